Source: an optimization exercise on an open RTL-to-GDS flow (aim: small area). Production flows keep margins and buffers that such runs may drop. Where RTL was checked, it was by simulation tests only, not by an equivalence proof against the original. Runs are listed by start time; runs that overlapped did not see each other's results, and the first one shown may already differ from the original design. Some runs may be left out. An edit can pass the tests and still lose a function that they never use. For runs 4 to 8, only the layout was checked, not whether the RTL still works. Power is estimated from default activity; no workload was simulated.

`flow/design.v`:
```
module dec_stage (
    input  wire        clk,
    input  wire        rst,
    input  wire        clr,         
    input  wire [4:0]  len,         
    input  wire [3:0]  log2_q,      
    input  wire [23:0] gcorr,
    input  wire        in_valid,
    input  wire [31:0] in_data,
    input  wire [7:0]  in_pos,      
    input  wire        in_tag,      
    output reg         out_valid,
    output reg  [31:0] out_data,
    output reg  [7:0]  out_pos,
    output reg         out_tag,
    output reg         out_sat
);
    reg [511:0] hist;
    reg [3:0]   wp;
    reg signed [35:0] sum;
    wire [3:0]  old_idx = wp - len[3:0];
    wire [31:0] oldest  = hist[old_idx*32 +: 32];
    wire signed [35:0] sum_new = sum + {{4{in_data[31]}}, in_data}
                                     - {{4{oldest[31]}}, oldest};
    wire [8:0] q_mask = (9'd1 << log2_q) - 9'd1;
    wire       keep   = (({1'b0, in_pos} & q_mask) == q_mask);
    reg [2:0] f;
    always @(*) begin
        if (len[4])      f = 3'd4;
        else if (len[3]) f = 3'd3;
        else if (len[2]) f = 3'd2;
        else if (len[1]) f = 3'd1;
        else             f = 3'd0;
    end
    wire pow2 = ((len & (len - 5'd1)) == 5'd0);
    wire signed [60:0] prod   = sum_new * $signed({1'b0, gcorr});
    wire signed [60:0] scaled = pow2 ? {{25{sum_new[35]}}, sum_new} : prod;
    wire [4:0]         sh     = pow2 ? {2'b00, f} : (5'd24 + {2'b00, f});
    wire signed [60:0] q    = scaled >>> sh;
    wire [60:0]        mask = (61'd1 << sh) - 61'd1;
    wire [60:0]        rem  = scaled & mask;
    wire [60:0]        half = (sh == 5'd0) ? 61'd0 : (61'd1 << (sh - 5'd1));
    wire               up   = (sh != 5'd0) && ((rem > half) || ((rem == half) && q[0]));
    wire signed [61:0] r    = {q[60], q} + {61'd0, up};
    wire pos_ovf = (r > 62'sd2147483647);
    wire neg_ovf = (r < -62'sd2147483648);
    wire [31:0] r_sat = pos_ovf ? 32'h7FFF_FFFF :
                        neg_ovf ? 32'h8000_0000 : r[31:0];
    always @(posedge clk) begin
        if (rst || clr) begin
            hist <= 512'd0;
            wp   <= 4'd0;
            sum  <= 36'sd0;
        end else if (in_valid) begin
            hist[wp*32 +: 32] <= in_data;
            wp  <= wp + 4'd1;
            sum <= sum_new;
        end
    end
    always @(posedge clk) begin
        if (rst) begin
            out_valid <= 1'b0;
            out_data  <= 32'd0;
            out_pos   <= 8'd0;
            out_tag   <= 1'b0;
            out_sat   <= 1'b0;
        end else begin
            out_valid <= in_valid && keep && !clr;
            if (in_valid && keep) begin
                out_data <= r_sat;
                out_pos  <= in_pos;
                out_tag  <= in_tag;
                out_sat  <= pos_ovf || neg_ovf;
            end
        end
    end
endmodule
module dec_chain (
    input  wire        clk,
    input  wire        rst,
    input  wire        in_valid,
    input  wire        in_first,       
    input  wire        in_clear,       
    input  wire [31:0] in_data,
    input  wire [31:0] cfg_st01,       
    input  wire [31:0] cfg_st23,       
    input  wire [95:0] cfg_gcorr,      
    input  wire        cfg_hold_zero,
    output reg         out_valid,
    output reg  [31:0] out_data,
    output reg         out_settled,
    output reg         out_sat
);
    reg [4:0]  len0, len1, len2, len3;    
    reg [2:0]  rc0, rc1, rc2, rc3;        
    reg [95:0] gcorr;
    reg        hold_zero;
    always @(posedge clk) begin
        if (rst) begin
            len0 <= 5'd1; len1 <= 5'd1; len2 <= 5'd1; len3 <= 5'd1;
            rc0  <= 3'd0; rc1  <= 3'd0; rc2  <= 3'd0; rc3  <= 3'd0;
            gcorr     <= {4{24'h80_0000}};
            hold_zero <= 1'b0;
        end else if (in_valid && in_clear) begin
            len0 <= cfg_st01[4:0];   rc0 <= cfg_st01[14:12];
            len1 <= cfg_st01[20:16]; rc1 <= cfg_st01[30:28];
            len2 <= cfg_st23[4:0];   rc2 <= cfg_st23[14:12];
            len3 <= cfg_st23[20:16]; rc3 <= cfg_st23[30:28];
            gcorr     <= cfg_gcorr;
            hold_zero <= cfg_hold_zero;
        end
    end
    wire [3:0] lq0 = {1'b0, rc0};
    wire [3:0] lq1 = lq0 + {1'b0, rc1};
    wire [3:0] lq2 = lq1 + {1'b0, rc2};
    wire [3:0] lq3 = lq2 + {1'b0, rc3};
    wire [15:0] span = {11'd0, len0 - 5'd1}
                     + ({11'd0, len1 - 5'd1} << lq0)
                     + ({11'd0, len2 - 5'd1} << lq1)
                     + ({11'd0, len3 - 5'd1} << lq2);
    reg        i_valid;
    reg [31:0] i_data;
    reg [7:0]  i_pos;
    reg [15:0] n_since;     
    reg        fresh;       
    always @(posedge clk) begin
        if (rst) begin
            i_valid <= 1'b0;
            i_data  <= 32'd0;
            i_pos   <= 8'hFF;
            n_since <= 16'd0;
            fresh   <= 1'b1;
        end else begin
            i_valid <= in_valid;
            if (in_valid) begin
                i_data <= in_data;
                i_pos  <= in_first ? 8'd0 : i_pos + 8'd1;
                fresh <= 1'b0;
                if (in_clear || fresh)
                    n_since <= 16'd0;
                else if (n_since != 16'hFFFF)
                    n_since <= n_since + 16'd1;
            end
        end
    end
    wire clr = in_valid && in_clear;
    wire i_settled = (n_since >= span);
    wire        v0, v1, v2, v3;
    wire [31:0] d0, d1, d2, d3;
    wire [7:0]  p0, p1, p2, p3;
    wire        t0, t1, t2, t3;
    wire        s0, s1, s2, s3;
    dec_stage u_st0 (
        .clk(clk), .rst(rst), .clr(clr),
        .len(len0), .log2_q(lq0), .gcorr(gcorr[23:0]),
        .in_valid(i_valid), .in_data(i_data), .in_pos(i_pos), .in_tag(i_settled),
        .out_valid(v0), .out_data(d0), .out_pos(p0), .out_tag(t0), .out_sat(s0)
    );
    dec_stage u_st1 (
        .clk(clk), .rst(rst), .clr(clr),
        .len(len1), .log2_q(lq1), .gcorr(gcorr[47:24]),
        .in_valid(v0), .in_data(d0), .in_pos(p0), .in_tag(t0),
        .out_valid(v1), .out_data(d1), .out_pos(p1), .out_tag(t1), .out_sat(s1)
    );
    dec_stage u_st2 (
        .clk(clk), .rst(rst), .clr(clr),
        .len(len2), .log2_q(lq2), .gcorr(gcorr[71:48]),
        .in_valid(v1), .in_data(d1), .in_pos(p1), .in_tag(t1),
        .out_valid(v2), .out_data(d2), .out_pos(p2), .out_tag(t2), .out_sat(s2)
    );
    dec_stage u_st3 (
        .clk(clk), .rst(rst), .clr(clr),
        .len(len3), .log2_q(lq3), .gcorr(gcorr[95:72]),
        .in_valid(v2), .in_data(d2), .in_pos(p2), .in_tag(t2),
        .out_valid(v3), .out_data(d3), .out_pos(p3), .out_tag(t3), .out_sat(s3)
    );
    reg  sat_sticky;
    wire sat_now = sat_sticky | (v0 & s0) | (v1 & s1) | (v2 & s2) | (v3 & s3);
    always @(posedge clk) begin
        if (rst) begin
            sat_sticky  <= 1'b0;
            out_valid   <= 1'b0;
            out_data    <= 32'd0;
            out_settled <= 1'b0;
            out_sat     <= 1'b0;
        end else begin
            sat_sticky <= clr ? 1'b0 : sat_now;
            out_valid  <= v3;
            if (v3) begin
                out_data    <= (hold_zero && !t3) ? 32'd0 : d3;
                out_settled <= t3;
                out_sat     <= sat_now;
            end
        end
    end
endmodule
```
`flow/run.sh`:
```
#!/bin/bash
# synth_recipe.tcl (not shown) runs the flow's synth.tcl, then flattens the netlist and writes it again
# the make line also repeats each setting of config.mk as NAME=value (left out here)
make -C /OpenROAD-flow-scripts/flow DESIGN_CONFIG=/design/flow/config.mk WORK_HOME=/design/flow/orfs CLKGATE_MAP_FILE= SYNTH_SCRIPT=/design/flow/synth_recipe.tcl finish
```
`flow/config.mk`:
```
export PLATFORM = sky130hd
export DESIGN_NAME = dec_chain
export DESIGN_NICKNAME = dec_chain
export VERILOG_FILES = /design/flow/design.v
export SDC_FILE = /design/flow/constraint.sdc
export NUM_CORES = 4
export LEC_CHECK = 0
export CAP_MARGIN = 20
export CORE_MARGIN = 2
export CORE_UTILIZATION = 40
export SLEW_MARGIN = 20
```
`flow/constraint.sdc`:
```
create_clock -name core_clock -period 20.0 [get_ports {clk}]
set_input_delay 4.0000 -clock core_clock [delete_from_list [all_inputs] [get_ports {clk}]]
set_output_delay 4.0000 -clock core_clock [all_outputs]
set_load 0.01 [all_outputs]
```
==> impl_metrics.tcl, run 1 <==
set metrics [dict create \
    drtPass1Iterations 6 \
    die_x_um 827 \
    hold_path.class "register to register" \
    netlist_instances 31600 \
    fillers 66400 \
    grt_max_degree 219 \
    portBuffers 200 \
    synth_simple_gate_area_share_pct 18.9 \
    wire_per_inst_um 24.2 \
    timing.hold.ws_ns 0.448 \
    synth.avg_cell_area_um2 8.56 \
    syn_area_um2 271000 \
    fp.coreArea_um2 675000 \
    dpl_worst_slack_ns 1.84 \
    synth_comb_area_leader "adder cells" \
    area.sequential_um2 52000 \
    fin_crit_ns 18.66 \
    worstSetupPathType "register to register" \
    cts_tree "done" \
    arrival_ns 19.44 \
    totalWireLength_um 964000 \
    rsz0062_at_grt "no" \
    h-tree-depth 5 \
    cts_resized 0 \
    drt_iter0_markers 21600 \
    finalHoldViolCount 0 \
    ys.flop_type "dfxtp_1" \
    synth_xor_area_share_pct 1.82 \
    start_kind "register" \
    cts-buffers-inserted 303 \
    crit_path_end_kind "register" \
    ys_seq_elements 2595 \
    drc_errors 0 \
    num_io_pins 233 \
    multiInputGateArea_um2 198000 \
    synthAdderAreaFrac_pct 31.7 \
    ys_async_sr_fraction_pct 0 \
    synth_seq_area_share_pct 19.2 \
    grt_antenna_before_repair 28 \
    relSlewSlack_pct 14.1 \
    die_h_um 827 \
    initial_core_util_pct 40.1 \
    nets 35500 \
    hpwl_um 712000 \
    critPathTopFamily "adder cells" \
    grt.overflow.total 0 \
    synth_mux_area_share_pct 5.58 \
    setup_viol 0 \
    skew_ns 0.148 \
    vias 230000 \
    rrSetupSlack_ns 1.34 \
    maxCapViolCount 0 \
    grt_pass1_vias 232000 \
    path_max_fanout 31 \
    clkTransAtPathRegs_ns 0.08 \
    cts_buffer_depth 4 \
    crit_top_cell "fa_1" \
    max_stage_delay_ns 1.14 \
    vias_per_cell 5.77 \
    fmax_ghz 0.0536 \
    num_rows 302 \
    hold_buffers 0 \
    cts_root_buffer "clkbuf_16" \
    final_layout_size_suffix_gt1_share_pct 7.65 \
    fin_crit_sh_pct 93.3 \
    synth-compound-area-share_pct 14.3 \
    path_buf_inv 8 \
    cts_setup_buffers 0 \
    grt_pass1_wl_um 1470000 \
    track_usage_pct 27.7 \
    cp.required_ns 20.78 \
    worst_slew_pin_slew_ns 1.27 \
    fin_setup_tns_ns 0 \
    drtAntennaViolNets 0 \
    place_congestion 0.994 \
    yosysWarnings 2 \
    synth_edf_count 0 \
    clock_latency_ns 1.02 \
    critPathSlowestCell "fa_4" \
    synth.distinct_cells 129 \
    finalMaxSlewViolations 0 \
    status "timing/DRC/antenna clean" \
    dieArea_um2 684000 \
    clock-sinks 2595 \
    setup_ws_ns 1.34 \
    fin_util_pct 43.4 \
    area_growth_pct 8.31 \
]
-- cell families after synthesis --
| family | after synthesis |
|---|---|
| AND/OR/NAND/NOR | 11200 |
| multiplexers | 850 |
| XOR/XNOR | 563 |
| AO/OA/AOI/OAI | 5773 |
| flip-flops | 2595 |
| other | 2 |
| adder cells (fa/ha/maj) | 4720 |
| buffers and inverters | 5992 |
-- per-stage QoR --
| step | std cells | instance area [um^2] |
|---|---|---|
| detailed placement | 39300 | 283000 |
| finish | 39800 | 293000 |
| global route | 39800 | 293000 |
| global placement | 39300 | 283000 |
| CTS | 39800 | 293000 |
| floorplan | 31700 | 271000 |
-- area by class of cell --
class / count / share of cell area [%]
clock inverter: 101 / 0.411
antenna: 8 / 0.00683
inverter: 3488 / 4.46
multi-input combinational: 23200 / 67.5
clock buffer: 439 / 2.99
sequential: 2595 / 17.7
timing repair buffer: 1065 / 3.06
tap: 8968 / 3.83
-- layout by cell type (no fill, tap or decap), drive strengths merged, types with 148 or more instances in the layout --
cell type / synthesis / final
mux2i: 296 / 296
xnor2: 369 / 369
o21a: 148 / 148
mux4: 525 / 525
ha: 1140 / 1140
nand2: 4702 / 4702
and2: 1847 / 1847
o21ai: 747 / 747
a211oi: 262 / 262
clkdlybuf4s50: 0 / 198
nor2: 2646 / 2646
o211ai: 161 / 161
nor3: 273 / 273
nand4: 257 / 257
nand3: 392 / 392
a21o: 206 / 206
dfxtp: 2595 / 2595
a32oi: 148 / 148
fa: 3580 / 3580
buf: 284 / 866
a22oi: 1327 / 1327
a21oi: 1655 / 1655
clkbuf: 2220 / 440
and3: 252 / 252
inv: 3483 / 3504
xor2: 194 / 194
-- cell usage after synthesis (194+ instances only) --
library cell / n / share of area [%]
a211oi_1: 252 / 0.70
dfxtp_1: 2595 / 19
mux4_2: 525 / 4.4
ha_1: 1140 / 5.3
and3_1: 252 / 0.58
o21ai_0: 717 / 1.3
nand3_1: 392 / 0.72
clkbuf_1: 2190 / 3.0
a22oi_1: 1327 / 3.7
a21o_1: 206 / 0.57
fa_1: 3580 / 26
xnor2_1: 368 / 1.2
and2_1: 1832 / 4.2
a21oi_1: 1651 / 3.1
xor2_1: 194 / 0.63
nand4_1: 254 / 0.59
inv_1: 3479 / 4.8
mux2i_1: 296 / 1.1
nor2_1: 2646 / 3.7
nor3_1: 270 / 0.50
nand2_1: 4701 / 6.5
-- flip-flops by register name, summed over array words and instances (netlist names), 8 cells and up --
name	flops
u_st3.hist	512
i_pos	8
u_st3.out_data	32
u_st0.sum	36
u_st3.sum	36
u_st1.out_pos	8
u_st2.hist	512
gcorr	96
u_st2.sum	36
u_st0.hist	512
out_data	32
u_st0.out_data	32
u_st2.out_data	32
u_st1.hist	512
u_st2.out_pos	8
n_since	16
u_st0.out_pos	8
i_data	32
u_st1.out_data	32
u_st1.sum	36
-- worst register-to-register path: cells and delay by family (launching register included) --
family,cells,cell delay (ns)
fa+ha+maj,14,7.08
compound gates,16,5.66
mux,2,0.74
flops,1,0.43
buf+inv,8,1.50
simple gates,18,2.79
xor+xnor,1,0.22
-- path summary, 6_finish.rpt --
path	from	endpoint	cells past startpoint
setup / recovery	len0[1]	u_st0.out_data[26]	59
hold / removal	u_st1.hist[11]	u_st1.hist[11]	2
setup reg to reg	len0[1]	u_st0.out_data[26]	59
hold reg to reg	u_st1.hist[11]	u_st1.hist[11]	2
-- layer usage --
metal  part of all wire, %  wire length, um  GRT usage [%]  vias to the layer above
li1                      -                -              -                   102000
met1                    42           405000           37.3                   117000
met2                    46           443000           44.9                     9198
met3                   7.5            72100           4.25                     1839
met4                   4.5            43900           10.8                       10
met5                0.0068               66              0                        -
Power of run 1 is left out: the tool's default activity adds up to more than one toggle a clock period on the data nets, which glitch-free logic cannot reach.
==> run 2: changes to the inputs <==
==> flow/design.v (replaced) <==
module dec_stage (
    input  wire        clk,
    input  wire        clr,       
    input  wire [3:0]  m,         
    input  wire [3:0]  ph,        
    input  wire        take,      
    input  wire [31:0] x_in,      
    input  wire [35:0] sum_in,    
    output reg  [35:0] s          
);
    reg [479:0] ring;             
    reg [31:0]  x;                
    reg [3:0]   wp;               
    reg         full;             
    reg         pend;             
    wire        upd  = pend && (ph == wp);
    wire [31:0] tap  = ring[479:448];
    wire [31:0] old  = full ? tap : 32'd0;
    wire        last = (wp == m - 4'd1);
    always @(posedge clk)
        ring <= {ring[447:0], upd ? x : tap};
    always @(posedge clk)
        if (take)
            x <= x_in;
    always @(posedge clk) begin
        if (clr) begin
            s    <= 36'd0;
            wp   <= 4'd0;
            full <= 1'b0;
            pend <= 1'b0;
        end else if (take) begin
            if (m != 4'd0) begin
                s    <= sum_in;
                pend <= 1'b1;
            end
        end else if (upd) begin
            s    <= s - {{4{old[31]}}, old};
            wp   <= last ? 4'd0 : wp + 4'd1;
            full <= full | last;
            pend <= 1'b0;
        end
    end
endmodule
module dec_chain (
    input  wire        clk,
    input  wire        rst,
    input  wire        in_valid,
    input  wire        in_first,       
    input  wire        in_clear,       
    input  wire [31:0] in_data,
    input  wire [31:0] cfg_st01,       
    input  wire [31:0] cfg_st23,       
    input  wire [95:0] cfg_gcorr,      
    input  wire        cfg_hold_zero,
    output reg         out_valid,
    output wire [31:0] out_data,
    output wire        out_settled,
    output wire        out_sat
);
    wire ld = in_valid && in_clear;
    wire [3:0] c_m0 = cfg_st01[3:0]   - 4'd1;
    wire [3:0] c_m1 = cfg_st01[19:16] - 4'd1;
    wire [3:0] c_m2 = cfg_st23[3:0]   - 4'd1;
    wire [3:0] c_m3 = cfg_st23[19:16] - 4'd1;
    wire [3:0] c_lq0 = {1'b0, cfg_st01[14:12]};
    wire [3:0] c_lq1 = c_lq0 + {1'b0, cfg_st01[30:28]};
    wire [3:0] c_lq2 = c_lq1 + {1'b0, cfg_st23[14:12]};
    wire [3:0] c_lq3 = c_lq2 + {1'b0, cfg_st23[30:28]};
    function [23:0] gain(input [3:0] mm, input [23:0] gc);
        gain = ((mm & (mm + 4'd1)) == 4'd0) ? 24'h80_0000 : gc;
    endfunction
    wire [13:0] c_span = {10'd0, c_m0} + ({10'd0, c_m1} << c_lq0)
                       + ({10'd0, c_m2} << c_lq1) + ({10'd0, c_m3} << c_lq2);
    reg [3:0]  m0, m1, m2, m3;           
    reg [3:0]  lq0, lq1, lq2, lq3;       
    reg [23:0] g0, g1, g2, g3;           
    reg        hold_zero;
    always @(posedge clk) begin
        if (rst) begin
            m0 <= 4'd0; m1 <= 4'd0; m2 <= 4'd0; m3 <= 4'd0;
            lq0 <= 4'd0; lq1 <= 4'd0; lq2 <= 4'd0; lq3 <= 4'd0;
            g0 <= 24'h80_0000; g1 <= 24'h80_0000; g2 <= 24'h80_0000; g3 <= 24'h80_0000;
            hold_zero <= 1'b0;
        end else if (ld) begin
            m0 <= c_m0; m1 <= c_m1; m2 <= c_m2; m3 <= c_m3;
            lq0 <= c_lq0; lq1 <= c_lq1; lq2 <= c_lq2; lq3 <= c_lq3;
            g0 <= gain(c_m0, cfg_gcorr[23:0]);
            g1 <= gain(c_m1, cfg_gcorr[47:24]);
            g2 <= gain(c_m2, cfg_gcorr[71:48]);
            g3 <= gain(c_m3, cfg_gcorr[95:72]);
            hold_zero <= cfg_hold_zero;
        end
    end
    reg [7:0]  pos;
    reg [13:0] left;        
    reg        settled;
    wire [13:0] left_n = ld ? c_span : (left == 14'd0) ? 14'd0 : left - 14'd1;
    always @(posedge clk) begin
        if (rst) begin
            left <= 14'd0;
        end else if (in_valid) begin
            pos     <= in_first ? 8'd0 : pos + 8'd1;
            left    <= left_n;
            settled <= (left_n == 14'd0);
        end
    end
    reg       active;
    reg [2:0] j;
    reg [1:0] p;
    reg [3:0]  lq_j, m_j;
    reg [23:0] g_j;
    reg [35:0] s_j;
    wire [35:0] s0, s1, s2, s3;
    always @(*) begin
        case (j[1:0])
            2'd0: begin lq_j = lq0; m_j = m0; g_j = g0; s_j = s0; end
            2'd1: begin lq_j = lq1; m_j = m1; g_j = g1; s_j = s1; end
            2'd2: begin lq_j = lq2; m_j = m2; g_j = g2; s_j = s2; end
            default: begin lq_j = lq3; m_j = m3; g_j = g3; s_j = s3; end
        endcase
    end
    wire [7:0] q_mask = ~(8'hFF << lq_j);
    wire       keep   = ((pos & q_mask) == q_mask);
    always @(posedge clk) begin
        if (rst) begin
            active <= 1'b0;
        end else if (in_valid) begin
            active <= 1'b1;
            j      <= 3'd0;
            p      <= 2'd0;
        end else if (active) begin
            case (p)
                2'd0: if (j[2] || !keep) active <= 1'b0; else p <= 2'd1;
                2'd1: p <= 2'd2;
                default: begin p <= 2'd0; j <= j + 3'd1; end
            endcase
        end
    end
    wire r_step = active && (p == 2'd0);
    reg  [35:0] acc;        
    reg         st;         
    reg  [35:0] sumr;       
    wire [32:0] trunc = acc[35:3];
    wire        up    = acc[2] & (st | acc[1] | acc[0] | acc[3]);
    wire [33:0] r     = {trunc[32], trunc} + {33'd0, up};
    wire        povf  = !r[33] & (r[32] | r[31]);
    wire        novf  = r[33] & !(r[32] & r[31]);
    wire        sat   = povf | novf;
    wire [31:0] xres  = povf ? 32'h7FFF_FFFF : novf ? 32'h8000_0000 : r[31:0];
    wire [35:0] sum = s_j + {{4{xres[31]}}, xres};
    wire [2:0]  c   = m_j[3] ? 3'd4 : m_j[2] ? 3'd3 : m_j[1] ? 3'd2 : m_j[0] ? 3'd1 : 3'd0;
    wire [35:0] sum_sc = sum << (3'd4 - c);
    wire [11:0] dig = (p == 2'd1) ? g_j[11:0] : g_j[23:12];
    wire        mfirst = (p == 2'd1);
    wire signed [47:0] y = $signed(sumr) * $signed({1'b0, dig})
                         + $signed(mfirst ? 36'd0 : acc);
    always @(posedge clk) begin
        if (in_valid) begin
            acc <= {in_data[31], in_data, 3'd0};
            st  <= 1'b0;
        end else begin
            acc <= y[47:12];
            st  <= (st & !mfirst) | (|y[11:0]);
        end
        if (r_step)
            sumr <= sum_sc;
    end
    wire clr = rst || ld;
    wire tk0 = r_step && (j == 3'd0);
    wire tk1 = r_step && (j == 3'd1);
    wire tk2 = r_step && (j == 3'd2);
    wire tk3 = r_step && (j == 3'd3);
    reg [3:0] ph;
    always @(posedge clk)
        if (rst || ph == 4'd14) ph <= 4'd0;
        else                    ph <= ph + 4'd1;
    dec_stage u_st0 (.clk(clk), .clr(clr), .m(m0), .ph(ph), .take(tk0), .x_in(xres), .sum_in(sum), .s(s0));
    dec_stage u_st1 (.clk(clk), .clr(clr), .m(m1), .ph(ph), .take(tk1), .x_in(xres), .sum_in(sum), .s(s1));
    dec_stage u_st2 (.clk(clk), .clr(clr), .m(m2), .ph(ph), .take(tk2), .x_in(xres), .sum_in(sum), .s(s2));
    dec_stage u_st3 (.clk(clk), .clr(clr), .m(m3), .ph(ph), .take(tk3), .x_in(xres), .sum_in(sum), .s(s3));
    reg sticky;
    always @(posedge clk) begin
        if (clr)         sticky <= 1'b0;
        else if (r_step) sticky <= sticky | sat;
    end
    always @(posedge clk) begin
        if (rst) out_valid <= 1'b0;
        else     out_valid <= active && (j == 3'd3) && (p == 2'd2);
    end
    assign out_data    = (hold_zero && !settled) ? 32'd0 : xres;
    assign out_settled = settled;
    assign out_sat     = sticky | sat;
endmodule
--- a/flow/config.mk
+++ b/flow/config.mk
@@ -5,6 +5,7 @@
 export SDC_FILE = /design/flow/constraint.sdc
 export NUM_CORES = 4
 export LEC_CHECK = 0
+export ABC_AREA = 1
 export CAP_MARGIN = 20
 export CORE_MARGIN = 2
 export CORE_UTILIZATION = 40
==> impl_metrics.tcl, run 2 <==
set metrics [dict create \
    status "timing/DRC/antenna clean" \
    critPathSlowestCell "xnor2_1" \
    ys_seq_elements 2452 \
    track_usage_pct 25.3 \
    crit_path_end_kind "register" \
    yosys.area.top_type "dfxtp_1" \
    fin_crit_ns 9.77 \
    worstSetupPathType "input port to register" \
    dpl_worst_slack_ns 9.18 \
    grt_pass1_wl_um 455000 \
    wire_per_inst_um 22.5 \
    grt_pass1_vias 69000 \
    cts-buffers-inserted 228 \
    finalHoldViolCount 0 \
    setup_viol 0 \
    cp.required_ns 20.69 \
    synth_edf_count 178 \
    clkTransAtPathRegs_ns 0.07 \
    ys.flop_type "dfxtp_1" \
    cts_tree "done" \
    finalMaxSlewViolations 0 \
    hold_path.class "register to register" \
    netlist_instances 10300 \
    ys_top_cells_by_area "dfxtp_1, fa_1, nand2_1" \
    cts_root_buffer "clkbuf_16" \
    drtAntennaViolNets 0 \
    crit_top_cell "nand2_1" \
    path_buf_inv 5 \
    skew_ns 0.134 \
    area_growth_pct 14.2 \
    synth_top_area_share_pct 47.5 \
    grt_antenna_before_repair 39 \
    h-tree-depth 4 \
    num_rows 179 \
    yosysWarnings 2 \
    die_x_um 493 \
    max_stage_delay_ns 0.61 \
    cts_buffer_depth 3 \
    fmax_ghz 0.102 \
    p_per_area_nw_per_um2 172 \
    relSlewSlack_pct 21.9 \
    final_layout_size_suffix_gt1_share_pct 6.04 \
    die_h_um 493 \
    fp.coreArea_um2 238000 \
    drc_errors 0 \
    hpwl_um 234000 \
    setup_ws_ns 10.23 \
    worst_slew_pin_slew_ns 1.17 \
    drt_iter0_markers 6601 \
    clock_latency_ns 0.93 \
    power.total_w 0.0188 \
    initial_core_util_pct 40.2 \
    totalWireLength_um 313000 \
    cts_setup_buffers 0 \
    synth_common_cells "dfxtp_1, nand2_1, inv_1" \
    drtPass1Iterations 6 \
    peakVddDrop_v 0.000230 \
    grt_max_degree 97 \
    vias_per_cell 5.10 \
    cts_resized 0 \
    ys_async_sr_fraction_pct 0 \
    clock-sinks 2452 \
    syn_area_um2 95800 \
    synth.avg_cell_area_um2 9.32 \
    maxCapViolCount 0 \
    arrival_ns 10.45 \
    synth.distinct_cells 69 \
    start_kind "input port" \
    nets 11500 \
    fin_crit_sh_pct 48.8 \
    synth.most_common_cell "dfxtp_1" \
    portBuffers 196 \
    synth_seq_area_share_pct 53.1 \
    critPathTopFamily "adder cells" \
    grt.overflow.total 0 \
    path_max_fanout 9 \
    hold_buffers 0 \
    dieArea_um2 243000 \
    place_congestion 1.05 \
    final_common_cell "dfxtp_1" \
    final_cell_mix "dfxtp_1, nand2_1, inv_1" \
    vias 70800 \
    rsz0062_at_grt "no" \
    num_io_pins 233 \
    p_leak_nw 49.5 \
    fin_setup_tns_ns 0 \
]
[run 2: cell type report]
cell class	count	area, um^2
fillers	22700	129000
flip-flops and latches	2452	50900
multi-input cells	6228	38900
clock buffers	314	6610
inverters	1301	4880
well taps	3167	3960
repair buffers	280	2590
clock inverters	114	1530
diodes	30	75.1
[run 2: worst paths after layout]
check,slack [ns],from,to,depth (start not counted)
max reg2reg,10.65,j[0],acc[35],31
min reg2reg,0.24,u_st3.ring[332],u_st3.ring[364],0
max,10.23,cfg_st01[12],settled,27
min,0.24,u_st3.ring[332],u_st3.ring[364],0
[run 2: stage by stage]
step           hold slack [ns]  instance area [um^2]  utilization [%]  cells
2_1_floorplan            0.310                 95800                -  10300
3_3_place_gp             0.310                101000             42.5  13400
3_5_place_dp             0.312                101000             42.5  13400
4_1_cts                  0.245                109000             45.9  13900
5_1_grt                  0.238                109000             46.0  13900
6_report                 0.241                109000             46.0  13900
[run 2: power by group]
part / switching, W / internal [W] / total, W
logic: 0.00635 / 0.00264 / 0.00899
registers: 0.000162 / 0.00515 / 0.00531
clock network: 0.00196 / 0.00255 / 0.00451
total: 0.00847 / 0.0103 / 0.0188
[run 2: per-layer routing]
layer  GRT usage [%]  vias up  part of all wire (%)
li1                -    33400                     -
met1            34.8    34300                    44
met2            39.9     2512                    45
met3            3.62      560                   6.7
met4            10.8        6                   4.6
met5               0        -                 0.011
[run 2: cells by family after synthesis]
| family | after synthesis | share of synthesized area (%) |
|---|---|---|
| AO/OA/AOI/OAI | 1518 | 9.07 |
| adder cells (fa/ha/maj) | 795 | 13.8 |
| multiplexers | 6 | 0.0627 |
| buffers and inverters | 1602 | 6.41 |
| flip-flops | 2452 | 53.1 |
| XOR/XNOR | 112 | 1.03 |
| AND/OR/NAND/NOR | 3797 | 16.5 |
==> run 3: changes to the inputs <==
==> flow/design.v (replaced) <==
module dec_stage (
    input  wire        clk,
    input  wire        clr,       
    input  wire [3:0]  m,         
    input  wire [3:0]  ph,        
    input  wire        take,      
    input  wire [31:0] x_in,      
    input  wire [35:0] sum_in,    
    output reg  [35:0] s,         
    output reg  [31:0] x,         
    output reg         ev         
);
    reg [479:0] ring;             
    reg [3:0]   wp;               
    reg         full;             
    reg         pend;             
    wire        upd  = pend && (ph == wp);
    wire [31:0] tap  = ring[479:448];
    wire        last = (wp == m - 4'd1);
    always @(posedge clk)
        ring <= {ring[447:0], upd ? x : tap};
    always @(posedge clk)
        if (take)
            x <= x_in;
        else if (upd)
            x <= full ? tap : 32'd0;
    always @(posedge clk) begin
        if (clr) begin
            s    <= 36'd0;
            wp   <= 4'd0;
            full <= 1'b0;
            pend <= 1'b0;
            ev   <= 1'b0;
        end else if (upd) begin
            wp   <= last ? 4'd0 : wp + 4'd1;
            full <= full | last;
            pend <= 1'b0;
            ev   <= 1'b1;
        end
        if (take && m != 4'd0) begin
            s    <= sum_in;
            pend <= 1'b1;
            ev   <= 1'b0;
        end
    end
endmodule
module dec_chain (
    input  wire        clk,
    input  wire        rst,
    input  wire        in_valid,
    input  wire        in_first,       
    input  wire        in_clear,       
    input  wire [31:0] in_data,
    input  wire [31:0] cfg_st01,       
    input  wire [31:0] cfg_st23,       
    input  wire [95:0] cfg_gcorr,      
    input  wire        cfg_hold_zero,
    output reg         out_valid,
    output wire [31:0] out_data,
    output wire        out_settled,
    output wire        out_sat
);
    wire ld = in_valid && in_clear;
    wire [3:0] c_m0 = cfg_st01[3:0]   - 4'd1;
    wire [3:0] c_m1 = cfg_st01[19:16] - 4'd1;
    wire [3:0] c_m2 = cfg_st23[3:0]   - 4'd1;
    wire [3:0] c_m3 = cfg_st23[19:16] - 4'd1;
    wire [3:0] c_lq0 = {1'b0, cfg_st01[14:12]};
    wire [3:0] c_lq1 = c_lq0 + {1'b0, cfg_st01[30:28]};
    wire [3:0] c_lq2 = c_lq1 + {1'b0, cfg_st23[14:12]};
    wire [3:0] c_lq3 = c_lq2 + {1'b0, cfg_st23[30:28]};
    reg [3:0]  m0, m1, m2, m3;           
    reg [3:0]  lq0, lq1, lq2, lq3;       
    reg [23:0] g0, g1, g2, g3;           
    reg        hold_zero;
    always @(posedge clk) begin
        if (rst) begin
            m0 <= 4'd0; m1 <= 4'd0; m2 <= 4'd0; m3 <= 4'd0;
            lq0 <= 4'd0; lq1 <= 4'd0; lq2 <= 4'd0; lq3 <= 4'd0;
            hold_zero <= 1'b0;
        end else if (ld) begin
            m0 <= c_m0; m1 <= c_m1; m2 <= c_m2; m3 <= c_m3;
            lq0 <= c_lq0; lq1 <= c_lq1; lq2 <= c_lq2; lq3 <= c_lq3;
            hold_zero <= cfg_hold_zero;
        end
        if (ld) begin
            g0 <= cfg_gcorr[23:0];
            g1 <= cfg_gcorr[47:24];
            g2 <= cfg_gcorr[71:48];
            g3 <= cfg_gcorr[95:72];
        end
    end
    reg       active;
    reg [3:0] k;
    reg       clr_d;        
    always @(posedge clk) begin
        if (rst) begin
            active <= 1'b0;
            clr_d  <= 1'b0;
        end else if (in_valid) begin
            active <= 1'b1;
            k      <= 4'd1;
            clr_d  <= in_clear;
        end else if (active) begin
            k <= k + 4'd1;
            if (k == 4'd15)
                active <= 1'b0;
        end
    end
    wire [3:0] step = in_valid ? 4'd0 : k;
    wire [1:0] sj   = step[3:2];           
    wire [1:0] sub  = step[1:0];           
    wire       run  = in_valid || active;
    wire       first = (sub == 2'd0);
    reg [7:0]  pos;
    reg [13:0] left;        
    reg [3:0] sp_m, sp_lq;
    always @(*) begin
        case (sub)
            2'd1:    begin sp_m = m1; sp_lq = lq0; end
            2'd2:    begin sp_m = m2; sp_lq = lq1; end
            default: begin sp_m = m3; sp_lq = lq2; end
        endcase
    end
    wire [13:0] sp_add = {10'd0, sp_m} << sp_lq;
    always @(posedge clk) begin
        if (rst) begin
            left <= 14'd0;
        end else if (in_valid) begin
            pos  <= in_first ? 8'd0 : pos + 8'd1;
            left <= in_clear ? {10'd0, c_m0} : (left == 14'd0) ? 14'd0 : left - 14'd1;
        end else if (active && clr_d && sj == 2'd0) begin
            left <= left + sp_add;
        end
    end
    wire settled = (left == 14'd0);
    function keep_at(input [7:0] ps, input [3:0] lq);
        keep_at = &(ps | (8'hFF << lq));
    endfunction
    wire [3:0] m0_e = ld ? c_m0 : m0;     
    reg [3:0]  m_j, lq_p;
    reg [23:0] g_j;
    reg [35:0] s_j;
    reg [31:0] x_j;
    wire [35:0] s0, s1, s2, s3;
    wire [31:0] x0, x1, x2, x3;
    wire        e0, e1, e2, e3;
    always @(*) begin
        case (sj)
            2'd0: begin m_j = m0_e; g_j = g0; s_j = ld ? 36'd0 : s0; x_j = (e0 && !ld) ? x0 : 32'd0; lq_p = 4'd0; end
            2'd1: begin m_j = m1; g_j = g1; s_j = s1; x_j = e1 ? x1 : 32'd0; lq_p = lq0; end
            2'd2: begin m_j = m2; g_j = g2; s_j = s2; x_j = e2 ? x2 : 32'd0; lq_p = lq1; end
            default: begin m_j = m3; g_j = g3; s_j = s3; x_j = e3 ? x3 : 32'd0; lq_p = lq2; end
        endcase
    end
    wire kp = keep_at(pos, lq_p);          
    wire k3 = keep_at(pos, lq3);           
    reg  [35:0] acc;        
    reg         st;         
    reg  [35:0] sumr;       
    wire [31:0] xin   = in_valid ? in_data : acc[31:0];
    wire        satin = !in_valid && acc[32];
    wire [35:0] sum    = s_j + {{4{xin[31]}}, xin} - {{4{x_j[31]}}, x_j};
    wire [2:0]  c      = m_j[3] ? 3'd4 : m_j[2] ? 3'd3 : m_j[1] ? 3'd2 : m_j[0] ? 3'd1 : 3'd0;
    wire [35:0] sum_sc = sum << (3'd4 - c);
    wire [35:0] mcand  = first ? sum_sc : sumr;
    wire        pw2 = ((m_j & (m_j + 4'd1)) == 4'd0);
    reg  [5:0]  gd;
    always @(*) begin
        case (sub)
            2'd0:    gd = ld ? cfg_gcorr[5:0] : g_j[5:0];
            2'd1:    gd = g_j[11:6];
            2'd2:    gd = g_j[17:12];
            default: gd = g_j[23:18];
        endcase
    end
    wire [5:0] dig = pw2 ? ((sub == 2'd3) ? 6'b100000 : 6'd0) : gd;
    wire signed [41:0] y = $signed(mcand) * $signed({1'b0, dig})
                         + $signed(first ? 36'd0 : acc);
    wire        stk   = st | (|y[7:0]);
    wire [32:0] trunc = y[41:9];
    wire        up    = y[8] & (stk | y[9]);
    wire [33:0] r     = {trunc[32], trunc} + {33'd0, up};
    wire        povf  = !r[33] & (r[32] | r[31]);
    wire        novf  = r[33] & !(r[32] & r[31]);
    wire        sat   = povf | novf;
    wire [31:0] xres  = povf ? 32'h7FFF_FFFF : novf ? 32'h8000_0000 : r[31:0];
    always @(posedge clk) begin
        if (sub == 2'd3)
            acc <= {3'd0, sat, xres};
        else
            acc <= y[41:6];
        st <= (st & !first) | (|y[5:0]);
        if (first)
            sumr <= sum_sc;
    end
    wire clr = rst || ld;
    wire tk0 = in_valid && !rst;
    wire tk1 = active && first && (sj == 2'd1) && kp;
    wire tk2 = active && first && (sj == 2'd2) && kp;
    wire tk3 = active && first && (sj == 2'd3) && kp;
    reg [3:0] ph;
    always @(posedge clk)
        if (rst || ph == 4'd14) ph <= 4'd0;
        else                    ph <= ph + 4'd1;
    dec_stage u_st0 (.clk(clk), .clr(clr), .m(m0_e),.ph(ph), .take(tk0), .x_in(xin), .sum_in(sum), .s(s0), .x(x0), .ev(e0));
    dec_stage u_st1 (.clk(clk), .clr(clr), .m(m1),  .ph(ph), .take(tk1), .x_in(xin), .sum_in(sum), .s(s1), .x(x1), .ev(e1));
    dec_stage u_st2 (.clk(clk), .clr(clr), .m(m2),  .ph(ph), .take(tk2), .x_in(xin), .sum_in(sum), .s(s2), .x(x2), .ev(e2));
    dec_stage u_st3 (.clk(clk), .clr(clr), .m(m3),  .ph(ph), .take(tk3), .x_in(xin), .sum_in(sum), .s(s3), .x(x3), .ev(e3));
    reg sticky;
    always @(posedge clk) begin
        if (clr)
            sticky <= 1'b0;
        else if (active && first && kp && satin)
            sticky <= 1'b1;
        else if (out_valid && sat)
            sticky <= 1'b1;
    end
    always @(posedge clk) begin
        if (rst) out_valid <= 1'b0;
        else     out_valid <= active && (k == 4'd14) && k3;
    end
    assign out_data    = (hold_zero && !settled) ? 32'd0 : xres;
    assign out_settled = settled;
    assign out_sat     = sticky | sat;
endmodule
--- a/flow/config.mk
+++ b/flow/config.mk
@@ -5,7 +5,6 @@
 export SDC_FILE = /design/flow/constraint.sdc
 export NUM_CORES = 4
 export LEC_CHECK = 0
-export ABC_AREA = 1
 export CAP_MARGIN = 20
 export CORE_MARGIN = 2
 export CORE_UTILIZATION = 40
==> impl_metrics.tcl, run 3 <==
set metrics [dict create \
    final_layout_size_suffix_gt1_share_pct 16.3 \
    path_max_fanout 15 \
    crit_top_cell "buf_4" \
    fin_cells 9839 \
    hpwl_um 128000 \
    fin_crit_sh_pct 98.1 \
    cts-buffers-inserted 229 \
    hold_buffers 0 \
    finalHoldViolCount 0 \
    skew_ns 0.0620 \
    grt_pass1_wl_um 283000 \
    drtAntennaViolNets 0 \
    cts_root_buffer "clkbuf_16" \
    synth_edf_count 380 \
    clkTransAtPathRegs_ns 0.06 \
    max_stage_delay_ns 0.60 \
    ys_seq_elements 2455 \
    ys.flop_type "dfxtp_1" \
    top_layer_used "met4" \
    dieArea_um2 201000 \
    finalMaxSlewViolations 0 \
    num_rows 163 \
    post-place-cells 9380 \
    relSlewSlack_pct 24.3 \
    area_growth_pct 20.9 \
    totalWireLength_um 186000 \
    fp.coreArea_um2 197000 \
    wl_met1_um 87200 \
    synth_top_area_share_pct 52.5 \
    ys_async_sr_fraction_pct 0 \
    start_kind "input port" \
    grt_pass1_vias 47600 \
    hold_path.class "register to register" \
    die_x_um 449 \
    cts_buffer_depth 3 \
    setup_viol 0 \
    h-tree-depth 4 \
    portBuffers 196 \
    grt.overflow.total 0 \
    syn_area_um2 79100 \
    fillers 17200 \
    crit_path_end_kind "output pin" \
    num_io_pins 233 \
    arrival_ns 15.61 \
    drt_iter0_markers 3532 \
    met2_length_um 83300 \
    grt_antenna_before_repair 12 \
    synth.distinct_cells 105 \
    final_cell_mix "dfxtp_1, nor2_1, buf_4" \
    netlist_instances 6350 \
    cp.required_ns 16.00 \
    place_congestion 0.878 \
    wire_per_inst_um 18.9 \
    wl_met3_um 9820 \
    synth.most_common_cell "dfxtp_1" \
    ys_top_cells_by_area "dfxtp_1, edfxtp_1, fa_1" \
    final_common_cell "dfxtp_1" \
    track_usage_pct 18.2 \
    status "timing/DRC/antenna clean" \
    grt_max_degree 122 \
    drc_errors 0 \
    worstSetupPathType "input port to output pin" \
    drtPass1Iterations 6 \
    die_h_um 449 \
    fin_crit_ns 19.61 \
    fmax_ghz 0.0510 \
    nets 7575 \
    critPathSlowestCell "and3b_1" \
    vias_per_cell 4.81 \
    clock_latency_ns 0.88 \
    synth_common_cells "dfxtp_1, nor2_1, inv_1" \
    cts_tree "done" \
    worst_slew_pin_slew_ns 1.14 \
    initial_core_util_pct 40.2 \
    synth.avg_cell_area_um2 12.5 \
    yosys.area.top_type "dfxtp_1" \
    clock-sinks 2455 \
    vias 47300 \
    fin_setup_tns_ns 0 \
    maxCapViolCount 0 \
    synth_seq_area_share_pct 67.0 \
    yosysWarnings 2 \
]
## run 3: cells by family (layout without fill, tap and decap cells)
logic type / count (synthesis) / in the layout / synth area share (%)
flops: 2455 / 2455 / 67.0
simple gates: 1391 / 1391 / 7.93
compound gates: 1033 / 1033 / 8.24
buf+inv: 668 / 1506 / 3.23
fa+ha+maj: 392 / 392 / 8.32
mux: 230 / 230 / 3.29
xor+xnor: 181 / 181 / 2.01
other cells: 0 / 11 / 0
## run 3: repair_timing
| item | 4_1_cts | 5_1_grt |
|---|---|---|
| gates cloned | 0 | 1 |
| setup buffers | 1 | 12 |
| hold endpoints to repair | 0 | 0 |
| pin swaps | 5 | 26 |
| setup endpoints to repair | 32 | 33 |
| resized for setup | 19 | 97 |
## run 3: routing by layer
layer | up-vias | track usage (%)
li1 | 22700 | -
met1 | 23100 | 25.6
met2 | 1250 | 28.6
met3 | 315 | 2.84
met4 | 0 | 6.04
met5 | - | 0
## run 3: worst paths after layout
path,startpoint,end,slack [ns],depth (start not counted)
min,u_st3.ring[372],u_st3.ring[404],0.30,0
min reg2reg,u_st3.ring[372],u_st3.ring[404],0.30,0
max,in_valid,out_data[25],0.39,46
max reg2reg,k[2],acc[25],7.61,48
## run 3: cell type report
type,instances,area [um^2],area share [%]
multi-input combinational,3227,24100,25.3
clock buffer,341,6850,7.17
antenna,11,27.5,0.0288
inverter,396,1490,1.56
clock inverter,93,1150,1.20
tap,2640,3300,3.46
sequential,2455,53000,55.4
timing repair buffer,676,5660,5.92
## run 3: critical path, delay by kind of cell
family                     cells  cell delay (ns)
muxes                          1             0.52
buffers and inverters         13             2.39
and+or+nand+nor               13             2.81
xor gates and xnor gates       1             0.16
adders and majority gates      7             3.25
AOI/OAI and AO/OA             11             2.38
## run 3: metrics by stage
step	setup WS (ns)	cell area, um^2	hold WS, ns	util (%)
floorplan	1.22	79100	0.310	-
global placement	-0.450	86900	0.310	44.2
detailed placement	-0.390	86900	0.312	44.2
CTS	0.00573	95000	0.294	48.3
global route	-0.0225	95500	0.295	48.5
finish	0.386	95600	0.301	48.6
Power of run 3 is not shown: default switching activity piles up to over one toggle a cycle in this logic, so the estimate is an artifact.
==> run 4: changes to the inputs <==
--- a/flow/design.v
+++ b/flow/design.v
@@ -7,6 +7,7 @@
     input  wire [31:0] x_in,      
     input  wire [35:0] sum_in,    
     output reg  [35:0] s,         
+    output reg         z,         
     output reg  [31:0] x,         
     output reg         ev         
 );
@@ -26,7 +27,7 @@
             x <= full ? tap : 32'd0;
     always @(posedge clk) begin
         if (clr) begin
-            s    <= 36'd0;
+            z    <= 1'b1;
             wp   <= 4'd0;
             full <= 1'b0;
             pend <= 1'b0;
@@ -39,6 +40,7 @@
         end
         if (take && m != 4'd0) begin
             s    <= sum_in;
+            z    <= 1'b0;
             pend <= 1'b1;
             ev   <= 1'b0;
         end
@@ -145,12 +147,13 @@
     wire [35:0] s0, s1, s2, s3;
     wire [31:0] x0, x1, x2, x3;
     wire        e0, e1, e2, e3;
+    wire        z0, z1, z2, z3;
     always @(*) begin
         case (sj)
-            2'd0: begin m_j = m0_e; g_j = g0; s_j = ld ? 36'd0 : s0; x_j = (e0 && !ld) ? x0 : 32'd0; lq_p = 4'd0; end
-            2'd1: begin m_j = m1; g_j = g1; s_j = s1; x_j = e1 ? x1 : 32'd0; lq_p = lq0; end
-            2'd2: begin m_j = m2; g_j = g2; s_j = s2; x_j = e2 ? x2 : 32'd0; lq_p = lq1; end
-            default: begin m_j = m3; g_j = g3; s_j = s3; x_j = e3 ? x3 : 32'd0; lq_p = lq2; end
+            2'd0: begin m_j = m0_e; g_j = g0; s_j = (ld || z0) ? 36'd0 : s0; x_j = (e0 && !ld) ? x0 : 32'd0; lq_p = 4'd0; end
+            2'd1: begin m_j = m1; g_j = g1; s_j = z1 ? 36'd0 : s1; x_j = e1 ? x1 : 32'd0; lq_p = lq0; end
+            2'd2: begin m_j = m2; g_j = g2; s_j = z2 ? 36'd0 : s2; x_j = e2 ? x2 : 32'd0; lq_p = lq1; end
+            default: begin m_j = m3; g_j = g3; s_j = z3 ? 36'd0 : s3; x_j = e3 ? x3 : 32'd0; lq_p = lq2; end
         endcase
     end
     wire kp = keep_at(pos, lq_p);          
@@ -203,10 +206,10 @@
     always @(posedge clk)
         if (rst || ph == 4'd14) ph <= 4'd0;
         else                    ph <= ph + 4'd1;
-    dec_stage u_st0 (.clk(clk), .clr(clr), .m(m0_e),.ph(ph), .take(tk0), .x_in(xin), .sum_in(sum), .s(s0), .x(x0), .ev(e0));
-    dec_stage u_st1 (.clk(clk), .clr(clr), .m(m1),  .ph(ph), .take(tk1), .x_in(xin), .sum_in(sum), .s(s1), .x(x1), .ev(e1));
-    dec_stage u_st2 (.clk(clk), .clr(clr), .m(m2),  .ph(ph), .take(tk2), .x_in(xin), .sum_in(sum), .s(s2), .x(x2), .ev(e2));
-    dec_stage u_st3 (.clk(clk), .clr(clr), .m(m3),  .ph(ph), .take(tk3), .x_in(xin), .sum_in(sum), .s(s3), .x(x3), .ev(e3));
+    dec_stage u_st0 (.clk(clk), .clr(clr), .m(m0_e),.ph(ph), .take(tk0), .x_in(xin), .sum_in(sum), .s(s0), .z(z0), .x(x0), .ev(e0));
+    dec_stage u_st1 (.clk(clk), .clr(clr), .m(m1),  .ph(ph), .take(tk1), .x_in(xin), .sum_in(sum), .s(s1), .z(z1), .x(x1), .ev(e1));
+    dec_stage u_st2 (.clk(clk), .clr(clr), .m(m2),  .ph(ph), .take(tk2), .x_in(xin), .sum_in(sum), .s(s2), .z(z2), .x(x2), .ev(e2));
+    dec_stage u_st3 (.clk(clk), .clr(clr), .m(m3),  .ph(ph), .take(tk3), .x_in(xin), .sum_in(sum), .s(s3), .z(z3), .x(x3), .ev(e3));
     reg sticky;
     always @(posedge clk) begin
         if (clr)
--- a/flow/config.mk
+++ b/flow/config.mk
@@ -8,4 +8,5 @@
 export CAP_MARGIN = 20
 export CORE_MARGIN = 2
 export CORE_UTILIZATION = 40
+export CTS_BUF_LIST = sky130_fd_sc_hd__clkbuf_8
 export SLEW_MARGIN = 20
==> impl_metrics.tcl, run 4 <==
set metrics [dict create \
    final_layout_size_suffix_gt1_share_pct 15.7 \
    critPathTopFamily "adder cells" \
    die_x_um 448 \
    fmax_ghz 0.0509 \
    wire_per_inst_um 18.5 \
    crit_path_end_kind "output pin" \
    hpwl_um 124000 \
    cts_buffer_depth 4 \
    track_usage_pct 17.7 \
    die_h_um 448 \
    vias 46700 \
    critPathSlowestCell "or4b_4" \
    h-tree-depth 5 \
    crit_top_cell "fa_1" \
    path_max_fanout 35 \
    num_rows 162 \
    portBuffers 196 \
    worstRegToRegCells 41 \
    max_stage_delay_ns 0.61 \
    min_from "u_st1.ring[226]" \
    start_kind "input port" \
    status "timing/DRC/antenna clean" \
    worstSetupPathType "input port to output pin" \
    finalMaxSlewViolations 0 \
    skew_ns 0.121 \
    fillers 17400 \
    synth_common_cells "dfxtp_1, inv_1, edfxtp_1" \
    synth.distinct_cells 103 \
    cts_root_buffer "clkbuf_8" \
    worstHoldPathCells 0 \
    synth_edf_count 380 \
    hold_path.class "register to register" \
    drt_iter0_markers 3287 \
    cts-buffers-inserted 371 \
    grt_antenna_before_repair 5 \
    final_common_cell "dfxtp_1" \
    clock_latency_ns 1.06 \
    vias_per_cell 4.85 \
    reg2reg_from "k[2]" \
    clock-sinks 2459 \
    grt_pass1_wl_um 274000 \
    grt_pass1_vias 47000 \
    fin_crit_sh_pct 98.2 \
    r2r-end "acc[20]" \
    setup_viol 0 \
    dieArea_um2 201000 \
    ys_async_sr_fraction_pct 0 \
    num_io_pins 233 \
    drc_errors 0 \
    ys.flop_type "dfxtp_1" \
    hold_buffers 0 \
    initial_core_util_pct 40.4 \
    final_cell_mix "dfxtp_1, inv_1, clkbuf_8" \
    arrival_ns 15.64 \
    fin_crit_ns 19.64 \
    yosysWarnings 2 \
    cts_tree "done" \
    path_buf_inv 10 \
    drtPass1Iterations 8 \
    area_growth_pct 18.0 \
    cp.required_ns 16.00 \
    syn_area_um2 78900 \
    grt.overflow.total 0 \
    drtAntennaViolNets 0 \
    finalHoldViolCount 0 \
    maxCapViolCount 0 \
    yosys.area.top_type "dfxtp_1" \
    relSlewSlack_pct 26.7 \
    synth_top_area_share_pct 52.8 \
    rrSetupSlack_ns 7.76 \
    fin_setup_tns_ns 0 \
    fin_util_pct 47.6 \
    clkTransAtPathRegs_ns 0.06 \
    nets 7326 \
    worst_slew_pin_slew_ns 1.10 \
    netlist_instances 6134 \
    synth.avg_cell_area_um2 12.9 \
    synth_seq_area_share_pct 67.2 \
    holdPathEnd "u_st1.ring[258]" \
    ys_top_cells_by_area "dfxtp_1, edfxtp_1, fa_1" \
    place_congestion 0.897 \
    ys_seq_elements 2459 \
    grt_max_degree 68 \
    fp.coreArea_um2 195000 \
    totalWireLength_um 179000 \
    synth.most_common_cell "dfxtp_1" \
]
run 4: what timing repair did:
action                                 in CTS  in global routing
endpoints found under the hold margin       0                  0
setup buffers                               0                  4
setup endpoints to repair                   0                 33
resized for setup                           0                 75
run 4: worst max-delay path by stage:
stage	startpoint	to	slack (ns)	cells after the start
after floorplan	in_valid	out_data[0]	0.89	43
after global placement	in_clear	out_data[24]	0.09	38
after detailed placement	in_clear	out_data[24]	0.15	38
after CTS	in_clear	out_data[30]	0.03	39
after global routing	in_clear	out_data[12]	-0.08	45
final	in_clear	out_data[0]	0.36	43
run 4: area by class of cell:
class	count	area [um^2]	area share, %
flip-flops and latches	2459	53000	57.0
clock inverters	209	1100	1.18
well taps	2624	3280	3.53
multi-input cells	3025	23900	25.7
repair buffers	491	4220	4.54
diodes	4	10.0	0.0108
inverters	388	1460	1.57
clock buffers	439	6040	6.49
run 4: metrics by stage:
step / worst slack (ns) / hold WS (ns) / cells / cell area, um^2
final: 0.362 / 0.284 / 9639 / 93000
after global routing: -0.0756 / 0.290 / 9637 / 93000
after CTS: 0.0270 / 0.285 / 9630 / 92600
after detailed placement: 0.149 / 0.312 / 8982 / 85400
after global placement: 0.0894 / 0.310 / 8982 / 85400
after floorplan: 0.886 / 0.310 / 6134 / 78900
run 4: per-layer routing:
metal	track usage, %	vias to the layer above	part of all wire, %
met4	7.09	2	3.4
met2	27.3	1217	44
met1	24.5	22900	47
li1	-	22300	-
met3	3.52	329	5.4
met5	0	-	0.010
run 4: worst reg2reg max path, delay by kind of cell, from the launching register on:
kind                       cells  cell delay (ns)
DFF                            1             0.55
and+or+nand+nor               13             4.14
buffers and inverters          8             1.39
muxes                          1             0.47
AOI/OAI and AO/OA             12             2.38
adders and majority gates      7             3.10
run 4: cell families after synthesis:
group                    after synthesis  synth area share [%]
XOR/XNOR                             164                  1.83
adder cells (fa/ha/maj)              392                  8.34
buffers and inverters                650                  3.20
AO/OA/AOI/OAI                        995                  8.54
flip-flops                          2459                  67.2
AND/OR/NAND/NOR                     1250                  7.57
multiplexers                         224                  3.27
Power of run 4 is left out for the same reason.
==> run 5: changes to the inputs <==
--- a/flow/design.v
+++ b/flow/design.v
@@ -38,10 +38,10 @@
             pend <= 1'b0;
             ev   <= 1'b1;
         end
-        if (take && m != 4'd0) begin
-            s    <= sum_in;
-            z    <= 1'b0;
-            pend <= 1'b1;
+        if (take) begin
+            s    <= sum_in;           
+            z    <= (m == 4'd0);
+            pend <= (m != 4'd0);
             ev   <= 1'b0;
         end
     end
@@ -92,27 +92,22 @@
             g3 <= cfg_gcorr[95:72];
         end
     end
-    reg       active;
     reg [3:0] k;
     reg       clr_d;        
     always @(posedge clk) begin
         if (rst) begin
-            active <= 1'b0;
-            clr_d  <= 1'b0;
-        end else if (in_valid) begin
-            active <= 1'b1;
-            k      <= 4'd1;
-            clr_d  <= in_clear;
-        end else if (active) begin
-            k <= k + 4'd1;
-            if (k == 4'd15)
-                active <= 1'b0;
-        end
-    end
-    wire [3:0] step = in_valid ? 4'd0 : k;
-    wire [1:0] sj   = step[3:2];           
-    wire [1:0] sub  = step[1:0];           
-    wire       run  = in_valid || active;
+            k     <= 4'd0;
+            clr_d <= 1'b0;
+        end else begin
+            if (in_valid || k != 4'd0)
+                k <= k + 4'd1;
+            if (in_valid)
+                clr_d <= in_clear;
+        end
+    end
+    wire       active = (k != 4'd0);       
+    wire [1:0] sj   = k[3:2];              
+    wire [1:0] sub  = k[1:0];              
     wire       first = (sub == 2'd0);
     reg [7:0]  pos;
     reg [13:0] left;        
@@ -142,7 +137,8 @@
     wire [3:0] m0_e = ld ? c_m0 : m0;     
     reg [3:0]  m_j, lq_p;
     reg [23:0] g_j;
-    reg [35:0] s_j;
+    reg [35:0] s_j;        
+    reg        z_j;
     reg [31:0] x_j;
     wire [35:0] s0, s1, s2, s3;
     wire [31:0] x0, x1, x2, x3;
@@ -150,23 +146,21 @@
     wire        z0, z1, z2, z3;
     always @(*) begin
         case (sj)
-            2'd0: begin m_j = m0_e; g_j = g0; s_j = (ld || z0) ? 36'd0 : s0; x_j = (e0 && !ld) ? x0 : 32'd0; lq_p = 4'd0; end
-            2'd1: begin m_j = m1; g_j = g1; s_j = z1 ? 36'd0 : s1; x_j = e1 ? x1 : 32'd0; lq_p = lq0; end
-            2'd2: begin m_j = m2; g_j = g2; s_j = z2 ? 36'd0 : s2; x_j = e2 ? x2 : 32'd0; lq_p = lq1; end
-            default: begin m_j = m3; g_j = g3; s_j = z3 ? 36'd0 : s3; x_j = e3 ? x3 : 32'd0; lq_p = lq2; end
+            2'd0: begin m_j = m0_e; g_j = g0; s_j = s0; z_j = ld || z0; x_j = (e0 && !ld) ? x0 : 32'd0; lq_p = 4'd0; end
+            2'd1: begin m_j = m1; g_j = g1; s_j = s1; z_j = z1; x_j = e1 ? x1 : 32'd0; lq_p = lq0; end
+            2'd2: begin m_j = m2; g_j = g2; s_j = s2; z_j = z2; x_j = e2 ? x2 : 32'd0; lq_p = lq1; end
+            default: begin m_j = m3; g_j = g3; s_j = s3; z_j = z3; x_j = e3 ? x3 : 32'd0; lq_p = lq2; end
         endcase
     end
     wire kp = keep_at(pos, lq_p);          
     wire k3 = keep_at(pos, lq3);           
     reg  [35:0] acc;        
     reg         st;         
-    reg  [35:0] sumr;       
     wire [31:0] xin   = in_valid ? in_data : acc[31:0];
     wire        satin = !in_valid && acc[32];
-    wire [35:0] sum    = s_j + {{4{xin[31]}}, xin} - {{4{x_j[31]}}, x_j};
+    wire [35:0] sum    = (z_j ? 36'd0 : s_j) + {{4{xin[31]}}, xin} - {{4{x_j[31]}}, x_j};
     wire [2:0]  c      = m_j[3] ? 3'd4 : m_j[2] ? 3'd3 : m_j[1] ? 3'd2 : m_j[0] ? 3'd1 : 3'd0;
-    wire [35:0] sum_sc = sum << (3'd4 - c);
-    wire [35:0] mcand  = first ? sum_sc : sumr;
+    wire [35:0] mcand  = (first ? sum : s_j) << (3'd4 - c);
     wire        pw2 = ((m_j & (m_j + 4'd1)) == 4'd0);
     reg  [5:0]  gd;
     always @(*) begin
@@ -179,23 +173,20 @@
     end
     wire [5:0] dig = pw2 ? ((sub == 2'd3) ? 6'b100000 : 6'd0) : gd;
     wire signed [41:0] y = $signed(mcand) * $signed({1'b0, dig})
-                         + $signed(first ? 36'd0 : acc);
-    wire        stk   = st | (|y[7:0]);
+                         + $signed(first ? 36'h000_400_0000 : acc);
+    wire        tie   = !(st | (|y[8:0]));
     wire [32:0] trunc = y[41:9];
-    wire        up    = y[8] & (stk | y[9]);
-    wire [33:0] r     = {trunc[32], trunc} + {33'd0, up};
-    wire        povf  = !r[33] & (r[32] | r[31]);
-    wire        novf  = r[33] & !(r[32] & r[31]);
+    wire [31:0] r     = {trunc[31:1], trunc[0] & !tie};
+    wire        povf  = !trunc[32] & trunc[31];
+    wire        novf  = trunc[32] & !trunc[31];
     wire        sat   = povf | novf;
-    wire [31:0] xres  = povf ? 32'h7FFF_FFFF : novf ? 32'h8000_0000 : r[31:0];
+    wire [31:0] xres  = povf ? 32'h7FFF_FFFF : novf ? 32'h8000_0000 : r;
     always @(posedge clk) begin
         if (sub == 2'd3)
             acc <= {3'd0, sat, xres};
         else
             acc <= y[41:6];
         st <= (st & !first) | (|y[5:0]);
-        if (first)
-            sumr <= sum_sc;
     end
     wire clr = rst || ld;
     wire tk0 = in_valid && !rst;
==> impl_metrics.tcl, run 5 <==
set metrics [dict create \
    synth_comb_area_leader "adder cells" \
    holdPathEnd "u_st3.ring[142]" \
    num_rows 162 \
    final_layout_size_suffix_gt1_share_pct 14.2 \
    synth-compound-area-share_pct 7.75 \
    synth_xor_area_share_pct 1.63 \
    yosysWarnings 2 \
    synth_mux_area_share_pct 5.14 \
    maxCapViolCount 0 \
    finalMaxSlewViolations 0 \
    ys_top_cells_by_area "dfxtp_1, edfxtp_1, fa_1" \
    drt_iter0_markers 3221 \
    synth_simple_gate_area_share_pct 7.06 \
    grt_antenna_before_repair 9 \
    ys_async_sr_fraction_pct 0 \
    ys.flop_type "dfxtp_1" \
    cts-buffers-inserted 373 \
    final_cell_mix "dfxtp_1, inv_1, clkbuf_8" \
    grt.overflow.total 0 \
    vias 45800 \
    die_x_um 447 \
    max_stage_delay_ns 0.59 \
    nets 7049 \
    r2r-end "acc[25]" \
    hold_buffers 0 \
    fillers 17500 \
    critPathSlowestCell "clkdlybuf4s50_1" \
    finalHoldViolCount 0 \
    cts_buffer_depth 4 \
    arrival_ns 15.53 \
    skew_ns 0.0970 \
    yosys.area.top_type "dfxtp_1" \
    rrSetupSlack_ns 7.57 \
    cp.required_ns 16.00 \
    fin_crit_sh_pct 97.6 \
    die_h_um 447 \
    dieArea_um2 200000 \
    rsz0062_at_grt "no" \
    final_common_cell "dfxtp_1" \
    drtPass1Iterations 9 \
    synth.distinct_cells 103 \
    cts_tree "done" \
    path_max_fanout 24 \
    fmax_ghz 0.0512 \
    crit_path_end_kind "output pin" \
    netlist_instances 6005 \
    ys_seq_elements 2422 \
    min_from "u_st3.ring[110]" \
    num_io_pins 233 \
    setup_viol 0 \
    drc_errors 0 \
    start_kind "input port" \
    grt_pass1_wl_um 282000 \
    area_growth_pct 16.5 \
    wire_per_inst_um 19.8 \
    synth_top_area_share_pct 51.9 \
    h-tree-depth 5 \
    worst_slew_pin_slew_ns 1.04 \
    grt_pass1_vias 46700 \
    place_congestion 0.921 \
    fin_setup_tns_ns 0 \
    synth_seq_area_share_pct 66.6 \
    synth.avg_cell_area_um2 13.1 \
    worstHoldPathCells 0 \
    initial_core_util_pct 40.3 \
    drtAntennaViolNets 0 \
    syn_area_um2 78600 \
    relSlewSlack_pct 30.4 \
    portBuffers 196 \
    reg2reg_from "k[2]" \
    worstRegToRegCells 38 \
    clkTransAtPathRegs_ns 0.06 \
    grt_max_degree 65 \
    fin_crit_ns 19.53 \
    clock_latency_ns 1.04 \
    fp.coreArea_um2 195000 \
    synth_edf_count 384 \
    synth.most_common_cell "dfxtp_1" \
    clock-sinks 2422 \
    vias_per_cell 4.88 \
    totalWireLength_um 185000 \
    worstSetupPathType "input port to output pin" \
    hold_path.class "register to register" \
    synthAdderAreaFrac_pct 8.57 \
    hpwl_um 130000 \
    status "timing/DRC/antenna clean" \
    cts_root_buffer "clkbuf_8" \
    synth_common_cells "dfxtp_1, edfxtp_1, inv_1" \
    track_usage_pct 18.6 \
]
-- run 5: changes by cell type after synthesis, sizes merged, moves of 25 or more --
cell    before   now
a211oi      33    60
a21boi      37    12
a222oi      75    34
a31oi       55    19
buf         67    97
clkbuf     195   159
dfxtp     2079  2038
mux2i       75   118
mux4        13    55
nor2       376   301
-- run 5: worst max path at each step --
| stage | start | end | cells after the start |
|---|---|---|---|
| 6_report | in_clear | out_data[1] | 37 |
| 5_1_grt | in_clear | out_data[1] | 37 |
| 4_1_cts | in_clear | out_data[1] | 37 |
| 3_5_place_dp | in_clear | out_data[1] | 37 |
| 3_3_place_gp | in_clear | out_data[1] | 36 |
| 2_1_floorplan | in_clear | out_data[30] | 41 |
-- run 5: critical path, delay by kind of cell --
family	cells	cell delay (ns)
adders and majority gates	8	3.72
and+or+nand+nor	10	2.37
buffers and inverters	9	1.87
AOI/OAI and AO/OA	6	1.65
muxes	3	1.45
xor gates and xnor gates	1	0.38
-- run 5: cell families after synthesis --
family / Yosys count
DFF: 2422
and+or+nand+nor: 1163
AOI/OAI and AO/OA: 917
buffers and inverters: 633
adders and majority gates: 409
muxes: 316
xor gates and xnor gates: 145
-- run 5: area by class of cell --
type,instances,area (um^2),share of cell area [%]
Sequential cell,2422,52300,57.2
Multi-Input combinational cell,2950,23800,26.0
Clock buffer,453,6230,6.82
Tap cell,2624,3280,3.59
Timing Repair Buffer,337,3050,3.34
Inverter,377,1420,1.55
Clock inverter,202,1360,1.49
Antenna cell,5,12.5,0.0137
-- run 5: repair_timing --
action                                  CTS  global route
endpoints found under the setup margin    0             3
resized for setup                         0             4
setup buffers                             0             0
-- run 5: stage by stage --
stage / setup WS, ns / hold slack, ns / area, um^2 / util, % / cells
floorplan: 2.55 / 0.310 / 78600 / - / 6005
global placement: 0.402 / 0.310 / 83900 / 43.0 / 8710
detailed placement: 0.479 / 0.312 / 83900 / 43.0 / 8710
CTS: 0.385 / 0.286 / 91500 / 46.9 / 9365
global route: 0.0588 / 0.282 / 91500 / 46.9 / 9367
finish: 0.470 / 0.285 / 91500 / 46.9 / 9370
-- run 5: metal layers --
metal / up-vias / wire (um) / global-route usage [%]
met5: - / 42 / 0
met4: 6 / 4300 / 5.60
met3: 311 / 11500 / 4.39
met2: 1340 / 82100 / 28.7
met1: 22400 / 87300 / 26.0
li1: 21600 / - / -
Power of run 5 is left out for the same reason.
==> run 6: changes to the inputs <==
--- a/flow/config.mk
+++ b/flow/config.mk
@@ -9,4 +9,5 @@
 export CORE_MARGIN = 2
 export CORE_UTILIZATION = 40
 export CTS_BUF_LIST = sky130_fd_sc_hd__clkbuf_8
+export GPL_TIMING_DRIVEN = 0
 export SLEW_MARGIN = 20
==> impl_metrics.tcl, run 6 <==
set metrics [dict create \
    cp.required_ns 16.00 \
    ys_top_cells_by_area "dfxtp_1, edfxtp_1, fa_1" \
    finalHoldViolCount 0 \
    fillers 17600 \
    die_h_um 447 \
    h-tree-depth 5 \
    rrSetupSlack_ns 6.49 \
    area.sequential_um2 52300 \
    grt_pass1_wl_um 316000 \
    place_congestion 0.921 \
    syn_area_um2 78600 \
    vias 47600 \
    netlist_instances 6005 \
    crit_path_end_kind "output pin" \
    synth_top_area_share_pct 51.9 \
    critPathTopFamily "adder cells" \
    setup_ws_ns 0.362 \
    maxCapViolCount 0 \
    portBuffers 192 \
    synth_seq_area_share_pct 66.6 \
    wire_per_inst_um 22.9 \
    totalWireLength_um 218000 \
    final_cell_mix "dfxtp_1, inv_1, clkbuf_8" \
    area_growth_pct 17.1 \
    grt.overflow.total 0 \
    cts-buffers-inserted 373 \
    grt_max_degree 35 \
    relSlewSlack_pct 13.9 \
    clock-sinks 2422 \
    final_layout_size_suffix_gt1_share_pct 14.2 \
    grt_pass1_vias 47600 \
    initial_core_util_pct 40.3 \
    worstRegToRegCells 46 \
    critPathSlowestCell "mux4_2" \
    grt_antenna_before_repair 12 \
    max_stage_delay_ns 0.56 \
    cts_root_buffer "clkbuf_8" \
    synth.most_common_cell "dfxtp_1" \
    drc_errors 0 \
    num_io_pins 233 \
    yosys.area.top_type "dfxtp_1" \
    timing.hold.ws_ns 0.245 \
    worstSetupPathType "input port to output pin" \
    hpwl_um 163000 \
    ys.flop_type "dfxtp_1" \
    path_buf_inv 14 \
    worst_slew_pin_slew_ns 1.29 \
    setup_viol 0 \
    finalMaxSlewViolations 0 \
    r2r-end "acc[23]" \
    status "timing/DRC/antenna clean" \
    worst-path-stages 43 \
    synth.distinct_cells 103 \
    hold_path.class "register to register" \
    dpl_worst_slack_ns -1.45 \
    die_x_um 447 \
    cts_buffer_depth 4 \
    min_from "u_st2.ring[193]" \
    crit_start "in_clear" \
    reg2reg_from "k[3]" \
    synth_common_cells "dfxtp_1, edfxtp_1, inv_1" \
    fp.coreArea_um2 195000 \
    track_usage_pct 21.7 \
    worstHoldPathCells 0 \
    nets 7186 \
    ys_seq_elements 2422 \
    yosysWarnings 2 \
    clock_latency_ns 1.08 \
    fin_crit_sh_pct 98.2 \
    drtAntennaViolNets 0 \
    cts_tree "done" \
    holdPathEnd "u_st2.ring[225]" \
    arrival_ns 15.64 \
    skew_ns 0.111 \
    ys_async_sr_fraction_pct 0 \
    synth_edf_count 384 \
    multiInputGateArea_um2 24200 \
    synth.avg_cell_area_um2 13.1 \
    final_common_cell "dfxtp_1" \
    drt_iter0_markers 4044 \
    vias_per_cell 5.00 \
    clkTransAtPathRegs_ns 0.06 \
    dieArea_um2 200000 \
    start_kind "input port" \
    path_max_fanout 10 \
    hold_buffers 0 \
    num_rows 162 \
    fmax_ghz 0.0509 \
    fin_util_pct 47.2 \
    fin_crit_ns 19.64 \
    drtPass1Iterations 8 \
]
[run 6: cell counts after synthesis]
No cell type changed its count.
[run 6: kinds of logic after synthesis]
logic type               share of synthesized area (%)
adder cells (fa/ha/maj)                           8.57
AO/OA/AOI/OAI                                     7.75
buffers and inverters                             3.23
AND/OR/NAND/NOR                                   7.06
flip-flops                                        66.6
multiplexers                                      5.14
XOR/XNOR                                          1.63
[run 6: routing by layer]
metal	share of wire (%)	track usage, %	vias up
met2	45	34.2	1657
met3	6.0	3.63	410
met5	0.0060	0	-
met4	4.2	9.22	2
met1	45	29.5	23600
li1	-	-	21900
[run 6: through the flow]
stage	cell area [um^2]	instances	setup TNS (ns)
floorplan	78600	6005	0
global placement	83800	8821	-57.85
detailed placement	84100	8837	-34.25
CTS	91700	9501	0
global route	92000	9510	-0.129
finish	92000	9514	0
[run 6: worst reg2reg max path, delay by kind of cell (launching register included)]
kind / cells / cell delay (ns)
compound gates: 9 / 2.17
mux: 3 / 1.08
buf+inv: 17 / 4.35
flops: 1 / 0.30
fa+ha+maj: 9 / 3.54
simple gates: 8 / 1.94
[run 6: how the worst max path moves through the flow]
stage / endpoint / slack [ns]
final: out_data[23] / 0.36
after global routing: out_data[8] / -0.05
after CTS: out_data[23] / 0.02
after detailed placement: out_sat / -1.45
after global placement: out_sat / -2.14
after floorplan: out_data[30] / 2.55
[run 6: area by class of cell]
class / count / share of cell area [%]
flip-flops and latches: 2422 / 56.9
multi-input cells: 2950 / 26.2
clock buffers: 456 / 6.82
well taps: 2624 / 3.57
repair buffers: 222 / 2.48
inverters: 377 / 1.54
plain buffers: 252 / 1.27
clock inverters: 205 / 1.19
diodes: 6 / 0.0163
[run 6: timing repair]
item | in CTS | in global routing
setup buffers | 3 | 10
endpoints found under the setup margin | 33 | 33
pin swaps | 8 | 13
resized for setup | 40 | 69
Power of run 6 is left out for the same reason.
==> run 7: changes to the inputs <==
--- a/flow/design.v
+++ b/flow/design.v
@@ -24,7 +24,7 @@
         if (take)
             x <= x_in;
         else if (upd)
-            x <= full ? tap : 32'd0;
+            x <= tap;
     always @(posedge clk) begin
         if (clr) begin
             z    <= 1'b1;
@@ -36,7 +36,7 @@
             wp   <= last ? 4'd0 : wp + 4'd1;
             full <= full | last;
             pend <= 1'b0;
-            ev   <= 1'b1;
+            ev   <= full;
         end
         if (take) begin
             s    <= sum_in;           
@@ -106,6 +106,7 @@
         end
     end
     wire       active = (k != 4'd0);       
+    wire       ldx    = !active && in_clear;    
     wire [1:0] sj   = k[3:2];              
     wire [1:0] sub  = k[1:0];              
     wire       first = (sub == 2'd0);
@@ -134,7 +135,7 @@
     function keep_at(input [7:0] ps, input [3:0] lq);
         keep_at = &(ps | (8'hFF << lq));
     endfunction
-    wire [3:0] m0_e = ld ? c_m0 : m0;     
+    wire [3:0] m0_e = ldx ? c_m0 : m0;     
     reg [3:0]  m_j, lq_p;
     reg [23:0] g_j;
     reg [35:0] s_j;        
@@ -146,7 +147,7 @@
     wire        z0, z1, z2, z3;
     always @(*) begin
         case (sj)
-            2'd0: begin m_j = m0_e; g_j = g0; s_j = s0; z_j = ld || z0; x_j = (e0 && !ld) ? x0 : 32'd0; lq_p = 4'd0; end
+            2'd0: begin m_j = m0_e; g_j = g0; s_j = s0; z_j = z0; x_j = e0 ? x0 : 32'd0; lq_p = 4'd0; end
             2'd1: begin m_j = m1; g_j = g1; s_j = s1; z_j = z1; x_j = e1 ? x1 : 32'd0; lq_p = lq0; end
             2'd2: begin m_j = m2; g_j = g2; s_j = s2; z_j = z2; x_j = e2 ? x2 : 32'd0; lq_p = lq1; end
             default: begin m_j = m3; g_j = g3; s_j = s3; z_j = z3; x_j = e3 ? x3 : 32'd0; lq_p = lq2; end
@@ -156,16 +157,17 @@
     wire k3 = keep_at(pos, lq3);           
     reg  [35:0] acc;        
     reg         st;         
-    wire [31:0] xin   = in_valid ? in_data : acc[31:0];
-    wire        satin = !in_valid && acc[32];
-    wire [35:0] sum    = (z_j ? 36'd0 : s_j) + {{4{xin[31]}}, xin} - {{4{x_j[31]}}, x_j};
+    wire [31:0] xin   = active ? acc[31:0] : in_data;
+    wire        satin = active && acc[32];
+    wire [35:0] sum_h  = (z_j ? 36'd0 : s_j) + {{4{xin[31]}}, xin} - {{4{x_j[31]}}, x_j};
+    wire [35:0] sum    = ldx ? {{4{in_data[31]}}, in_data} : sum_h;
     wire [2:0]  c      = m_j[3] ? 3'd4 : m_j[2] ? 3'd3 : m_j[1] ? 3'd2 : m_j[0] ? 3'd1 : 3'd0;
     wire [35:0] mcand  = (first ? sum : s_j) << (3'd4 - c);
     wire        pw2 = ((m_j & (m_j + 4'd1)) == 4'd0);
     reg  [5:0]  gd;
     always @(*) begin
         case (sub)
-            2'd0:    gd = ld ? cfg_gcorr[5:0] : g_j[5:0];
+            2'd0:    gd = ldx ? cfg_gcorr[5:0] : g_j[5:0];
             2'd1:    gd = g_j[11:6];
             2'd2:    gd = g_j[17:12];
             default: gd = g_j[23:18];
--- a/flow/config.mk
+++ b/flow/config.mk
@@ -8,6 +8,5 @@
 export CAP_MARGIN = 20
 export CORE_MARGIN = 2
 export CORE_UTILIZATION = 40
-export CTS_BUF_LIST = sky130_fd_sc_hd__clkbuf_8
-export GPL_TIMING_DRIVEN = 0
+export CTS_BUF_LIST = sky130_fd_sc_hd__clkbuf_4
 export SLEW_MARGIN = 20
==> impl_metrics.tcl, run 7 <==
set metrics [dict create \
    status "timing/DRC/antenna clean" \
    synth.avg_cell_area_um2 13.2 \
    hold_buffers 0 \
    netlist_instances 5893 \
    relSlewSlack_pct 27.9 \
    totalWireLength_um 179000 \
    hpwl_um 121000 \
    track_usage_pct 18.0 \
    grt_pass1_vias 46900 \
    dieArea_um2 198000 \
    worst_slew_pin_slew_ns 1.07 \
    grt.overflow.total 0 \
    clock_latency_ns 1.27 \
    drt_iter0_markers 2875 \
    worstRegToRegCells 34 \
    cts_tree "done" \
    cp-endpoint "out_data[3]" \
    initial_core_util_pct 40.3 \
    area_growth_pct 16.0 \
    multiInputGateArea_um2 23200 \
    nets 7137 \
    critPathSlowestCell "a222oi_1" \
    die_x_um 445 \
    final_common_cell "dfxtp_1" \
    cp.required_ns 16.00 \
    grt_antenna_before_repair 19 \
    synth_top_area_share_pct 52.5 \
    fillers 17300 \
    maxCapViolCount 0 \
    num_io_pins 233 \
    setup_viol 0 \
    crit_path_end_kind "output pin" \
    wire_per_inst_um 18.8 \
    fin_crit_ns 19.15 \
    h-tree-depth 6 \
    reg2reg_from "k[3]" \
    fin_setup_tns_ns 0 \
    path_max_fanout 11 \
    yosysWarnings 2 \
    vias_per_cell 4.83 \
    rrSetupSlack_ns 7.29 \
    crit_top_cell "fa_1" \
    finalHoldViolCount 0 \
    synth_edf_count 384 \
    finalMaxSlewViolations 0 \
    final_layout_size_suffix_gt1_share_pct 19.3 \
    drtAntennaViolNets 0 \
    cts_root_buffer "clkbuf_4" \
    die_h_um 445 \
    r2r-end "acc[29]" \
    fin_crit_sh_pct 95.7 \
    fp.coreArea_um2 193000 \
    cts-buffers-inserted 590 \
    clkTransAtPathRegs_ns 0.07 \
    portBuffers 196 \
    rsz0062_at_grt "no" \
    area.sequential_um2 52300 \
    ys_top_cells_by_area "dfxtp_1, edfxtp_1, fa_1" \
    final_cell_area_um2 90100 \
    synth.most_common_cell "dfxtp_1" \
    final_cell_mix "dfxtp_1, clkbuf_4, nand2_1" \
    yosys.area.top_type "dfxtp_1" \
    start_kind "input port" \
    ys_async_sr_fraction_pct 0 \
    max_stage_delay_ns 0.93 \
    synth_seq_area_share_pct 67.4 \
    drtPass1Iterations 6 \
    cts_buffer_depth 4 \
    clock-sinks 2422 \
    syn_area_um2 77700 \
    ys_seq_elements 2422 \
    worstSetupPathType "input port to output pin" \
    grt_pass1_wl_um 273000 \
    crit_start "in_data[17]" \
    fmax_ghz 0.0522 \
    place_congestion 0.901 \
    vias 45800 \
    placed_area_um2 82800 \
    ys.flop_type "dfxtp_1" \
    grt_max_degree 87 \
    hold_path.class "register to register" \
    arrival_ns 15.15 \
    synth.distinct_cells 103 \
    skew_ns 0.109 \
    num_rows 161 \
    synth_common_cells "dfxtp_1, nand2_1, edfxtp_1" \
    drc_errors 0 \
]
run 7: changes by cell type after synthesis, moves of 32 or more:
cell / previous run / this run
nand2_1: 308 / 389
nand3_1: 189 / 54
a211oi_1: 58 / 26
o21ai_1: 50 / 10
nor2_1: 298 / 355
run 7: cell type report:
class	instances	share of cell area (%)
tap	2526	3.51
sequential	2422	58.1
antenna	12	0.0333
multi-input combinational	2884	25.8
clock buffer	873	7.27
inverter	355	1.48
timing repair buffer	298	3.06
clock inverter	118	0.789
run 7: cell families (layout without fill, tap and decap cells):
group / Yosys count / count (layout) / share of synthesized area [%]
other: 0 / 12 / 0
multiplexers: 312 / 312 / 5.35
XOR/XNOR: 141 / 141 / 1.60
flip-flops: 2422 / 2422 / 67.4
AND/OR/NAND/NOR: 1183 / 1183 / 7.07
AO/OA/AOI/OAI: 858 / 858 / 7.23
buffers and inverters: 587 / 1644 / 2.93
adder cells (fa/ha/maj): 390 / 390 / 8.43
run 7: metrics by stage:
stage / util (%) / setup slack, ns / instances / hold WS [ns]
after floorplan: - / 3.65 / 5893 / 0.310
after global placement: 42.9 / 0.701 / 8484 / 0.310
after detailed placement: 42.9 / 0.653 / 8485 / 0.312
after CTS: 46.7 / 0.611 / 9476 / 0.251
after global routing: 46.7 / 0.121 / 9484 / 0.244
final: 46.7 / 0.851 / 9488 / 0.274
run 7: layer usage:
layer / share of wire (%) / GRT usage, %
met1: 46 / 24.2
met5: 0 / 0
met2: 46 / 28.0
met4: 2.5 / 7.26
met3: 5.7 / 4.39
run 7: timing repair:
| item | 4_1_cts | 5_1_grt |
|---|---|---|
| setup endpoints to repair | 0 | 6 |
| setup buffers | 0 | 0 |
| resized for setup | 0 | 1 |
run 7: worst min-delay path by stage:
stage	startpoint	to	slack, ns	cells after the start
CTS	u_st3.ring[30]	u_st3.ring[62]	0.25	0
floorplan	u_st0.ring[68]	u_st0.ring[100]	0.31	0
global placement	u_st1.ring[312]	u_st1.ring[344]	0.31	0
global route	u_st3.ring[30]	u_st3.ring[62]	0.24	0
detailed placement	u_st0.ring[77]	u_st0.ring[109]	0.31	0
finish	u_st3.ring[291]	u_st3.ring[323]	0.27	0
run 7: worst max-delay path, delay by kind of cell:
family | cells | cell delay, ns
fa+ha+maj | 7 | 3.45
xor+xnor | 1 | 0.22
compound gates | 8 | 3.11
buf+inv | 5 | 1.32
simple gates | 11 | 2.36
mux | 1 | 0.66
Power of run 7 is left out for the same reason.
==> run 8: changes to the inputs <==
--- a/flow/design.v
+++ b/flow/design.v
@@ -155,6 +155,9 @@
     end
     wire kp = keep_at(pos, lq_p);          
     wire k3 = keep_at(pos, lq3);           
+    function [83:0] csa(input [41:0] a, input [41:0] b, input [41:0] c);
+        csa = {((a & b) | (a & c) | (b & c)) << 1, a ^ b ^ c};
+    endfunction
     reg  [35:0] acc;        
     reg         st;         
     wire [31:0] xin   = active ? acc[31:0] : in_data;
@@ -174,8 +177,20 @@
         endcase
     end
     wire [5:0] dig = pw2 ? ((sub == 2'd3) ? 6'b100000 : 6'd0) : gd;
-    wire signed [41:0] y = $signed(mcand) * $signed({1'b0, dig})
-                         + $signed(first ? 36'h000_400_0000 : acc);
+    wire [35:0] addend = first ? 36'h000_400_0000 : acc;
+    wire [41:0] r0 = {6'd0, ~(mcand[35] & dig[0]), mcand[34:0] & {35{dig[0]}}};
+    wire [41:0] r1 = {5'd0, ~(mcand[35] & dig[1]), mcand[34:0] & {35{dig[1]}}, 1'd0};
+    wire [41:0] r2 = {4'd0, ~(mcand[35] & dig[2]), mcand[34:0] & {35{dig[2]}}, 2'd0};
+    wire [41:0] r3 = {3'd0, ~(mcand[35] & dig[3]), mcand[34:0] & {35{dig[3]}}, 3'd0};
+    wire [41:0] r4 = {2'd0, ~(mcand[35] & dig[4]), mcand[34:0] & {35{dig[4]}}, 4'd0};
+    wire [41:0] r5 = {1'd0, ~(mcand[35] & dig[5]), mcand[34:0] & {35{dig[5]}}, 5'd0};
+    wire [41:0] r6 = {6'b100000, ~addend[35], addend[34:0]};     
+    wire [83:0] l1a = csa(r0, r1, r2);
+    wire [83:0] l1b = csa(r3, r4, r5);
+    wire [83:0] l2a = csa(l1a[41:0], l1a[83:42], l1b[41:0]);
+    wire [83:0] l2b = csa(l1b[83:42], r6, l2a[41:0]);
+    wire [83:0] l3a = csa(l2a[83:42], l2b[41:0], l2b[83:42]);
+    wire [41:0] y = l3a[41:0] + l3a[83:42];
     wire        tie   = !(st | (|y[8:0]));
     wire [32:0] trunc = y[41:9];
     wire [31:0] r     = {trunc[31:1], trunc[0] & !tie};
--- a/flow/config.mk
+++ b/flow/config.mk
@@ -7,6 +7,6 @@
 export LEC_CHECK = 0
 export CAP_MARGIN = 20
 export CORE_MARGIN = 2
-export CORE_UTILIZATION = 40
-export CTS_BUF_LIST = sky130_fd_sc_hd__clkbuf_4
+export CORE_UTILIZATION = 60
+export CTS_BUF_LIST = sky130_fd_sc_hd__clkbuf_8
 export SLEW_MARGIN = 20
==> impl_metrics.tcl, run 8 <==
set metrics [dict create \
    totalWireLength_um 165000 \
    status "timing/DRC/antenna clean" \
    cts_tree "done" \
    start_kind "input port" \
    final_layout_size_suffix_gt1_share_pct 13.9 \
    worstSetupPathType "input port to output pin" \
    clock-sinks 2422 \
    fin_crit_sh_pct 95.6 \
    clkTransAtPathRegs_ns 0.06 \
    ys.flop_type "dfxtp_1" \
    synth_seq_area_share_pct 68.3 \
    hpwl_um 112000 \
    path_max_fanout 28 \
    drtPass1Iterations 7 \
    die_h_um 361 \
    fp.coreArea_um2 127000 \
    worstHoldPathCells 0 \
    use_met3_pct 5.53 \
    area_growth_pct 14.8 \
    crit_path_end_kind "output pin" \
    setup_viol 0 \
    finalMaxSlewViolations 0 \
    grt_busiest_layer "met2" \
    num_io_pins 233 \
    wire_per_inst_um 20.3 \
    drt_iter0_markers 3227 \
    dieArea_um2 130000 \
    cp.required_ns 16.00 \
    maxCapViolCount 0 \
    worstRegToRegCells 39 \
    yosys.area.top_type "dfxtp_1" \
    cts-buffers-inserted 365 \
    relSlewSlack_pct 30.3 \
    vias 43400 \
    gr-usage-met2_pct 38.2 \
    yosysWarnings 2 \
    place_congestion 0.931 \
    rsz0062_at_grt "no" \
    grt_pass1_wl_um 254000 \
    num_rows 131 \
    fmax_ghz 0.0523 \
    h-tree-depth 5 \
    worst_slew_pin_slew_ns 1.05 \
    nets 6765 \
    die_x_um 361 \
    grt.overflow.total 0 \
    initial_core_util_pct 60.3 \
    cts_buffer_depth 4 \
    fin_setup_tns_ns 0 \
    grt_antenna_before_repair 11 \
    synth_edf_count 384 \
    grt_pass1_vias 43700 \
    final_common_cell "dfxtp_1" \
    ys_seq_elements 2422 \
    vias_per_cell 5.33 \
    final_cell_mix "dfxtp_1, nand2_1, inv_1" \
    hold_path.class "register to register" \
    track_usage_pct 25.6 \
    dpl_worst_slack_ns 0.893 \
    netlist_instances 5759 \
    skew_ns 0.119 \
    met1_usage_pct 36.9 \
    synth.distinct_cells 88 \
    clock_latency_ns 0.99 \
    arrival_ns 15.13 \
    synth_top_area_share_pct 53.3 \
    grt_max_degree 68 \
    max_stage_delay_ns 0.63 \
    synth_common_cells "dfxtp_1, nand2_1, edfxtp_1" \
    cts_root_buffer "clkbuf_8" \
    setup_ws_ns 0.873 \
    drc_errors 0 \
    drtAntennaViolNets 0 \
    critPathSlowestCell "a2111oi_0" \
    synth.avg_cell_area_um2 13.3 \
    ys_top_cells_by_area "dfxtp_1, edfxtp_1, fa_1" \
    synth.most_common_cell "dfxtp_1" \
    syn_area_um2 76600 \
    fin_crit_ns 19.13 \
    portBuffers 196 \
    finalHoldViolCount 0 \
    ys_async_sr_fraction_pct 0 \
    cts_setup_buffers 0 \
]
[run 8: critical path: cells and delay by family]
kind                       cells  cell delay (ns)
AOI/OAI and AO/OA             10             3.66
xor gates and xnor gates       1             0.20
adders and majority gates      8             3.75
buffers and inverters         10             2.01
muxes                          3             0.42
and+or+nand+nor                5             1.04
[run 8: cell families after synthesis]
group	after synthesis	share of synthesized area, %
xor gates and xnor gates	146	1.68
muxes	334	5.80
DFF	2422	68.3
buffers and inverters	548	2.77
adders and majority gates	374	8.09
AOI/OAI and AO/OA	794	6.63
and+or+nand+nor	1141	6.70
[run 8: worst paths after layout]
check	startpoint	endpoint	slack, ns
hold / removal	u_st3.ring[212]	u_st3.ring[244]	0.25
hold reg to reg	u_st3.ring[212]	u_st3.ring[244]	0.25
setup / recovery	in_data[7]	out_data[3]	0.87
setup reg to reg	k[3]	acc[12]	7.22
[run 8: cell type report]
type	instances	area (um^2)
sequential	2422	52300
fill	8945	39200
multi-input combinational	2789	22300
clock buffer	439	6040
timing repair buffer	319	2940
tap	1662	2080
inverter	324	1220
clock inverter	187	930
antenna	7	17.5
[run 8: layer usage]
metal,vias to the layer above,part of all wire [%],wire (um)
met3,314,6.5,10800
met2,1357,44,72000
met4,8,3.0,4990
met1,21100,47,77300
met5,-,0.030,50
li1,20600,-,-
[run 8: through the flow]
stage          util, %  instances  hold slack (ns)  area [um^2]
2_1_floorplan        -       5759            0.310        76600
3_3_place_gp      63.7       7516            0.309        80900
3_5_place_dp      63.7       7516            0.312        80900
4_1_cts           69.2       8142            0.238        87900
5_1_grt           69.2       8148            0.240        87900
6_report          69.2       8149            0.248        87900
[run 8: timing repair]
| action | CTS | global route |
|---|---|---|
| gates resized for setup | 0 | 1 |
| hold buffers | 0 | 0 |
| endpoints found under the setup margin | 0 | 1 |
Power of run 8 is left out for the same reason.
==> run 9: changes to the inputs <==
--- a/flow/design.v
+++ b/flow/design.v
@@ -162,10 +162,18 @@
     reg         st;         
     wire [31:0] xin   = active ? acc[31:0] : in_data;
     wire        satin = active && acc[32];
-    wire [35:0] sum_h  = (z_j ? 36'd0 : s_j) + {{4{xin[31]}}, xin} - {{4{x_j[31]}}, x_j};
+    wire [35:0] sa = z_j ? 36'd0 : s_j;
+    wire [35:0] sb = {{4{xin[31]}}, xin};
+    wire [35:0] sc = ~{{4{x_j[31]}}, x_j};
+    wire [35:0] sum_h  = (sa ^ sb ^ sc) + {(sa[34:0] & sb[34:0]) | (sa[34:0] & sc[34:0]) | (sb[34:0] & sc[34:0]), 1'b1};
     wire [35:0] sum    = ldx ? {{4{in_data[31]}}, in_data} : sum_h;
     wire [2:0]  c      = m_j[3] ? 3'd4 : m_j[2] ? 3'd3 : m_j[1] ? 3'd2 : m_j[0] ? 3'd1 : 3'd0;
-    wire [35:0] mcand  = (first ? sum : s_j) << (3'd4 - c);
+    wire [35:0] msrc   = first ? sum : s_j;
+    wire [35:0] mcand  = ({36{c == 3'd4}} & msrc)
+                       | ({36{c == 3'd3}} & {msrc[34:0], 1'b0})
+                       | ({36{c == 3'd2}} & {msrc[33:0], 2'b0})
+                       | ({36{c == 3'd1}} & {msrc[32:0], 3'b0})
+                       | ({36{c == 3'd0}} & {msrc[31:0], 4'b0});
     wire        pw2 = ((m_j & (m_j + 4'd1)) == 4'd0);
     reg  [5:0]  gd;
     always @(*) begin
--- a/flow/config.mk
+++ b/flow/config.mk
@@ -8,5 +8,6 @@
 export CAP_MARGIN = 20
 export CORE_MARGIN = 2
 export CORE_UTILIZATION = 60
-export CTS_BUF_LIST = sky130_fd_sc_hd__clkbuf_8
+export CTS_CLUSTER_DIAMETER = 60
+export CTS_CLUSTER_SIZE = 25
 export SLEW_MARGIN = 20
==> impl_metrics.tcl, run 9 <==
set metrics [dict create \
    cts_root_buffer "clkbuf_16" \
    die_x_um 360 \
    portBuffers 196 \
    synth_top_area_share_pct 53.5 \
    synth.most_common_cell "dfxtp_1" \
    drtAntennaViolNets 0 \
    synthAdderAreaFrac_pct 7.83 \
    maxCapViolCount 0 \
    cts_setup_buffers 0 \
    num_io_pins 233 \
    path_buf_inv 8 \
    final_cell_mix "dfxtp_1, nand2_1, edfxtp_1" \
    yosys.area.top_type "dfxtp_1" \
    ys_top_cells_by_area "dfxtp_1, edfxtp_1, fa_1" \
    setup_ws_ns 0.576 \
    grt.overflow.total 0 \
    worstSetupPathType "input port to output pin" \
    fin_crit_ns 19.42 \
    synth_edf_count 384 \
    setup_viol 0 \
    cp.required_ns 16.00 \
    place_congestion 0.925 \
    initial_core_util_pct 60.5 \
    crit_path_end_kind "output pin" \
    clock_latency_ns 0.79 \
    hpwl_um 109000 \
    vias_per_cell 5.42 \
    num_rows 130 \
    multiInputGateArea_um2 21900 \
    fin_setup_tns_ns 0 \
    nets 6482 \
    cts_buffer_depth 3 \
    area.sequential_um2 52300 \
    cts-buffers-inserted 133 \
    yosysWarnings 2 \
    max_stage_delay_ns 0.65 \
    synth_mux_area_share_pct 4.79 \
    area_growth_pct 10.6 \
    synth.avg_cell_area_um2 13.2 \
    wire_per_inst_um 20.8 \
    fp.coreArea_um2 126000 \
    h-tree-depth 4 \
    synth_seq_area_share_pct 68.7 \
    cts_resized 0 \
    path_max_fanout 14 \
    timing.hold.ws_ns 0.303 \
    drt_iter0_markers 2937 \
    ys.flop_type "dfxtp_1" \
    status "timing/DRC/antenna clean" \
    hold_buffers 0 \
    arrival_ns 15.42 \
    grt_antenna_before_repair 7 \
    synth-compound-area-share_pct 6.82 \
    clkTransAtPathRegs_ns 0.09 \
    cts_tree "done" \
    finalHoldViolCount 0 \
    track_usage_pct 24.6 \
    skew_ns 0.0516 \
    fmax_ghz 0.0515 \
    critPathTopFamily "adder cells" \
    hold_path.class "register to register" \
    totalWireLength_um 159000 \
    critPathSlowestCell "clkdlybuf4s50_1" \
    synth_comb_area_leader "adder cells" \
    final_common_cell "dfxtp_1" \
    ys_async_sr_fraction_pct 0 \
    vias 41600 \
    die_h_um 360 \
    netlist_instances 5760 \
    grt_pass1_vias 41500 \
    dpl_worst_slack_ns 0.677 \
    rsz0062_at_grt "no" \
    synth_common_cells "dfxtp_1, nand2_1, edfxtp_1" \
    drtPass1Iterations 5 \
    synth_xor_area_share_pct 1.68 \
    start_kind "input port" \
    fin_crit_sh_pct 97.1 \
    ys_seq_elements 2422 \
    fillers 9284 \
    synth.distinct_cells 98 \
    grt_max_degree 84 \
    relSlewSlack_pct 22.4 \
    final_layout_size_suffix_gt1_share_pct 9.13 \
    synth_simple_gate_area_share_pct 7.48 \
    finalMaxSlewViolations 0 \
    syn_area_um2 76200 \
    worst_slew_pin_slew_ns 1.13 \
    clock-sinks 2422 \
    dieArea_um2 130000 \
    drc_errors 0 \
    grt_pass1_wl_um 245000 \
]
## run 9: kinds of logic (layout without fill, tap and decap cells)
kind of cell / Yosys count / after routing
AO/OA/AOI/OAI: 805 / 805
buffers and inverters: 512 / 777
flip-flops: 2422 / 2422
other: 0 / 2
AND/OR/NAND/NOR: 1254 / 1254
adder cells (fa/ha/maj): 351 / 351
XOR/XNOR: 146 / 146
multiplexers: 270 / 270
## run 9: area by class of cell
cell class | count | share of cell area [%]
Antenna cell | 2 | 0.00594
Clock buffer | 180 | 4.30
Clock inverter | 40 | 0.757
Inverter | 273 | 1.22
Multi-Input combinational cell | 2826 | 26.0
Sequential cell | 2422 | 62.1
Tap cell | 1650 | 2.45
Timing Repair Buffer | 284 | 3.14
## run 9: worst paths after layout
check                 start             end  slack, ns  cells past startpoint
min reg2reg  u_st0.ring[63]  u_st0.ring[95]       0.30                      0
max             in_data[11]    out_data[30]       0.58                     34
min          u_st0.ring[63]  u_st0.ring[95]       0.30                      0
max reg2reg            k[0]         acc[14]       6.97                     35
## run 9: through the flow
stage / std cells / area [um^2] / util (%)
floorplan: 5760 / 76200 / -
global placement: 7455 / 80000 / 63.5
detailed placement: 7455 / 80000 / 63.5
CTS: 7675 / 84300 / 66.9
global route: 7676 / 84300 / 66.9
finish: 7677 / 84300 / 66.9
## run 9: routing by layer
metal | vias up | wire length, um | track usage, %
met5 | - | 10 | 0
met4 | 2 | 3820 | 6.83
met3 | 220 | 8300 | 4.06
met2 | 1054 | 72000 | 38.6
met1 | 20500 | 75300 | 35.7
li1 | 19900 | - | -
Power of run 9 is left out for the same reason.
==> run 10: changes to the inputs <==
==> flow/flow/run.sh (new file) <==
#!/bin/bash
# Standard layout, with smaller port buffers and no dummy loads in the clock tree.
set -euo pipefail
cd "$(dirname "$0")/.."
bash standard.sh \
  "CTS_ARGS=-sink_clustering_enable -repair_clock_nets -dont_use_dummy_load -sink_clustering_size 25 -sink_clustering_max_diameter 60" \
  "BUFFER_PORTS_ARGS=-buffer_cell sky130_fd_sc_hd__buf_1" \
  finish > flow.log 2>&1
==> flow/standard.sh (new file) <==
#!/bin/bash
# synth_recipe.tcl (not shown) runs the flow's synth.tcl, then flattens the netlist and writes it again
# the make line also repeats each setting of config.mk as NAME=value (left out here)
make -C /OpenROAD-flow-scripts/flow DESIGN_CONFIG=/design/flow/config.mk WORK_HOME=/design/flow/orfs CLKGATE_MAP_FILE= SYNTH_SCRIPT=/design/flow/synth_recipe.tcl "${@:-finish}"
removed: flow/run.sh
==> impl_metrics.tcl, run 10 <==
set metrics [dict create \
    fmax_ghz 0.0520 \
    setup_viol 0 \
    vias 41300 \
    fp.coreArea_um2 126000 \
    ys_async_sr_fraction_pct 0 \
    area_growth_pct 7.64 \
    finalMaxSlewViolations 0 \
    grt.overflow.total 0 \
    fillers 9624 \
    synth_common_cells "dfxtp_1, nand2_1, edfxtp_1" \
    drt_iter0_markers 2950 \
    synth_seq_area_share_pct 68.7 \
    start_kind "input port" \
    crit_path_end_kind "output pin" \
    cts_tree "done" \
    maxCapViolCount 0 \
    totalWireLength_um 158000 \
    clock_latency_ns 0.79 \
    hold_buffers 0 \
    drc_errors 0 \
    hold_path.class "register to register" \
    worstHoldPathCells 0 \
    synth_mux_area_share_pct 4.79 \
    synth.avg_cell_area_um2 13.2 \
    synth.distinct_cells 98 \
    syn_area_um2 76200 \
    wire_per_inst_um 20.8 \
    path_max_fanout 14 \
    skew_ns 0.114 \
    clkTransAtPathRegs_ns 0.09 \
    cts-buffers-inserted 137 \
    fin_setup_tns_ns 0 \
    drtAntennaViolNets 0 \
    status "timing/DRC/antenna clean" \
    synth_simple_gate_area_share_pct 7.48 \
    grt_antenna_before_repair 17 \
    grt_pass1_vias 41200 \
    h-tree-depth 4 \
    ys.flop_type "dfxtp_1" \
    synth_top_area_share_pct 53.5 \
    holdPathEnd "u_st0.ring[55]" \
    finalHoldViolCount 0 \
    crit_start "in_data[14]" \
    dieArea_um2 130000 \
    track_usage_pct 24.5 \
    vias_per_cell 5.45 \
    clock-sinks 2422 \
    cts_resized 0 \
    setup_ws_ns 0.785 \
    synth-compound-area-share_pct 6.82 \
    synth_edf_count 384 \
    fin_crit_sh_pct 96.1 \
    dpl_worst_slack_ns 1.13 \
    r2r-end "acc[25]" \
    final_layout_size_suffix_gt1_share_pct 8.16 \
    worst_slew_pin_slew_ns 1.08 \
    max_stage_delay_ns 0.69 \
    critPathSlowestCell "mux2i_1" \
    ys_seq_elements 2422 \
    synth_comb_area_leader "adder cells" \
    final_common_cell "dfxtp_1" \
    num_io_pins 233 \
    nets 6460 \
    cts_root_buffer "clkbuf_16" \
    drtPass1Iterations 5 \
    place_congestion 0.943 \
    rsz0062_at_grt "no" \
    synthAdderAreaFrac_pct 7.83 \
    die_h_um 360 \
    ys_top_cells_by_area "dfxtp_1, edfxtp_1, fa_1" \
    num_rows 130 \
    min_from "u_st0.ring[23]" \
    yosysWarnings 2 \
    final_cell_mix "dfxtp_1, nand2_1, edfxtp_1" \
    die_x_um 360 \
    hpwl_um 108000 \
    synth_xor_area_share_pct 1.68 \
    fin_util_pct 65.2 \
    portBuffers 196 \
    arrival_ns 15.22 \
    cp.required_ns 16.00 \
    relSlewSlack_pct 27.7 \
    cts_setup_buffers 0 \
    grt_pass1_wl_um 243000 \
    grt_max_degree 87 \
    worstRegToRegCells 37 \
    worstSetupPathType "input port to output pin" \
    fin_crit_ns 19.22 \
    rrSetupSlack_ns 6.40 \
    netlist_instances 5760 \
    yosys.area.top_type "dfxtp_1" \
    cts_buffer_depth 3 \
    reg2reg_from "k[0]" \
    synth.most_common_cell "dfxtp_1" \
    initial_core_util_pct 60.5 \
]
[run 10: critical path, delay by kind of cell]
kind,cells,cell delay [ns]
XOR/XNOR,2,0.63
AND/OR/NAND/NOR,11,3.56
adder cells (fa/ha/maj),7,3.37
multiplexers,1,0.69
AO/OA/AOI/OAI,5,2.27
buffers and inverters,7,0.66
[run 10: cell families after synthesis]
group                    after synthesis
multiplexers                         270
AND/OR/NAND/NOR                     1254
buffers and inverters                512
adder cells (fa/ha/maj)              351
AO/OA/AOI/OAI                        805
XOR/XNOR                             146
flip-flops                          2422
[run 10: layout make-up]
cell class | count | area [um^2] | area share [%]
Sequential cell | 2422 | 52300 | 63.8
Multi-Input combinational cell | 2826 | 21900 | 26.8
Clock buffer | 137 | 3430 | 4.18
Tap cell | 1650 | 2060 | 2.52
Timing Repair Buffer | 258 | 1200 | 1.46
Inverter | 273 | 1030 | 1.25
Antenna cell | 8 | 20.0 | 0.0244
[run 10: stage by stage]
stage | instances | hold slack (ns) | area (um^2)
4_1_cts | 7566 | 0.257 | 82000
2_1_floorplan | 5760 | 0.310 | 76200
6_report | 7574 | 0.264 | 82000
3_5_place_dp | 7429 | 0.312 | 78600
3_3_place_gp | 7428 | 0.309 | 78600
5_1_grt | 7570 | 0.260 | 82000
[run 10: metal layers]
metal | wire length (um) | vias to the layer above | track usage [%]
met5 | 62 | - | 0
met4 | 3790 | 10 | 7.26
met3 | 8310 | 244 | 3.82
met2 | 70300 | 1064 | 38.1
met1 | 75200 | 20200 | 35.8
li1 | - | 19800 | -
[run 10: how the worst max path moves through the flow]
stage	end	slack [ns]	depth (start not counted)
finish	out_data[30]	0.78	33
global route	out_data[30]	0.47	33
CTS	out_data[30]	1.08	33
detailed placement	out_data[30]	1.13	33
global placement	out_data[30]	1.15	33
floorplan	out_data[0]	3.87	33
Power of run 10 is left out for the same reason.
==> run 11: changes to the inputs <==
--- a/flow/config.mk
+++ b/flow/config.mk
@@ -7,7 +7,7 @@
 export LEC_CHECK = 0
 export CAP_MARGIN = 20
 export CORE_MARGIN = 2
-export CORE_UTILIZATION = 60
+export CORE_UTILIZATION = 70
 export CTS_CLUSTER_DIAMETER = 60
 export CTS_CLUSTER_SIZE = 25
 export SLEW_MARGIN = 20
==> impl_metrics.tcl, run 11 <==
set metrics [dict create \
    status "timing/DRC/antenna clean" \
    hpwl_um 108000 \
    path_max_fanout 15 \
    drtPass1Iterations 6 \
    place_congestion 0.933 \
    finalHoldViolCount 0 \
    track_usage_pct 30.2 \
    fin_crit_ns 18.68 \
    drt_iter0_markers 3448 \
    worst_slew_pin_slew_ns 1.08 \
    r2r-end "acc[14]" \
    cts_root_buffer "clkbuf_16" \
    fp.coreArea_um2 108000 \
    cts_buffer_depth 3 \
    maxCapViolCount 0 \
    yosys.area.top_type "dfxtp_1" \
    ys.flop_type "dfxtp_1" \
    grt_pass1_vias 43300 \
    cts_tree "done" \
    totalWireLength_um 166000 \
    rrSetupSlack_ns 7.03 \
    netlist_instances 5760 \
    portBuffers 196 \
    finalMaxSlewViolations 0 \
    drtAntennaViolNets 0 \
    hold_path.class "register to register" \
    fin_crit_sh_pct 93.4 \
    vias_per_cell 5.77 \
    synth.avg_cell_area_um2 13.2 \
    grt_pass1_wl_um 256000 \
    hold_buffers 0 \
    setup_ws_ns 1.32 \
    max_stage_delay_ns 0.86 \
    dpl_worst_slack_ns 1.50 \
    cts-buffers-inserted 130 \
    final_common_cell "dfxtp_1" \
    setup_viol 0 \
    holdPathEnd "u_st0.ring[63]" \
    worstHoldPathCells 0 \
    clock-sinks 2422 \
    fmax_ghz 0.0535 \
    grt.overflow.total 0 \
    num_io_pins 233 \
    worstSetupPathType "input port to output pin" \
    die_h_um 334 \
    arrival_ns 14.68 \
    clock_latency_ns 0.78 \
    start_kind "input port" \
    synth_edf_count 384 \
    synth.most_common_cell "dfxtp_1" \
    grt_max_degree 87 \
    die_x_um 334 \
    cp.required_ns 16.00 \
    synth_top_area_share_pct 53.5 \
    fin_setup_tns_ns 0 \
    fillers 6749 \
    wire_per_inst_um 22.7 \
    num_rows 121 \
    yosysWarnings 2 \
    synth_seq_area_share_pct 68.7 \
    skew_ns 0.117 \
    dieArea_um2 112000 \
    initial_core_util_pct 70.3 \
    grt_antenna_before_repair 20 \
    rsz0062_at_grt "no" \
    final_layout_size_suffix_gt1_share_pct 7.96 \
    fin_util_pct 75.2 \
    worstRegToRegCells 38 \
    synth_common_cells "dfxtp_1, nand2_1, edfxtp_1" \
    cts_resized 0 \
    area_growth_pct 6.95 \
    ys_top_cells_by_area "dfxtp_1, edfxtp_1, fa_1" \
    h-tree-depth 4 \
    ys_async_sr_fraction_pct 0 \
    nets 6449 \
    synth.distinct_cells 98 \
    crit_path_end_kind "output pin" \
    cts_setup_buffers 0 \
    min_from "u_st0.ring[31]" \
    relSlewSlack_pct 26.2 \
    drc_errors 0 \
    reg2reg_from "k[3]" \
    clkTransAtPathRegs_ns 0.09 \
    syn_area_um2 76200 \
    ys_seq_elements 2422 \
    critPathSlowestCell "mux2i_1" \
    vias 42300 \
    final_cell_mix "dfxtp_1, nand2_1, edfxtp_1" \
]
==> run 11: cell counts after synthesis <==
Identical to the previous run, type by type.
==> run 11: worst max-delay path: cells and delay by family <==
kind,cells,cell delay (ns)
xor gates and xnor gates,2,0.28
and+or+nand+nor,10,2.96
buffers and inverters,8,0.91
adders and majority gates,7,3.30
AOI/OAI and AO/OA,6,2.31
muxes,1,0.86
==> run 11: cell type report <==
class / count / area, um^2 / area share (%)
diodes: 11 / 27.5 / 0.0338
clock buffers: 130 / 3250 / 3.99
inverters: 273 / 1030 / 1.26
multi-input cells: 2826 / 21900 / 26.9
flip-flops and latches: 2422 / 52300 / 64.2
well taps: 1414 / 1770 / 2.17
repair buffers: 254 / 1170 / 1.44
==> run 11: cell families after synthesis <==
logic type                 share of synthesized area [%]
and+or+nand+nor                                     7.48
DFF                                                 68.7
muxes                                               4.79
xor gates and xnor gates                            1.68
AOI/OAI and AO/OA                                   6.82
buffers and inverters                               2.74
adders and majority gates                           7.83
==> run 11: worst max-delay path by stage <==
stage                     start            to  slack, ns
finish              in_data[16]  out_data[21]       1.32
global route        in_data[13]  out_data[21]       0.77
CTS                 in_data[16]  out_data[21]       1.45
detailed placement  in_data[16]  out_data[21]       1.50
global placement    in_data[16]  out_data[21]       1.53
floorplan            in_data[0]   out_data[0]       3.87
==> run 11: metal layers <==
layer,part of all wire [%],GRT usage [%]
met2,47,49.1
met5,0.036,0
met4,2.5,8.79
met3,6.0,4.77
met1,44,42.4
==> run 11: metrics by stage <==
stage	std cells	instance area, um^2	hold slack (ns)
after floorplan	5760	76200	0.310
after global placement	7187	78200	0.310
after detailed placement	7188	78200	0.312
after CTS	7318	81500	0.251
after global routing	7329	81500	0.246
final	7330	81500	0.250
Power of run 11 is left out for the same reason.
==> run 12: changes to the inputs <==
==> flow/flow/run.sh (replaced) <==
#!/bin/bash
# Standard layout, with smaller port buffers and no dummy loads in the clock tree.
set -euo pipefail
cd "$(dirname "$0")/.."
bash standard.sh \
  "CTS_ARGS=-sink_clustering_enable -repair_clock_nets -dont_use_dummy_load -sink_clustering_size 30 -sink_clustering_max_diameter 70" \
  "BUFFER_PORTS_ARGS=-buffer_cell sky130_fd_sc_hd__buf_1" \
  finish > flow.log 2>&1
--- a/flow/config.mk
+++ b/flow/config.mk
@@ -7,7 +7,7 @@
 export LEC_CHECK = 0
 export CAP_MARGIN = 20
 export CORE_MARGIN = 2
-export CORE_UTILIZATION = 70
-export CTS_CLUSTER_DIAMETER = 60
-export CTS_CLUSTER_SIZE = 25
+export CORE_UTILIZATION = 60
+export CTS_CLUSTER_DIAMETER = 70
+export CTS_CLUSTER_SIZE = 30
 export SLEW_MARGIN = 20
==> impl_metrics.tcl, run 12 <==
set metrics [dict create \
    status "timing/DRC/antenna clean" \
    hold_buffers 0 \
    totalWireLength_um 157000 \
    synth.avg_cell_area_um2 13.2 \
    synth.most_common_cell "dfxtp_1" \
    grt.overflow.total 0 \
    synth_seq_area_share_pct 68.7 \
    drt_iter0_markers 3006 \
    grt_pass1_wl_um 241000 \
    nets 6431 \
    worst_slew_pin_slew_ns 1.08 \
    reg2reg_from "k[0]" \
    max_stage_delay_ns 0.71 \
    setup_viol 0 \
    fp.coreArea_um2 126000 \
    cp.required_ns 16.00 \
    worstSetupPathType "input port to output pin" \
    dieArea_um2 130000 \
    clock_latency_ns 0.77 \
    multiInputGateArea_um2 21900 \
    skew_ns 0.144 \
    cts_buffer_depth 3 \
    synth_common_cells "dfxtp_1, nand2_1, edfxtp_1" \
    final_layout_size_suffix_gt1_share_pct 7.71 \
    drtPass1Iterations 6 \
    area_growth_pct 6.68 \
    hold_path.class "register to register" \
    num_io_pins 233 \
    yosysWarnings 2 \
    use_met3_pct 3.41 \
    vias 41000 \
    fin_crit_sh_pct 95.6 \
    initial_core_util_pct 60.5 \
    gr-usage-met2_pct 38.1 \
    fillers 9709 \
    worstRegToRegCells 37 \
    yosys.area.top_type "dfxtp_1" \
    critPathSlowestCell "mux2i_1" \
    num_rows 130 \
    cp-endpoint "out_data[30]" \
    place_congestion 0.943 \
    synth_edf_count 384 \
    drtAntennaViolNets 0 \
    synth_top_area_share_pct 53.5 \
    syn_area_um2 76200 \
    grt_busiest_layer "met2" \
    grt_pass1_vias 40900 \
    netlist_instances 5760 \
    rrSetupSlack_ns 6.34 \
    ys_seq_elements 2422 \
    ys.flop_type "dfxtp_1" \
    track_usage_pct 24.3 \
    finalHoldViolCount 0 \
    grt_antenna_before_repair 18 \
    die_x_um 360 \
    met1_usage_pct 35.8 \
    maxCapViolCount 0 \
    wire_per_inst_um 20.8 \
    synth.distinct_cells 98 \
    h-tree-depth 3 \
    cts_root_buffer "clkbuf_16" \
    cts_resized 0 \
    fmax_ghz 0.0523 \
    finalMaxSlewViolations 0 \
    rsz0062_at_grt "no" \
    area.sequential_um2 52300 \
    cts-buffers-inserted 108 \
    vias_per_cell 5.44 \
    clock-sinks 2422 \
    grt_max_degree 87 \
    ys_async_sr_fraction_pct 0 \
    timing.hold.ws_ns 0.265 \
    final_common_cell "dfxtp_1" \
    cts_tree "done" \
    die_h_um 360 \
    portBuffers 196 \
    crit_path_end_kind "output pin" \
    final_cell_mix "dfxtp_1, nand2_1, edfxtp_1" \
    fin_setup_tns_ns 0 \
    hpwl_um 108000 \
    relSlewSlack_pct 26.2 \
    r2r-end "acc[25]" \
    arrival_ns 15.13 \
    cts_setup_buffers 0 \
    crit_start "in_data[14]" \
    drc_errors 0 \
    ys_top_cells_by_area "dfxtp_1, edfxtp_1, fa_1" \
    start_kind "input port" \
    clkTransAtPathRegs_ns 0.10 \
    fin_crit_ns 19.13 \
    path_max_fanout 14 \
]
## run 12: cell counts after synthesis
No cell type changed its count.
## run 12: kinds of logic (layout without fill, tap and decap cells)
logic type / Yosys count / count (layout) / synth area share [%]
DFF: 2422 / 2422 / 68.7
and+or+nand+nor: 1254 / 1254 / 7.48
buffers and inverters: 512 / 639 / 2.74
xor gates and xnor gates: 146 / 146 / 1.68
other: 0 / 8 / 0
AOI/OAI and AO/OA: 805 / 805 / 6.82
adders and majority gates: 351 / 351 / 7.83
muxes: 270 / 270 / 4.79
## run 12: area by class of cell
class                      instances  share of cell area [%]
inverter                         273                    1.26
multi-input combinational       2826                    27.0
tap                             1650                    2.54
clock buffer                     108                    3.32
antenna                            8                  0.0246
sequential                      2422                    64.4
timing repair buffer             258                    1.47
## run 12: worst min path at each step
stage               slack, ns             from  depth (start not counted)         endpoint
floorplan                0.31   u_st0.ring[68]                          0  u_st0.ring[100]
global placement         0.31  u_st2.ring[251]                          0  u_st2.ring[283]
detailed placement       0.31  u_st0.ring[278]                          0  u_st0.ring[310]
CTS                      0.26   u_st3.ring[46]                          0   u_st3.ring[78]
global route             0.25   u_st3.ring[46]                          0   u_st3.ring[78]
finish                   0.27   u_st1.ring[43]                          0   u_st1.ring[75]
## run 12: worst max-delay path: cells and delay by family
kind / cells / cell delay (ns)
fa+ha+maj: 7 / 3.36
simple gates: 11 / 3.55
xor+xnor: 2 / 0.62
mux: 1 / 0.71
buf+inv: 7 / 0.64
compound gates: 5 / 2.21
## run 12: layer usage
metal | part of all wire (%) | vias to the layer above
met3 | 5.0 | 219
li1 | - | 19700
met2 | 44 | 980
met5 | 0.038 | -
met4 | 2.4 | 10
met1 | 48 | 20100
## run 12: per-stage QoR
step / cell area [um^2] / instances / setup WS, ns / utilization (%)
floorplan: 76200 / 5760 / 3.87 / -
global placement: 78600 / 7428 / 1.15 / 62.4
detailed placement: 78600 / 7429 / 1.13 / 62.4
CTS: 81300 / 7537 / 1.08 / 64.6
global route: 81300 / 7540 / 0.466 / 64.6
finish: 81300 / 7545 / 0.871 / 64.6
Power of run 12 is left out for the same reason.
==> run 13: changes to the inputs <==
--- a/flow/config.mk
+++ b/flow/config.mk
@@ -7,7 +7,5 @@
 export LEC_CHECK = 0
 export CAP_MARGIN = 20
 export CORE_MARGIN = 2
-export CORE_UTILIZATION = 60
-export CTS_CLUSTER_DIAMETER = 70
-export CTS_CLUSTER_SIZE = 30
+export CORE_UTILIZATION = 70
 export SLEW_MARGIN = 20
==> impl_metrics.tcl, run 13 <==
set metrics [dict create \
    vias_per_cell 5.76 \
    num_io_pins 233 \
    die_x_um 334 \
    finalHoldViolCount 0 \
    clock_latency_ns 0.75 \
    place_congestion 0.933 \
    worstSetupPathType "input port to output pin" \
    fin_cells 7308 \
    fmax_ghz 0.0534 \
    nets 6424 \
    rsz0062_at_grt "no" \
    ys.flop_type "dfxtp_1" \
    ys_async_sr_fraction_pct 0 \
    cts_resized 0 \
    final_common_cell "dfxtp_1" \
    hold_buffers 0 \
    drt_iter0_markers 3242 \
    finalMaxSlewViolations 0 \
    h-tree-depth 3 \
    synth_edf_count 384 \
    num_rows 121 \
    cts_tree "done" \
    ys_top_cells_by_area "dfxtp_1, edfxtp_1, fa_1" \
    synth_common_cells "dfxtp_1, nand2_1, edfxtp_1" \
    final_cell_mix "dfxtp_1, nand2_1, edfxtp_1" \
    track_usage_pct 29.4 \
    wl_met3_um 9670 \
    maxCapViolCount 0 \
    synth-compound-area-share_pct 6.82 \
    netlist_instances 5760 \
    dieArea_um2 112000 \
    top_layer_used "met5" \
    fin_setup_tns_ns 0 \
    synth_seq_area_share_pct 68.7 \
    fp.coreArea_um2 108000 \
    critPathSlowestCell "mux2i_1" \
    arrival_ns 14.71 \
    final_layout_size_suffix_gt1_share_pct 7.57 \
    grt_pass1_wl_um 250000 \
    synth_simple_gate_area_share_pct 7.48 \
    status "timing/DRC/antenna clean" \
    start_kind "input port" \
    cts_buffer_depth 3 \
    crit_path_end_kind "output pin" \
    cts-buffers-inserted 105 \
    synth.distinct_cells 98 \
    syn_area_um2 76200 \
    rrSetupSlack_ns 7.03 \
    synth.avg_cell_area_um2 13.2 \
    placed_area_um2 78200 \
    drtAntennaViolNets 0 \
    synth_xor_area_share_pct 1.68 \
    fin_crit_sh_pct 93.6 \
    initial_core_util_pct 70.3 \
    fin_crit_ns 18.71 \
    yosys.area.top_type "dfxtp_1" \
    max_stage_delay_ns 0.87 \
    grt.overflow.total 0 \
    clock-sinks 2422 \
    worst_slew_pin_slew_ns 1.07 \
    grt_pass1_vias 42800 \
    setup_viol 0 \
    synth.most_common_cell "dfxtp_1" \
    multiInputGateArea_um2 21900 \
    totalWireLength_um 163000 \
    hpwl_um 108000 \
    fillers 6883 \
    path_max_fanout 15 \
    synthAdderAreaFrac_pct 7.83 \
    met2_length_um 76900 \
    ys_seq_elements 2422 \
    synth_top_area_share_pct 53.5 \
    drtPass1Iterations 8 \
    cts_setup_buffers 0 \
    synth_comb_area_leader "adder cells" \
    area_growth_pct 6.14 \
    wire_per_inst_um 22.3 \
    vias 42100 \
    hold_path.class "register to register" \
    yosysWarnings 2 \
    wl_met1_um 72100 \
    final_cell_area_um2 80900 \
    relSlewSlack_pct 26.9 \
    grt_max_degree 87 \
    post-place-cells 7188 \
    die_h_um 334 \
    cp.required_ns 16.00 \
    portBuffers 196 \
    synth_mux_area_share_pct 4.79 \
    cts_root_buffer "clkbuf_16" \
    clkTransAtPathRegs_ns 0.10 \
    drc_errors 0 \
    skew_ns 0.139 \
    area.sequential_um2 52300 \
    grt_antenna_before_repair 19 \
]
-- run 13: per-layer routing --
metal	global-route usage, %	vias up
li1	-	19600
met1	41.7	20800
met2	47.8	1358
met3	4.16	277
met4	8.73	8
met5	0	-
-- run 13: critical path, delay by kind of cell --
| kind | cells | cell delay, ns |
|---|---|---|
| simple gates | 11 | 3.01 |
| xor+xnor | 1 | 0.13 |
| buf+inv | 8 | 0.92 |
| mux | 1 | 0.87 |
| fa+ha+maj | 7 | 3.31 |
| compound gates | 6 | 2.42 |
-- run 13: final cells by class --
type                            count  share of cell area, %
Antenna cell                       14                 0.0433
Tap cell                         1414                   2.19
Inverter                          273                   1.27
Sequential cell                  2422                   64.7
Clock buffer                      105                   3.25
Timing Repair Buffer              254                   1.45
Multi-Input combinational cell   2826                   27.1
-- run 13: metrics by stage --
| stage | hold WS, ns | util (%) | setup slack (ns) |
|---|---|---|---|
| finish | 0.260 | 74.6 | 1.29 |
| global placement | 0.310 | 72.1 | 1.53 |
| floorplan | 0.310 | - | 3.87 |
| detailed placement | 0.312 | 72.1 | 1.50 |
| global route | 0.262 | 74.6 | 0.772 |
| CTS | 0.264 | 74.6 | 1.44 |
-- run 13: cell families (layout without fill, tap and decap cells) --
kind of cell | after synthesis | in the layout
AND/OR/NAND/NOR | 1254 | 1254
other | 0 | 14
AO/OA/AOI/OAI | 805 | 805
XOR/XNOR | 146 | 146
buffers and inverters | 512 | 632
adder cells (fa/ha/maj) | 351 | 351
flip-flops | 2422 | 2422
multiplexers | 270 | 270
-- run 13: final timing paths --
| path | cells past startpoint | start | end |
|---|---|---|---|
| worst max-delay path | 34 | in_data[16] | out_data[21] |
| worst min-delay path | 0 | u_st3.ring[440] | u_st3.ring[472] |
| worst max register to register | 35 | k[3] | acc[14] |
| worst min register to register | 0 | u_st3.ring[440] | u_st3.ring[472] |
Power of run 13 is left out for the same reason.

-- afterwards: timing with drivers on the ports --
No port has a modelled driver above. Below, the same layouts with a new extraction and two added sets of constraints.
Step 1 (the two cells are an assumption about what drives the block):
set clk [get_ports {clk}]
set_driving_cell -lib_cell sky130_fd_sc_hd__clkbuf_16 $clk
set_driving_cell -lib_cell sky130_fd_sc_hd__buf_2 [delete_from_list [all_inputs] $clk]
Step 2 adds t to the input delays and takes it off the output delays; t is the mean of the earliest and latest rising clock arrival at the registers after step 1. Input paths then give back, and output paths get back, about the clock's delay inside the block.
Slacks: ideal / step 1 / step 2; pairs: ideal / step 1.
run | shift t [ns] | slack for setup (ns) | worst setup path at the end
run 1 | 1.067 | 1.339 / 1.339 / 1.339 | register to register
run 2 | 0.962 | 10.233 / 10.296 / 9.334 | input to register
run 3 | 0.938 | 0.386 / 0.338 / 0.338 | input to output
run 4 | 1.087 | 0.362 / 0.294 / 0.294 | input to output
run 5 | 1.078 | 0.470 / 0.447 / 0.447 | input to output
run 6 | 1.109 | 0.362 / 0.300 / 0.300 | input to output
run 7 | 1.297 | 0.851 / 0.745 / 0.745 | input to output
run 8 | 1.008 | 0.873 / 0.843 / 0.843 | input to output
run 9 | 0.837 | 0.576 / 0.555 / 0.555 | input to output
run 10 | 0.815 | 0.785 / 0.765 / 0.765 | input to output
run 11 | 0.805 | 1.322 / 1.293 / 1.293 | input to output
run 12 | 0.781 | 0.871 / 0.809 / 0.809 | input to output
run 13 | 0.767 | 1.287 / 1.253 / 1.253 | input to output
After both steps setup and hold are still met in every run listed. For run 2, which loses most, drivers alone change the setup slack by +0.063 ns; drivers and shift together by -0.899 ns.
